Background: an optimization exercise with open tools, aiming at small area, a short achievable clock period and few clock cycles. Do not read the settings as production practice.
Function was checked by simulation only, so behaviour that the tests miss may differ from the original.
Order is by start time. A run may have started before the one above it ended, and the first run may already hold edits.
The series may have gaps, and a smaller design here may also do less where the tests do not look.

`design/flow/config.mk`:
```
export PLATFORM = sky130hd
export DESIGN_NAME = ledger_dot4
export DESIGN_NICKNAME = ledger_dot4
export VERILOG_FILES = /design/flow/design.v
export SDC_FILE = /design/flow/constraint.sdc
export NUM_CORES = 4
export LEC_CHECK = 0
export CAP_MARGIN = 35
export CORE_MARGIN = 2
export CORE_UTILIZATION = 25
export GPL_ROUTABILITY_DRIVEN = 1
export PLACE_DENSITY = 0.32
export SLEW_MARGIN = 35
```
`design/flow/constraint.sdc`:
```
create_clock -name core_clock -period 50.0 [get_ports {clk}]
set_input_delay 10.0000 -clock core_clock [delete_from_list [all_inputs] [get_ports {clk}]]
set_output_delay 10.0000 -clock core_clock [all_outputs]
set_load 0.01 [all_outputs]
```
`design/flow/design.v`:
```
module ledger_dec (
    input  wire [2:0]        fmt,
    input  wire [7:0]        x,
    output reg               sign,
    output reg  [3:0]        man,
    output reg  signed [5:0] exp,
    output reg               nan,
    output reg               inf
);
    always @(*) begin
        sign = 1'b0;
        man  = 4'd0;
        exp  = 6'sd0;
        nan  = 1'b0;
        inf  = 1'b0;
        case (fmt)
            3'd0: begin  
                sign = x[7];
                man  = (x[6:3] == 4'd0) ? {1'b0, x[2:0]} : {1'b1, x[2:0]};
                exp  = ((x[6:3] == 4'd0) ? 6'sd1 : $signed({2'b00, x[6:3]})) - 6'sd10;
                nan  = (x[6:0] == 7'h7F);
            end
            3'd1: begin  
                sign = x[7];
                man  = (x[6:2] == 5'd0) ? {2'b00, x[1:0]} : {2'b01, x[1:0]};
                exp  = ((x[6:2] == 5'd0) ? 6'sd1 : $signed({1'b0, x[6:2]})) - 6'sd17;
                nan  = (x[6:2] == 5'd31) && (x[1:0] != 2'd0);
                inf  = (x[6:2] == 5'd31) && (x[1:0] == 2'd0);
            end
            3'd2: begin  
                sign = x[5];
                man  = (x[4:2] == 3'd0) ? {2'b00, x[1:0]} : {2'b01, x[1:0]};
                exp  = ((x[4:2] == 3'd0) ? 6'sd1 : $signed({3'b000, x[4:2]})) - 6'sd5;
            end
            3'd3: begin  
                sign = x[5];
                man  = (x[4:3] == 2'd0) ? {1'b0, x[2:0]} : {1'b1, x[2:0]};
                exp  = ((x[4:3] == 2'd0) ? 6'sd1 : $signed({4'b0000, x[4:3]})) - 6'sd4;
            end
            default: begin  
                sign = x[3];
                man  = (x[2:1] == 2'd0) ? {3'b000, x[0]} : {3'b001, x[0]};
                exp  = ((x[2:1] == 2'd0) ? 6'sd1 : $signed({4'b0000, x[2:1]})) - 6'sd2;
            end
        endcase
    end
endmodule
module ledger_prod (
    input  wire [2:0]         fmt_a,
    input  wire [2:0]         fmt_b,
    input  wire [7:0]         a,
    input  wire [7:0]         b,
    input  wire [7:0]         scale_a,
    input  wire [7:0]         scale_b,
    input  wire signed [9:0]  eref,
    output reg  [127:0]       word,
    output reg                spread,
    output reg                ovf
);
    localparam [127:0] W_NAN  = {1'b1, 127'd0};
    localparam [127:0] W_NSAT = {1'b1, 126'd0, 1'b1};
    localparam [127:0] W_PSAT = {1'b0, {127{1'b1}}};
    wire              sgn_a, sgn_b, nan_a, nan_b, inf_a, inf_b;
    wire [3:0]        man_a, man_b;
    wire signed [5:0] exp_a, exp_b;
    ledger_dec dec_a (.fmt(fmt_a), .x(a), .sign(sgn_a), .man(man_a), .exp(exp_a), .nan(nan_a), .inf(inf_a));
    ledger_dec dec_b (.fmt(fmt_b), .x(b), .sign(sgn_b), .man(man_b), .exp(exp_b), .nan(nan_b), .inf(inf_b));
    wire       psign = sgn_a ^ sgn_b;
    wire [7:0] pman  = man_a * man_b;
    wire signed [11:0] shift = $signed({{6{exp_a[5]}}, exp_a}) + $signed({{6{exp_b[5]}}, exp_b})
                             + $signed({4'b0000, scale_a}) + $signed({4'b0000, scale_b})
                             - $signed({{2{eref[9]}}, eref}) - 12'sd158;
    wire [7:0]   sh8   = shift[7:0] + 8'd8;
    wire [142:0] placed = {135'd0, pman} << sh8;
    reg [126:0] mag;
    always @(*) begin
        word   = 128'd0;
        spread = 1'b0;
        ovf    = 1'b0;
        mag    = 127'd0;
        if (nan_a || nan_b || scale_a == 8'hFF || scale_b == 8'hFF) begin
            word = W_NAN;
        end else if (inf_a || inf_b) begin
            if ((!inf_a && man_a == 4'd0) || (!inf_b && man_b == 4'd0))
                word = W_NAN;
            else
                word = psign ? W_NSAT : W_PSAT;
        end else if (pman != 8'd0) begin
            if (shift > 12'sd127) begin
                ovf = 1'b1;
            end else if (shift < -12'sd8) begin
                spread = 1'b1;
            end else begin
                ovf    = (placed[142:135] != 8'd0);
                spread = (placed[7:0] != 8'd0);
                mag    = placed[134:8];
            end
            if (ovf)
                word = psign ? W_NSAT : W_PSAT;
            else
                word = psign ? -{1'b0, mag} : {1'b0, mag};
        end
    end
endmodule
module ledger_add (
    input  wire [127:0] a,
    input  wire [127:0] b,
    output reg  [127:0] sum,
    output reg          ovf
);
    localparam [127:0] W_NAN  = {1'b1, 127'd0};
    localparam [127:0] W_NSAT = {1'b1, 126'd0, 1'b1};
    localparam [127:0] W_PSAT = {1'b0, {127{1'b1}}};
    wire a_nan = (a == W_NAN);
    wire b_nan = (b == W_NAN);
    wire a_sat = (a == W_NSAT) || (a == W_PSAT);
    wire b_sat = (b == W_NSAT) || (b == W_PSAT);
    wire signed [128:0] full = $signed({a[127], a}) + $signed({b[127], b});
    always @(*) begin
        ovf = 1'b0;
        if (a_nan || b_nan) begin
            sum = W_NAN;
        end else if (a_sat && b_sat) begin
            sum = (a == b) ? a : W_NAN;
        end else if (a_sat) begin
            sum = a;
        end else if (b_sat) begin
            sum = b;
        end else if (full > $signed({2'b00, {126{1'b1}}, 1'b0})) begin
            sum = W_PSAT;
            ovf = 1'b1;
        end else if (full < -$signed({2'b00, {126{1'b1}}, 1'b0})) begin
            sum = W_NSAT;
            ovf = 1'b1;
        end else begin
            sum = full[127:0];
        end
    end
endmodule
module ledger_dot4 (
    input  wire         clk,
    input  wire         rst,
    input  wire         in_valid,
    output wire         in_ready,
    input  wire         in_first,
    input  wire         in_last,
    input  wire [2:0]   in_fmt_a,
    input  wire [2:0]   in_fmt_b,
    input  wire [9:0]   in_eref,
    input  wire [7:0]   in_scale_a,
    input  wire [7:0]   in_scale_b,
    input  wire [31:0]  in_a,
    input  wire [31:0]  in_b,
    output reg          out_valid,
    output reg  [127:0] out_word,
    output reg          out_spread,
    output reg          out_ovf
);
    reg [127:0] acc;
    reg         acc_spread;
    reg         acc_ovf;
    reg [9:0]   eref_q;
    assign in_ready = 1'b1;
    wire [9:0] eref = in_first ? in_eref : eref_q;
    wire [127:0] p0, p1, p2, p3;
    wire [3:0]   p_spread, p_ovf;
    ledger_prod prod0 (.fmt_a(in_fmt_a), .fmt_b(in_fmt_b), .a(in_a[7:0]),   .b(in_b[7:0]),
                       .scale_a(in_scale_a), .scale_b(in_scale_b), .eref(eref),
                       .word(p0), .spread(p_spread[0]), .ovf(p_ovf[0]));
    ledger_prod prod1 (.fmt_a(in_fmt_a), .fmt_b(in_fmt_b), .a(in_a[15:8]),  .b(in_b[15:8]),
                       .scale_a(in_scale_a), .scale_b(in_scale_b), .eref(eref),
                       .word(p1), .spread(p_spread[1]), .ovf(p_ovf[1]));
    ledger_prod prod2 (.fmt_a(in_fmt_a), .fmt_b(in_fmt_b), .a(in_a[23:16]), .b(in_b[23:16]),
                       .scale_a(in_scale_a), .scale_b(in_scale_b), .eref(eref),
                       .word(p2), .spread(p_spread[2]), .ovf(p_ovf[2]));
    ledger_prod prod3 (.fmt_a(in_fmt_a), .fmt_b(in_fmt_b), .a(in_a[31:24]), .b(in_b[31:24]),
                       .scale_a(in_scale_a), .scale_b(in_scale_b), .eref(eref),
                       .word(p3), .spread(p_spread[3]), .ovf(p_ovf[3]));
    wire [127:0] s01, s23, tree, total;
    wire         o01, o23, otree, ototal;
    ledger_add add01  (.a(p0),  .b(p1),  .sum(s01),  .ovf(o01));
    ledger_add add23  (.a(p2),  .b(p3),  .sum(s23),  .ovf(o23));
    ledger_add addt   (.a(s01), .b(s23), .sum(tree), .ovf(otree));
    ledger_add addacc (.a(in_first ? 128'd0 : acc), .b(tree), .sum(total), .ovf(ototal));
    wire spread_new = (|p_spread) | (in_first ? 1'b0 : acc_spread);
    wire ovf_new    = (|p_ovf) | o01 | o23 | otree | ototal | (in_first ? 1'b0 : acc_ovf);
    always @(posedge clk) begin
        if (rst) begin
            out_valid <= 1'b0;
        end else begin
            out_valid <= in_valid && in_last;
            if (in_valid) begin
                acc        <= total;
                acc_spread <= spread_new;
                acc_ovf    <= ovf_new;
                if (in_first)
                    eref_q <= in_eref;
                if (in_last) begin
                    out_word   <= total;
                    out_spread <= spread_new;
                    out_ovf    <= ovf_new;
                end
            end
        end
    end
endmodule
```
`design/flow/run.sh`:
```
#!/bin/bash
# synth_recipe.tcl (not shown) runs the flow's synth.tcl, then flattens the netlist and writes it again
# the make line also repeats each setting of config.mk as NAME=value (left out here)
make -C /OpenROAD-flow-scripts/flow DESIGN_CONFIG=/design/flow/config.mk WORK_HOME=/design/flow/orfs CLKGATE_MAP_FILE= SYNTH_SCRIPT=/design/flow/synth_recipe.tcl finish
```
==> results list, run 1 <==
* Cell count after synthesis: about 16000
* Required time worst endpoint: 50.48 ns
- Highest-delay cell along the critical path: sky130_fd_sc_hd__a211oi_1
- Number of warnings reported in the yosys synthesis log: 4
- Compound-cell area share of the yosys netlist: 0.383
- Final Slew Violations: 0
* Number of cell rows: 233
- Critical path depth in cells: 118
- Async set-or-reset flop fraction in the synthesized netlist: 0
* Synth Net Count: between 15000 and 20000
- For the worst setup path, the data arrival time is approximately 48 ns.
- Count of cells along the worst hold path: 1
* Die Footprint: 0.409 mm²
- Ranked by total cell area, the synthesized netlist is headed by sky130_fd_sc_hd__a21oi_1 10%, sky130_fd_sc_hd__ha_1 8.7%, sky130_fd_sc_hd__edfxtp_1 8.0%.
* Flops & latches, synth: 271
* Cts-stage hold buffer count: 0
- Area of the multi-input gates: just under 0.09 mm²
- Routability-driven placement finished with a final weighted congestion of around 1.0.
* Timing-limited maximum frequency: 0.0211 GHz
- PortBufs: approximately 230
* # Post-CTS Setup Buffers: 0
- The later pin in the worst-skew pair is clocked with a latency of 0.72 ns.
* Post-synthesis share of cell area spent on and, or, nand and nor gates: 0.289
* Share of post-route cells with drive strength above 1: 0.0675
- The clock passes through at most 3 buffers.
- Type of destination of the critical path: register
- On the worst path, the slowest cell contributes a delay of 0.86 ns.
- Leaving out fill and tap cells, the most frequent cell in the layout is sky130_fd_sc_hd__a21oi_1.
- Multiplexer share of the synthesized area: 0.0128
* Ports placed on the boundary: about 230
* Post-synthesis adder-cell area fraction: 0.104
- For met1 alone, demand over resource in global routing was 0.504.
* Unique masters post-synth: 141
- Critical path class: in2reg
- In this run the remaining antenna-violating nets after routing total 0.
- Top flip-flop cell by instance count after synthesis: sky130_fd_sc_hd__edfxtp_1
* Length in cells of the worst reg-to-reg path: 112
* Number of buffers created by CTS: 37
- Die X: about 640 µm
- Number of search-and-repair iterations in the first detailed-routing pass: 8
- Max-cap violations in this run came to 0.
- The total count of hold-check failures in the final report is 0.
- Post-detailed-route wirelength per cell: 36.4 µm
- The kind of cell with the highest combined delay along the critical path is compound AO/OA/AOI/OAI gates.
- At the pin with the least slew margin, the transition time is roughly 1.1 ns.
- Proportion of synthesized chip area in sequential cells: 0.0805
- Clock Sinks: 271
- The worst hold path belongs to the class reg2reg.
- After detailed routing, the number of remaining DRC violations is 0.
* CP Buf/Inv Count: 14
* Post-layout nets: 16200
- Root cell of the clock tree: sky130_fd_sc_hd__clkbuf_16
- Die boundary height: around 640 µm
* Routed WL: 753 mm
- Yosys top cell area share: 0.102
- Congestion Overflow GR: 0
* Global routing met2 resource utilization: 0.519
- In this run the worst path has a maximum fanout of between 50 and 60.
- Combinational family with the most area after synthesis: compound AO/OA/AOI/OAI gates
- Tot GR Track Use: 0.352
- The via count of the first global-routing pass is about 120k.
- Mean instance size in the synthesized netlist: approximately 6.4 µm²
- Met3 capacity usage during global routing: 0.0607
- Area of the mapped netlist: 0.101 mm²
* Antenna violations before repair: 63
- The total area inside the core boundary comes to around 0.40 mm².
- Compared with the post-synthesis result, the final layout area differs by 10.4%.
- Filler cells: 45800
- The first global-routing pass estimated 1030 mm of wire.
- sky130_fd_sc_hd__a21oi_1 takes more of the synthesized area than any other cell.
- STA classifies the critical path startpoint as an input port.
- Crit-path most repeated cell: sky130_fd_sc_hd__a21oi_1
* HPWL reported at the end of detailed placement: about 620 mm
* Largest net degree at the start of global routing: approximately 140
* Count of final setup violators: 0
* Run status: timing/DRC/antenna clean
- Detailed-route via count: 132000
* CTS tree: built
* PostCTS Resize Cnt: 0
- Of the available clock period, the critical path in the final layout requires 0.947.
- Initial core utilization: 0.251
* Setup TNS: 0 ns
- Of the total synthesized cell area, the portion taken by XOR and XNOR cells is 0.0678.
- Clock-pin slew was measured on the worst setup and hold paths at 0.06 ns.
- Clock skew: 0.109 ns
- In this run, the number of DRC markers left after iteration 0 of detailed routing was roughly 17000.
- Counting flops with a built-in enable in the synthesized netlist gives 270.
* Commonest non-fill, non-tap cells in the layout: 2033 x sky130_fd_sc_hd__a21oi_1, 1722 x sky130_fd_sc_hd__nor2_1, 1497 x sky130_fd_sc_hd__o21ai_0
* Worst-case headroom to the max-slew limit: 0.233
- Using the TritonRoute via totals, the vias-per-cell ratio works out to 6.36.
- Global route hottest layer: met2
- The worst path in the final design needs a cycle of 47.37 ns, including I/O delays and setup.
- Max H-tree Level: 2
* FF/Latch Area: 0.00813 mm²
- Setup repair after global routing left no endpoint under its margin.
## cell families after synthesis
group                    Yosys count
adder cells (fa/ha/maj)          810
multiplexers                     118
XOR/XNOR                         763
other                              1
buffers and inverters           1659
AO/OA/AOI/OAI                   6230
flip-flops                       271
AND/OR/NAND/NOR                 5939
## Yosys cell counts, types with 46 or more instances
master                        n
sky130_fd_sc_hd__a21oi_1   2057
sky130_fd_sc_hd__nor2_1    1733
sky130_fd_sc_hd__o21ai_0   1562
sky130_fd_sc_hd__nand2_1   1445
sky130_fd_sc_hd__clkbuf_1  1011
sky130_fd_sc_hd__ha_1       702
sky130_fd_sc_hd__inv_1      479
sky130_fd_sc_hd__xnor2_1    474
sky130_fd_sc_hd__a21o_1     422
sky130_fd_sc_hd__nand3_1    411
sky130_fd_sc_hd__nand4_1    382
sky130_fd_sc_hd__nor3_1     364
sky130_fd_sc_hd__nor4_1     333
sky130_fd_sc_hd__nor2b_1    287
sky130_fd_sc_hd__xor2_1     276
sky130_fd_sc_hd__edfxtp_1   270
sky130_fd_sc_hd__a31oi_1    239
sky130_fd_sc_hd__o21bai_1   185
sky130_fd_sc_hd__nand2b_1   161
sky130_fd_sc_hd__o211ai_1   157
sky130_fd_sc_hd__o21a_1     150
sky130_fd_sc_hd__o31ai_1    142
sky130_fd_sc_hd__o21ai_1    139
sky130_fd_sc_hd__a211oi_1   124
sky130_fd_sc_hd__and2_1     119
sky130_fd_sc_hd__and3_1     118
sky130_fd_sc_hd__o22ai_1    117
sky130_fd_sc_hd__or3_1      115
sky130_fd_sc_hd__or2_2       95
sky130_fd_sc_hd__mux2i_1     75
sky130_fd_sc_hd__buf_1       74
sky130_fd_sc_hd__buf_2       74
sky130_fd_sc_hd__a21boi_0    67
sky130_fd_sc_hd__o221ai_1    64
sky130_fd_sc_hd__fa_1        62
sky130_fd_sc_hd__or4_1       62
sky130_fd_sc_hd__a211o_1     52
sky130_fd_sc_hd__nor3b_1     48
sky130_fd_sc_hd__o311ai_0    48
sky130_fd_sc_hd__a22oi_1     46
sky130_fd_sc_hd__maj3_1      46
## layer usage
layer,share of wire,vias to the layer above
met4,0.046,18
met1,0.46,65800
met2,0.41,6556
met5,0.00014,-
li1,-,58100
met3,0.082,1049
## sequential cells by signal, summed over array words and instances (netlist names)
name / flops
out_spread: 1
acc_ovf: 1
out_ovf: 1
acc_spread: 1
acc: 128
eref_q: 10
out_word: 128
out_valid: 1
## metrics by stage
stage / instance area [µm²] / utilization / instances / worst slack (ns) / hold slack, ns
2_1_floorplan: 101000 / - / 15800 / 13.09 / 0.544
3_3_place_gp: 109000 / 0.272 / 20600 / 3.05 / 0.563
3_5_place_dp: 110000 / 0.273 / 20600 / 3.33 / 0.567
4_1_cts: 111000 / 0.276 / 20700 / 3.91 / 0.579
5_1_grt: 111000 / 0.277 / 20700 / 1.13 / 0.593
6_report: 111000 / 0.277 / 20700 / 2.63 / 0.574
## area by class of cell
type                       count  area share
clock buffer                  47     0.00884
clock inverter                16     0.00174
timing repair buffer         709      0.0533
antenna                       22    0.000494
multi-input combinational  13900       0.787
inverter                     487      0.0164
tap                         5287      0.0594
sequential                   271      0.0730
## worst paths after layout
path / start / end / slack, ns
setup reg to reg: eref_q[1] / out_ovf / 13.85
hold reg to reg: eref_q[1] / eref_q[1] / 0.57
hold / removal: eref_q[1] / eref_q[1] / 0.57
setup / recovery: in_fmt_a[1] / out_ovf / 2.63
Testbench counts, summed over its fixed seeds: cycles 13,892.
Power of run 1 is left out: the tool's default activity adds up to more than one toggle a clock period on the data nets, which glitch-free logic cannot reach.
==> inputs of run 2 (changes only) <==
==> design/flow/design.v (replaced) <==
module ledger_dec (
    input  wire [2:0]        fmt,
    input  wire [7:0]        x,
    output reg               sign,
    output reg  [3:0]        man,
    output reg  signed [5:0] exp,
    output reg               nan,
    output reg               inf
);
    always @(*) begin
        sign = 1'b0;
        man  = 4'd0;
        exp  = 6'sd0;
        nan  = 1'b0;
        inf  = 1'b0;
        case (fmt)
            3'd0: begin  
                sign = x[7];
                man  = (x[6:3] == 4'd0) ? {1'b0, x[2:0]} : {1'b1, x[2:0]};
                exp  = ((x[6:3] == 4'd0) ? 6'sd1 : $signed({2'b00, x[6:3]})) - 6'sd10;
                nan  = (x[6:0] == 7'h7F);
            end
            3'd1: begin  
                sign = x[7];
                man  = (x[6:2] == 5'd0) ? {2'b00, x[1:0]} : {2'b01, x[1:0]};
                exp  = ((x[6:2] == 5'd0) ? 6'sd1 : $signed({1'b0, x[6:2]})) - 6'sd17;
                nan  = (x[6:2] == 5'd31) && (x[1:0] != 2'd0);
                inf  = (x[6:2] == 5'd31) && (x[1:0] == 2'd0);
            end
            3'd2: begin  
                sign = x[5];
                man  = (x[4:2] == 3'd0) ? {2'b00, x[1:0]} : {2'b01, x[1:0]};
                exp  = ((x[4:2] == 3'd0) ? 6'sd1 : $signed({3'b000, x[4:2]})) - 6'sd5;
            end
            3'd3: begin  
                sign = x[5];
                man  = (x[4:3] == 2'd0) ? {1'b0, x[2:0]} : {1'b1, x[2:0]};
                exp  = ((x[4:3] == 2'd0) ? 6'sd1 : $signed({4'b0000, x[4:3]})) - 6'sd4;
            end
            default: begin  
                sign = x[3];
                man  = (x[2:1] == 2'd0) ? {3'b000, x[0]} : {3'b001, x[0]};
                exp  = ((x[2:1] == 2'd0) ? 6'sd1 : $signed({4'b0000, x[2:1]})) - 6'sd2;
            end
        endcase
    end
endmodule
module ledger_prod (
    input  wire [2:0]        fmt_a,
    input  wire [2:0]        fmt_b,
    input  wire [7:0]        a,
    input  wire [7:0]        b,
    input  wire              scale_nan,
    input  wire signed [7:0] f,
    output wire              nan,
    output wire              sat,
    output wire              sign,
    output wire              ovf,
    output wire              spread,
    output wire [67:0]       val
);
    wire              sgn_a, sgn_b, nan_a, nan_b, inf_a, inf_b;
    wire [3:0]        man_a, man_b;
    wire signed [5:0] exp_a, exp_b;
    ledger_dec dec_a (.fmt(fmt_a), .x(a), .sign(sgn_a), .man(man_a), .exp(exp_a), .nan(nan_a), .inf(inf_a));
    ledger_dec dec_b (.fmt(fmt_b), .x(b), .sign(sgn_b), .man(man_b), .exp(exp_b), .nan(nan_b), .inf(inf_b));
    wire [7:0] pman = man_a * man_b;
    wire [5:0] k    = exp_a + exp_b + 6'd32;
    wire signed [8:0] d = $signed({f[7], f}) - $signed({3'b000, k});
    wire signed [9:0] e = $signed({d[8], d}) + 10'sd127;
    reg [7:0] keep, hi;
    integer i;
    always @(*) begin
        for (i = 0; i < 8; i = i + 1) begin
            keep[i] = ($signed({1'b0, i[8:0]}) >= $signed({d[8], d}));
            hi[i]   = ($signed({1'b0, i[9:0]}) >= e);
        end
    end
    wire [7:0] tman = pman & keep;
    wire       inf_any = inf_a | inf_b;
    wire       inf_zero = (!inf_a && man_a == 4'd0) || (!inf_b && man_b == 4'd0);
    assign sign   = sgn_a ^ sgn_b;
    assign nan    = nan_a | nan_b | scale_nan | (inf_any & inf_zero);
    assign ovf    = !nan_a && !nan_b && !scale_nan && !inf_any && ((pman & hi) != 8'd0);
    assign sat    = inf_any | ((pman & hi) != 8'd0);
    assign spread = !nan_a && !nan_b && !scale_nan && !inf_any && ((pman & ~keep) != 8'd0);
    wire signed [8:0]  sman = sign ? -$signed({1'b0, tman}) : $signed({1'b0, tman});
    wire signed [67:0] sext = sman;
    assign val = sext <<< k;
endmodule
module ledger_add #(parameter W = 68) (
    input  wire         nan_a,
    input  wire         sat_a,
    input  wire         sgn_a,
    input  wire [W-1:0] a,
    input  wire         nan_b,
    input  wire         sat_b,
    input  wire         sgn_b,
    input  wire [W-1:0] b,
    input  wire [W:0]   h,
    output wire         nan,
    output wire         sat,
    output wire         sgn,
    output wire [W:0]   sum,
    output wire         ovf
);
    assign sum = {a[W-1], a} + {b[W-1], b};
    wire         neg = sum[W];
    wire [W:0]   x   = sum ^ {(W+1){neg}};
    wire         big = ((x & h) != 0) || (neg && (&(x | h)));
    wire both_reg = !nan_a && !nan_b && !sat_a && !sat_b;
    assign nan = nan_a | nan_b | (sat_a & sat_b & (sgn_a ^ sgn_b));
    assign ovf = both_reg & big;
    assign sat = sat_a | sat_b | big;
    assign sgn = sat_a ? sgn_a : sat_b ? sgn_b : neg;
endmodule
module ledger_dot4 (
    input  wire         clk,
    input  wire         rst,
    input  wire         in_valid,
    output wire         in_ready,
    input  wire         in_first,
    input  wire         in_last,
    input  wire [2:0]   in_fmt_a,
    input  wire [2:0]   in_fmt_b,
    input  wire [9:0]   in_eref,
    input  wire [7:0]   in_scale_a,
    input  wire [7:0]   in_scale_b,
    input  wire [31:0]  in_a,
    input  wire [31:0]  in_b,
    output reg          out_valid,
    output wire [127:0] out_word,
    output wire         out_spread,
    output wire         out_ovf
);
    localparam [127:0] W_NAN  = {1'b1, 127'd0};
    localparam [127:0] W_NSAT = {1'b1, 126'd0, 1'b1};
    localparam [127:0] W_PSAT = {1'b0, {127{1'b1}}};
    assign in_ready = 1'b1;
    reg        v0, first0, last0;
    reg [2:0]  fa0, fb0;
    reg [7:0]  sa0, sb0;
    reg [31:0] a0, b0;
    reg [9:0]  eref_q;
    always @(posedge clk) begin
        v0     <= in_valid & ~rst;
        first0 <= in_first;
        last0  <= in_last;
        fa0    <= in_fmt_a;
        fb0    <= in_fmt_b;
        sa0    <= in_scale_a;
        sb0    <= in_scale_b;
        a0     <= in_a;
        b0     <= in_b;
        if (in_valid && in_first)
            eref_q <= in_eref;
    end
    wire signed [11:0] f_full = 12'sd190 - $signed({4'b0000, sa0}) - $signed({4'b0000, sb0})
                              + $signed({{2{eref_q[9]}}, eref_q});
    wire signed [7:0]  f_cl   = (f_full > 12'sd127) ? 8'sd127 :
                                (f_full < -12'sd127) ? -8'sd127 : f_full[7:0];
    wire signed [7:0]  f      = v0 ? f_cl : 8'sd127;
    wire               snan   = v0 & ((sa0 == 8'hFF) | (sb0 == 8'hFF));
    wire signed [8:0]  L = $signed({f[7], f}) + 9'sd127;
    reg [69:0] h;
    integer j;
    always @(*)
        for (j = 0; j < 70; j = j + 1)
            h[j] = ($signed({2'b00, j[7:0]}) >= $signed({L[8], L}));
    wire [3:0]  pn, ps, pg, po, psp;
    wire [67:0] pv [0:3];
    genvar g;
    generate
        for (g = 0; g < 4; g = g + 1) begin : prod
            wire nan_raw, sat_raw, ovf_raw, spread_raw;
            ledger_prod p (.fmt_a(fa0), .fmt_b(fb0), .a(a0[8*g +: 8]), .b(b0[8*g +: 8]),
                           .scale_nan(snan), .f(f),
                           .nan(nan_raw), .sat(sat_raw), .sign(pg[g]), .ovf(ovf_raw),
                           .spread(spread_raw), .val(pv[g]));
            assign pn[g]  = v0 & nan_raw;
            assign ps[g]  = v0 & sat_raw;
            assign po[g]  = v0 & ovf_raw;
            assign psp[g] = v0 & spread_raw;
        end
    endgenerate
    wire        n01, s01, g01, o01, n23, s23, g23, o23, nt, st, gt, ot;
    wire [68:0] v01, v23;
    wire [69:0] vt;
    ledger_add #(.W(68)) add01 (.nan_a(pn[0]), .sat_a(ps[0]), .sgn_a(pg[0]), .a(pv[0]),
                                .nan_b(pn[1]), .sat_b(ps[1]), .sgn_b(pg[1]), .b(pv[1]), .h(h[68:0]),
                                .nan(n01), .sat(s01), .sgn(g01), .sum(v01), .ovf(o01));
    ledger_add #(.W(68)) add23 (.nan_a(pn[2]), .sat_a(ps[2]), .sgn_a(pg[2]), .a(pv[2]),
                                .nan_b(pn[3]), .sat_b(ps[3]), .sgn_b(pg[3]), .b(pv[3]), .h(h[68:0]),
                                .nan(n23), .sat(s23), .sgn(g23), .sum(v23), .ovf(o23));
    ledger_add #(.W(69)) addt  (.nan_a(n01), .sat_a(s01), .sgn_a(g01), .a(v01),
                                .nan_b(n23), .sat_b(s23), .sgn_b(g23), .b(v23), .h(h),
                                .nan(nt), .sat(st), .sgn(gt), .sum(vt), .ovf(ot));
    reg        v1, first1, last1, nan1, sat1, sgn1, ovf1, spread1;
    reg [69:0] t1;
    reg [7:0]  u1;
    always @(posedge clk) begin
        v1      <= v0 & ~rst;
        first1  <= v0 & first0;
        last1   <= last0;
        nan1    <= nt;
        sat1    <= st & ~nt;
        sgn1    <= gt;
        ovf1    <= (|po) | o01 | o23 | ot;
        spread1 <= |psp;
        t1      <= vt;
        u1      <= f + 8'sd127;
    end
    reg [127:0] acc;
    reg         acc_nan, acc_sat, acc_spread, acc_ovf;
    wire signed [196:0] z     = {t1, 127'd0};
    wire        [196:0] zs    = z >>> u1;
    wire        [127:0] addend = zs[127:0];
    wire         a_nan = ~first1 & acc_nan;
    wire         a_sat = ~first1 & acc_sat;
    wire         a_sgn = acc[127];
    wire [127:0] a_val = first1 ? 128'd0 : acc;
    wire [128:0] s = {a_val[127], a_val} + {addend[127], addend};
    wire big_hi = ~s[128] & (s[127] | (&s[126:0]));
    wire big_lo =  s[128] & (~s[127] | ~(|s[126:1]));
    wire both_reg = ~a_nan & ~a_sat & ~nan1 & ~sat1;
    wire r_nan = a_nan | nan1 | (a_sat & sat1 & (a_sgn ^ sgn1));
    reg [127:0] r_word;
    always @(*) begin
        if (r_nan)        r_word = W_NAN;
        else if (a_sat)   r_word = a_sgn ? W_NSAT : W_PSAT;
        else if (sat1)    r_word = sgn1 ? W_NSAT : W_PSAT;
        else if (big_hi)  r_word = W_PSAT;
        else if (big_lo)  r_word = W_NSAT;
        else              r_word = s[127:0];
    end
    always @(posedge clk) begin
        acc        <= r_word;
        acc_nan    <= r_nan;
        acc_sat    <= ~r_nan & (a_sat | sat1 | big_hi | big_lo);
        acc_spread <= (~first1 & acc_spread) | spread1;
        acc_ovf    <= (~first1 & acc_ovf) | ovf1 | (both_reg & (big_hi | big_lo));
        out_valid  <= ~rst & v1 & last1;
    end
    assign out_word   = acc;
    assign out_spread = acc_spread;
    assign out_ovf    = acc_ovf;
endmodule
--- a/design/flow/config.mk
+++ b/design/flow/config.mk
@@ -7,7 +7,8 @@
 export LEC_CHECK = 0
-export CAP_MARGIN = 35
+export ABC_CLOCK_PERIOD_IN_PS = 12000
+export CAP_MARGIN = 20
 export CORE_MARGIN = 2
-export CORE_UTILIZATION = 25
+export CORE_UTILIZATION = 40
 export GPL_ROUTABILITY_DRIVEN = 1
-export PLACE_DENSITY = 0.32
-export SLEW_MARGIN = 35
+export PLACE_DENSITY = 0.5
+export SLEW_MARGIN = 20
==> run 2 against run 1 <==
  * Critical path depth shrank 51
  * Highest routed layer unchanged
  * Die area shrank 61%
  * Worst setup slack gained 27 ns
  * Critical endpoint is now ovf1
  * Critical path type is now reg2reg
  * Register-to-register slack gained 16 ns
  * Still clean on timing, DRC and antenna
==> results list, run 2 <==
- The instance count along the most critical hold path is 0 (-1).
- The clock transition time at the flip-flop clock pins of the worst setup and hold paths came to 0.06 ns (about the same).
- Worst-Margin Slew: 1.44 ns (+0.303 ns)
- Crit-path most repeated cell: sky130_fd_sc_hd__ha_1
* Number of flops mapped to enable cells by yosys: 10 (-96%)
- Maximum root-to-sink buffer count: 3 (unchanged)
- PostCTS Resize Cnt: 0 (unchanged)
- Largest net degree at the start of global routing: 94 (-30%)
* DRC marker count from the first detailed-route iteration: 10800 (-38%)
* Cell count after synthesis: 9156 (-42%)
* Yosys top cell area share: 0.102 (about the same)
* Area of the mapped netlist: 0.0625 mm² (-38%)
* Startpoint type of the worst setup path: register
- Number of cell rows: 145 (-38%)
- HPWL reported at the end of detailed placement: 289 mm (-54%)
* Tot GR Track Use: 0.436 (+0.0839)
* Post-detailed-route wirelength per cell: 32.2 µm (-11%)
- Detailed-route via count: 77700 (-41%)
- Critical path class: reg2reg
- Signal arrival time at the worst endpoint: 21.11 ns (-26.74 ns)
* Synth Net Count: 9803 (-41%)
- Unique masters post-synth: 117 (-17%)
- The fmax came to 0.0485 GHz (+130%).
* CTS tree: built
- The y dimension of the die came to 399 µm (-38%).
- PortBufs: 231 (unchanged)
- Clock Sinks: 318 (+17%)
* Register-to-register setup slack: 29.39 ns (+15.54 ns)
- Number of global-route vias before repair: 71300 (-42%)
- Async set-or-reset flop fraction in the synthesized netlist: 0 (unchanged)
- # Max-Cap Violations: 0 (unchanged)
- # Post-CTS Setup Buffers: 0 (unchanged)
- By count the netlist is led by 978 x sky130_fd_sc_hd__nand2_1, 954 x sky130_fd_sc_hd__o21ai_0, 849 x sky130_fd_sc_hd__a21oi_1.
- The largest driver fanout on the critical path was 34 (-35%).
- Max H-tree Level: 2 (unchanged)
* Ports placed on the boundary: 233 (unchanged)
- The final max-slew violation count came to 0 (unchanged).
- Number of remaining DRC errors: 0 (unchanged)
- Worst-case headroom to the max-slew limit: 0.0378 (-0.195)
- The total of fill cells in the finished design came to 16300 (-65%).
- Share of post-route cells with drive strength above 1: 0.0728 (+0.00531)
- Mean instance size in the synthesized netlist: 6.83 µm² (+6.8%)
* Reg-to-reg critical path startpoint: sa0[0]
- Area growth from synthesis to layout: 10.6%
- Number of buffers created by CTS: 42 (+14%)
- Leading cell type in the layout, fill and taps excluded: sky130_fd_sc_hd__nand2_1
- The first-pass iteration count of the detailed router came to 10 (+2).
* Setup TNS: 0 ns (unchanged)
- Terminus of the critical flop-to-flop path: ovf1
- The critical path's largest stage delay is 0.67 ns (-0.19 ns).
* Die Footprint: 0.159 mm² (-61%)
- Top flip-flop cell by instance count after synthesis: sky130_fd_sc_hd__dfxtp_1
* Post-detailed-route count of antenna-violating nets: 0 (unchanged)
- The clock skew is 0.0361 ns (-0.0734 ns).
- Number of warnings reported in the yosys synthesis log: 3 (-1)
* Flops & latches, synth: 318 (+17%)
* Cts-stage hold buffer count: 0 (unchanged)
* HP Start: last0
- The register with the most flip-flops in the final layout is acc.
* Most common cell in the netlist: sky130_fd_sc_hd__nand2_1
* Leading cell types by total area after synthesis: sky130_fd_sc_hd__ha_1 10%, sky130_fd_sc_hd__dfxtp_1 9.9%, sky130_fd_sc_hd__o21ai_0 7.6%
* Unrepaired setup endpoints after global routing: no
- Largest registers in the final layout: acc: 128 flops, t1: 70 flops
- Flip-flop count of the largest register, all copies and words added: 128
- The number of nets in the layout came to 9800 (-40%).
* Mean number of vias per cell: 6.90 (+8.5%)
- The weighted congestion at the end of routability-driven global placement was 1.17 (+12%).
- The initial antenna violation count came to 37 (-41%).
- The path class of the tightest hold or removal check is reg2reg.
- The horizontal extent of the die was 399 µm (-38%).
- The largest total area in the synthesized netlist belongs to sky130_fd_sc_hd__ha_1.
- Root cell of the clock tree: sky130_fd_sc_hd__clkbuf_16
- The endpoint required time on the critical path is 50.51 ns (+0.03 ns).
- The initial standard-cell utilization of the core came to 0.402 (+0.151).
* Highest-delay cell along the critical path: sky130_fd_sc_hd__or3b_1
* Type of destination of the critical path: register
- The clock network latency to the later pin of the worst-skew pair came to 0.68 ns (-0.04 ns).
- Commonest non-fill, non-tap cells in the layout: 977 x sky130_fd_sc_hd__nand2_1, 939 x sky130_fd_sc_hd__o21ai_0, 848 x sky130_fd_sc_hd__a21oi_1
- The time the final worst path needs with I/O delays and setup is 20.61 ns (-26.77 ns).
- The share of the yosys chip area belonging to registers was 0.103 (+0.0229).
- The final setup violation count is 0 (unchanged).
* Area of the core: 0.156 mm² (-61%)
* Global-route wire length before repair: 510 mm (-51%)
* Run status: timing/DRC/antenna clean
- The final critical-path share of the clock period was 0.412 (-0.535).
- The total count of hold-check failures in the final report was 0 (unchanged).
- The total wire length after detailed routing came to 363 mm (-52%).
* Length in cells of the worst reg-to-reg path: 67 (-40%)
- Congestion Overflow GR: 0 (unchanged)
- Endpoint with the worst hold slack: last1
==> run 2: cell type report <==
cell class	count	area (µm²)	share of cell area
Multi-Input combinational cell	7899	52700	0.763
Sequential cell	318	6490	0.0938
Timing Repair Buffer	484	4210	0.0609
Tap cell	2058	2570	0.0373
Inverter	408	1530	0.0222
Clock buffer	50	1110	0.0161
Clock inverter	28	409	0.00592
Antenna cell	22	55.1	0.000796
==> run 2: worst max path at each step <==
stage	startpoint	to	cells after the start
after floorplan	sa0[0]	sat1	73
after global placement	fa0[2]	sat1	61
after detailed placement	sa0[0]	sat1	65
after CTS	sa0[0]	sat1	63
after global routing	sa0[0]	ovf1	66
final	sa0[0]	ovf1	67
==> run 2: cell families (layout without fill, tap and decap cells) <==
group	count (synthesis)	count (layout)	share of synthesized area
and+or+nand+nor	3064	3064	0.233
AOI/OAI and AO/OA	3523	3523	0.364
buffers and inverters	939	970	0.0574
other	1	23	0.0000600
adders and majority gates	556	556	0.115
DFF	318	318	0.103
muxes	321	321	0.0646
xor gates and xnor gates	434	434	0.0615
==> run 2: stage by stage <==
| step | cells | worst slack, ns | cell area [µm²] | util | hold slack, ns |
|---|---|---|---|---|---|
| finish | 11300 | 29.39 | 69100 | 0.444 | 0.339 |
| global placement | 11200 | 30.09 | 67400 | 0.433 | 0.313 |
| floorplan | 9156 | 34.64 | 62500 | - | 0.310 |
| global route | 11300 | 28.21 | 69100 | 0.444 | 0.347 |
| detailed placement | 11200 | 30.04 | 67400 | 0.433 | 0.330 |
| CTS | 11200 | 29.96 | 69000 | 0.443 | 0.343 |
==> run 2: critical path, delay by kind of cell, from the launching register on <==
family	cells	cell delay, ns
simple gates	16	4.40
fa+ha+maj	9	3.33
xor+xnor	3	1.10
compound gates	31	8.96
buf+inv	8	2.24
flops	1	0.34
==> run 2: routing by layer <==
metal / global-route usage / up-vias / wire [µm]
met3: 0.126 / 1430 / 38600
met4: 0.340 / 36 / 35600
li1: - / 34300 / -
met2: 0.675 / 5153 / 155000
met1: 0.504 / 36800 / 134000
met5: 0 / - / 311
Testbench counts for the RTL of run 2, summed over its fixed seeds: cycles 13,908.
Power of run 2 is left out for the same reason.
==> inputs of run 3 (changes only) <==
--- a/design/flow/design.v
+++ b/design/flow/design.v
@@ -59,3 +59,4 @@
     output wire              spread,
-    output wire [67:0]       val
+    output wire [5:0]        k,
+    output wire [8:0]        val
 );
@@ -67,3 +68,3 @@
     wire [7:0] pman = man_a * man_b;
-    wire [5:0] k    = exp_a + exp_b + 6'd32;
+    assign k = exp_a + exp_b + 6'd32;
     wire signed [8:0] d = $signed({f[7], f}) - $signed({3'b000, k});
@@ -81,10 +82,49 @@
     wire       inf_zero = (!inf_a && man_a == 4'd0) || (!inf_b && man_b == 4'd0);
+    wire       big = (pman & hi) != 8'd0;
+    wire       fin = !nan_a && !nan_b && !scale_nan && !inf_any;
     assign sign   = sgn_a ^ sgn_b;
     assign nan    = nan_a | nan_b | scale_nan | (inf_any & inf_zero);
-    assign ovf    = !nan_a && !nan_b && !scale_nan && !inf_any && ((pman & hi) != 8'd0);
-    assign sat    = inf_any | ((pman & hi) != 8'd0);
-    assign spread = !nan_a && !nan_b && !scale_nan && !inf_any && ((pman & ~keep) != 8'd0);
-    wire signed [8:0]  sman = sign ? -$signed({1'b0, tman}) : $signed({1'b0, tman});
-    wire signed [67:0] sext = sman;
-    assign val = sext <<< k;
+    assign ovf    = fin & big;
+    assign sat    = inf_any | big;
+    assign spread = fin & ((pman & ~keep) != 8'd0);
+    assign val    = sign ? -{1'b0, tman} : {1'b0, tman};
+endmodule
+module ledger_sk #(parameter N = 8) (
+    input  wire [N-1:0] a,
+    input  wire [N-1:0] b,
+    input  wire         ci,
+    output wire [N-1:0] s,
+    output wire         co
+);
+    function integer lg2(input integer n);
+        integer v;
+        begin
+            lg2 = 0;
+            for (v = 1; v < n; v = v * 2)
+                lg2 = lg2 + 1;
+        end
+    endfunction
+    localparam LV = lg2(N);
+    wire [N-1:0] p = a ^ b;
+    wire [N-1:0] gg [0:LV];
+    wire [N-1:0] pp [0:LV];
+    assign gg[0] = {a[N-1:1] & b[N-1:1], (a[0] & b[0]) | (p[0] & ci)};
+    assign pp[0] = p;
+    genvar l, i;
+    generate
+        for (l = 0; l < LV; l = l + 1) begin : lvl
+            for (i = 0; i < N; i = i + 1) begin : node
+                if ((i >> l) & 1) begin : comb
+                    localparam integer SRC = ((i >> l) << l) - 1;
+                    assign gg[l+1][i] = gg[l][i] | (pp[l][i] & gg[l][SRC]);
+                    assign pp[l+1][i] = pp[l][i] & pp[l][SRC];
+                end else begin : pass
+                    assign gg[l+1][i] = gg[l][i];
+                    assign pp[l+1][i] = pp[l][i];
+                end
+            end
+        end
+    endgenerate
+    assign s  = p ^ {gg[LV][N-2:0], ci};
+    assign co = gg[LV][N-1];
 endmodule
@@ -99,3 +139,5 @@
     input  wire [W-1:0] b,
-    input  wire [W:0]   h,
+    input  wire [W:0]   oh,
+    input  wire [W:0]   lo,
+    input  wire         lin,
     output wire         nan,
@@ -106,6 +148,8 @@
 );
-    assign sum = {a[W-1], a} + {b[W-1], b};
-    wire         neg = sum[W];
-    wire [W:0]   x   = sum ^ {(W+1){neg}};
-    wire         big = ((x & h) != 0) || (neg && (&(x | h)));
+    wire co;
+    ledger_sk #(.N(W+1)) add (.a({a[W-1], a}), .b({b[W-1], b}), .ci(1'b0), .s(sum), .co(co));
+    wire neg   = sum[W];
+    wire bit_l = |(sum & oh);
+    wire low0  = ~|(sum & lo);
+    wire big   = lin & (neg ? (~bit_l | low0) : bit_l);
     wire both_reg = !nan_a && !nan_b && !sat_a && !sat_b;
@@ -163,10 +207,5 @@
     wire               snan   = v0 & ((sa0 == 8'hFF) | (sb0 == 8'hFF));
-    wire signed [8:0]  L = $signed({f[7], f}) + 9'sd127;
-    reg [69:0] h;
-    integer j;
-    always @(*)
-        for (j = 0; j < 70; j = j + 1)
-            h[j] = ($signed({2'b00, j[7:0]}) >= $signed({L[8], L}));
-    wire [3:0]  pn, ps, pg, po, psp;
-    wire [67:0] pv [0:3];
+    wire [3:0] pn, ps, pg, po, psp;
+    wire [5:0] pk [0:3];
+    wire [8:0] pv [0:3];
     genvar g;
@@ -178,3 +217,3 @@
                            .nan(nan_raw), .sat(sat_raw), .sign(pg[g]), .ovf(ovf_raw),
-                           .spread(spread_raw), .val(pv[g]));
+                           .spread(spread_raw), .k(pk[g]), .val(pv[g]));
             assign pn[g]  = v0 & nan_raw;
@@ -185,17 +224,7 @@
     endgenerate
-    wire        n01, s01, g01, o01, n23, s23, g23, o23, nt, st, gt, ot;
-    wire [68:0] v01, v23;
-    wire [69:0] vt;
-    ledger_add #(.W(68)) add01 (.nan_a(pn[0]), .sat_a(ps[0]), .sgn_a(pg[0]), .a(pv[0]),
-                                .nan_b(pn[1]), .sat_b(ps[1]), .sgn_b(pg[1]), .b(pv[1]), .h(h[68:0]),
-                                .nan(n01), .sat(s01), .sgn(g01), .sum(v01), .ovf(o01));
-    ledger_add #(.W(68)) add23 (.nan_a(pn[2]), .sat_a(ps[2]), .sgn_a(pg[2]), .a(pv[2]),
-                                .nan_b(pn[3]), .sat_b(ps[3]), .sgn_b(pg[3]), .b(pv[3]), .h(h[68:0]),
-                                .nan(n23), .sat(s23), .sgn(g23), .sum(v23), .ovf(o23));
-    ledger_add #(.W(69)) addt  (.nan_a(n01), .sat_a(s01), .sgn_a(g01), .a(v01),
-                                .nan_b(n23), .sat_b(s23), .sgn_b(g23), .b(v23), .h(h),
-                                .nan(nt), .sat(st), .sgn(gt), .sum(vt), .ovf(ot));
-    reg        v1, first1, last1, nan1, sat1, sgn1, ovf1, spread1;
-    reg [69:0] t1;
-    reg [7:0]  u1;
+    reg        v1, first1, last1, ovf1, spread1;
+    reg [3:0]  n1, s1, g1;
+    reg [23:0] k1;
+    reg [35:0] m1;
+    reg [7:0]  f1;
     always @(posedge clk) begin
@@ -204,9 +233,51 @@
         last1   <= last0;
-        nan1    <= nt;
-        sat1    <= st & ~nt;
-        sgn1    <= gt;
-        ovf1    <= (|po) | o01 | o23 | ot;
+        ovf1    <= |po;
         spread1 <= |psp;
-        t1      <= vt;
-        u1      <= f + 8'sd127;
+        n1      <= pn;
+        s1      <= ps;
+        g1      <= pg;
+        f1      <= f;
+        k1      <= {pk[3], pk[2], pk[1], pk[0]};
+        m1      <= {pv[3], pv[2], pv[1], pv[0]};
+    end
+    wire signed [8:0] L = $signed({f1[7], f1}) + 9'sd127;
+    reg [69:0] oh, lo;
+    integer j;
+    always @(*)
+        for (j = 0; j < 70; j = j + 1) begin
+            oh[j] = ($signed({2'b00, j[7:0]}) == $signed({L[8], L}));
+            lo[j] = ($signed({2'b00, j[7:0]}) <  $signed({L[8], L}));
+        end
+    wire lin68 = ($signed({L[8], L}) <= 10'sd68);
+    wire lin69 = ($signed({L[8], L}) <= 10'sd69);
+    wire [67:0] w0 = $signed(m1[0 +: 9]) <<< k1[0 +: 6];
+    wire [67:0] w1 = $signed(m1[9 +: 9]) <<< k1[6 +: 6];
+    wire [67:0] w2 = $signed(m1[18 +: 9]) <<< k1[12 +: 6];
+    wire [67:0] w3 = $signed(m1[27 +: 9]) <<< k1[18 +: 6];
+    wire        n01, s01, g01, o01, n23, s23, g23, o23, nt, st, gt, ot;
+    wire [68:0] v01, v23;
+    wire [69:0] vt;
+    ledger_add #(.W(68)) add01 (.nan_a(n1[0]), .sat_a(s1[0]), .sgn_a(g1[0]), .a(w0),
+                                .nan_b(n1[1]), .sat_b(s1[1]), .sgn_b(g1[1]), .b(w1), .oh(oh[68:0]), .lo(lo[68:0]), .lin(lin68),
+                                .nan(n01), .sat(s01), .sgn(g01), .sum(v01), .ovf(o01));
+    ledger_add #(.W(68)) add23 (.nan_a(n1[2]), .sat_a(s1[2]), .sgn_a(g1[2]), .a(w2),
+                                .nan_b(n1[3]), .sat_b(s1[3]), .sgn_b(g1[3]), .b(w3), .oh(oh[68:0]), .lo(lo[68:0]), .lin(lin68),
+                                .nan(n23), .sat(s23), .sgn(g23), .sum(v23), .ovf(o23));
+    ledger_add #(.W(69)) addt  (.nan_a(n01), .sat_a(s01), .sgn_a(g01), .a(v01),
+                                .nan_b(n23), .sat_b(s23), .sgn_b(g23), .b(v23), .oh(oh), .lo(lo), .lin(lin69),
+                                .nan(nt), .sat(st), .sgn(gt), .sum(vt), .ovf(ot));
+    reg        v2, first2, last2, nan2, sat2, sgn2, ovf2, spread2;
+    reg [69:0] t2;
+    reg [7:0]  u2;
+    always @(posedge clk) begin
+        v2      <= v1 & ~rst;
+        first2  <= first1;
+        last2   <= last1;
+        nan2    <= nt;
+        sat2    <= st & ~nt;
+        sgn2    <= gt;
+        ovf2    <= ovf1 | o01 | o23 | ot;
+        spread2 <= spread1;
+        t2      <= vt;
+        u2      <= f1 + 8'sd127;
     end
@@ -214,14 +285,17 @@
     reg         acc_nan, acc_sat, acc_spread, acc_ovf;
-    wire signed [196:0] z     = {t1, 127'd0};
-    wire        [196:0] zs    = z >>> u1;
+    wire signed [196:0] z      = {t2, 127'd0};
+    wire        [196:0] zs     = z >>> u2;
     wire        [127:0] addend = zs[127:0];
-    wire         a_nan = ~first1 & acc_nan;
-    wire         a_sat = ~first1 & acc_sat;
+    wire         a_nan = ~first2 & acc_nan;
+    wire         a_sat = ~first2 & acc_sat;
     wire         a_sgn = acc[127];
-    wire [127:0] a_val = first1 ? 128'd0 : acc;
-    wire [128:0] s = {a_val[127], a_val} + {addend[127], addend};
+    wire [127:0] a_val = first2 ? 128'd0 : acc;
+    wire [128:0] s;
+    wire         s_co;
+    ledger_sk #(.N(129)) acc_add (.a({a_val[127], a_val}), .b({addend[127], addend}), .ci(1'b0),
+                                  .s(s), .co(s_co));
     wire big_hi = ~s[128] & (s[127] | (&s[126:0]));
     wire big_lo =  s[128] & (~s[127] | ~(|s[126:1]));
-    wire both_reg = ~a_nan & ~a_sat & ~nan1 & ~sat1;
-    wire r_nan = a_nan | nan1 | (a_sat & sat1 & (a_sgn ^ sgn1));
+    wire both_reg = ~a_nan & ~a_sat & ~nan2 & ~sat2;
+    wire r_nan = a_nan | nan2 | (a_sat & sat2 & (a_sgn ^ sgn2));
     reg [127:0] r_word;
@@ -230,3 +304,3 @@
         else if (a_sat)   r_word = a_sgn ? W_NSAT : W_PSAT;
-        else if (sat1)    r_word = sgn1 ? W_NSAT : W_PSAT;
+        else if (sat2)    r_word = sgn2 ? W_NSAT : W_PSAT;
         else if (big_hi)  r_word = W_PSAT;
@@ -238,6 +312,6 @@
         acc_nan    <= r_nan;
-        acc_sat    <= ~r_nan & (a_sat | sat1 | big_hi | big_lo);
-        acc_spread <= (~first1 & acc_spread) | spread1;
-        acc_ovf    <= (~first1 & acc_ovf) | ovf1 | (both_reg & (big_hi | big_lo));
-        out_valid  <= ~rst & v1 & last1;
+        acc_sat    <= ~r_nan & (a_sat | sat2 | big_hi | big_lo);
+        acc_spread <= (~first2 & acc_spread) | spread2;
+        acc_ovf    <= (~first2 & acc_ovf) | ovf2 | (both_reg & (big_hi | big_lo));
+        out_valid  <= ~rst & v2 & last2;
     end
--- a/design/flow/config.mk
+++ b/design/flow/config.mk
@@ -7,3 +7,2 @@
 export LEC_CHECK = 0
-export ABC_CLOCK_PERIOD_IN_PS = 12000
 export CAP_MARGIN = 20
@@ -12,3 +11,3 @@
 export GPL_ROUTABILITY_DRIVEN = 1
-export PLACE_DENSITY = 0.5
+export PLACE_DENSITY = 0.55
 export SLEW_MARGIN = 20
==> run 3 against run 2 <==
  * Fmax rose by 62%
  * First-iteration DRC count fell by 4.0%
  * Worst setup slack improved by 7.9 ns
  * Critical path depth fell by 27
  * Global-route usage barely moved
  * Area after synthesis fell by 4.4%
  * Still clean
  * Register-to-register slack improved by 7.9 ns
==> results list, run 3 <==
* Flip-flop count of the largest register, all copies and words added: 128 (unchanged)
* Largest registers in the final layout: acc: 128 flops, t2: 70 flops, m1: 36 flops
- The share of the yosys chip area belonging to registers was 0.137 (+0.0333).
* Post-detailed-route wirelength per cell: 32.8 µm (+1.8%)
- The time the final worst path needs with I/O delays and setup is 12.69 ns (-7.91 ns).
- Final Slew Violations: 0 (unchanged)
- The horizontal extent of the die was 390 µm (-2.2%).
- Post-detailed-route count of antenna-violating nets: 0 (unchanged)
- Ports placed on the boundary: 233 (unchanged)
- The area of the die was 0.152 mm² (-4.4%).
* DRC marker count from the first detailed-route iteration: 10300 (-4.0%)
* Count of final setup violators: 0 (unchanged)
* Async set-or-reset flop fraction in the synthesized netlist: 0 (unchanged)
- The number of enable flip-flop cells after synthesis was 10 (unchanged).
* Antenna violations before repair: 24 (-35%)
- The largest driver fanout on the critical path is 15 (-56%).
* Clock skew: 0.0498 ns (+0.0137 ns)
- The run finished with no timing, DRC or antenna violations.
- STA classifies the critical path startpoint as a register.
- Most common cell in the netlist: sky130_fd_sc_hd__nand2_1
- Minimum hold slack: 0.325 ns (-0.0138 ns)
- The final HPWL from detailed placement came to 278 mm (-3.8%).
- # Max-Cap Violations: 0 (unchanged)
- The number of different library cells in the post-synthesis netlist was 112 (-4.3%).
* Initial core utilization: 0.404 (+0.00206)
* Area of the multi-input gates: 0.0483 mm² (-8.4%)
* Clock input transition at the sequential cells of the worst setup and hold paths: 0.06 ns (about the same)
- Post-layout nets: 9156 (-6.6%)
* Library cell with the largest summed area after synthesis: sky130_fd_sc_hd__dfxtp_1
- Number of warnings reported in the yosys synthesis log: 6 (+3)
- Unrepaired setup endpoints after global routing: no
- The endpoint required time on the critical path came to 50.51 ns (about the same).
* Clk Latency, worst-skew pair: 0.67 ns (about the same)
* Global-route wire length before repair: 483 mm (-5.2%)
- The critical path's largest stage delay was 0.93 ns (+0.26 ns).
- Count of cells along the worst hold path: 0 (unchanged)
- Number of global-route vias before repair: 65400 (-8.2%)
* Setup WS pre-CTS: 37.81 ns (+7.77 ns)
- The first-pass iteration count of the detailed router came to 7 (-3).
- # Post-CTS Setup Buffers: 0 (unchanged)
- The number of remaining DRC errors is 0 (unchanged).
- Timing-limited maximum frequency: 0.0788 GHz (+62%)
- Max H-tree Level: 2 (unchanged)
- Cell count after synthesis: 8475 (-7.4%)
- Register with the highest flop count: acc
- RD Place Congestion: 1.15 (-1.3%)
- The via density per instance came to 6.74 (-2.3%).
- The largest individual stage delay along the critical path comes from the cell sky130_fd_sc_hd__a211oi_1.
* Filler cells: 15300 (-5.7%)
* Placement-stage cell area: 0.0643 mm² (-4.6%)
- Tot GR Track Use: 0.436 (about the same)
* Congestion Overflow GR: 0 (unchanged)
- Final non-filler cell area: 0.0662 mm² (-4.3%)
- Largest net degree at the start of global routing: 82 (-13%)
- The depth of the worst register-to-register path was 40 (-40%).
- The per-instance average area after synthesis was 7.05 µm² (+3.3%).
- The via count was 70600 (-9.2%).
- The total wire length after detailed routing is 344 mm (-5.3%).
- Commonest non-fill, non-tap cells in the layout: 843 x sky130_fd_sc_hd__nand2_1, 785 x sky130_fd_sc_hd__nor2_1, 749 x sky130_fd_sc_hd__o21ai_0
* Number of cell rows: 141 (-2.8%)
- The area growth from synthesis to layout is 10.8%.
- TritonCTS built the clock tree.
- Critical path class: reg2reg
- The fraction of layout cells with a size suffix above 1 came to 0.0733 (+0.000451).
* Worst-Margin Slew: 1.36 ns (-0.0784 ns)
- Setup TNS: 0 ns (unchanged)
- The worst setup path is captured at a register.
* Top flip-flop cell by instance count after synthesis: sky130_fd_sc_hd__dfxtp_1
* Clock Sinks: 403 (+27%)
* Part of the cycle the worst path needs: 0.254 (-0.158)
- Root cell of the clock tree: sky130_fd_sc_hd__clkbuf_16
- The net count of the mapped netlist is 9139 (-6.8%).
- Flops & latches, synth: 403 (+27%)
* Total count of hold-check failures in the final report: 0 (unchanged)
- The number of buffers added by the clock tree synthesis step came to 49 (+17%).
- Path class of the lowest-slack min-delay path: reg2reg
- PortBufs: 231 (unchanged)
- Die boundary height: 390 µm (-2.2%)
- Among the stages of the critical path, the cell type that occurs most often is sky130_fd_sc_hd__nor2_1.
- The number of cells upsized or downsized after cts was 0 (unchanged).
* Leading cell types by total area after synthesis: sky130_fd_sc_hd__dfxtp_1 13%, sky130_fd_sc_hd__ha_1 11%, sky130_fd_sc_hd__o21ai_0 6.4%
- Area of the core: 0.148 mm² (-4.9%)
- The library cell used most frequently in the layout, excluding fill and tap cells, is sky130_fd_sc_hd__nand2_1.
* Area of the mapped netlist: 0.0597 mm² (-4.4%)
* Maximum root-to-sink buffer count: 3 (unchanged)
* Cts-stage hold buffer count: 0 (unchanged)
* Worst-case headroom to the max-slew limit: 0.0804 (+0.0427)
- The commonest cells after synthesis are 844 x sky130_fd_sc_hd__nand2_1, 788 x sky130_fd_sc_hd__nor2_1, 768 x sky130_fd_sc_hd__o21ai_0.
- Worst setup slack after layout: 37.31 ns (+7.91 ns)
- Yosys top cell area share: 0.132 (+0.0296)
* FF/Latch Area: 0.00819 mm² (+26%)
- Signal arrival time at the worst endpoint: 13.20 ns (-7.91 ns)
## run 3: cell count changes after synthesis, sizes merged, moves of 27 or more
cell and delta:
nor2b +27, o221ai -53, a221oi -39, dfxtp +85
xnor2 -45, a21oi -159, mux2i +43, inv +47
a21o -141, nor3 +38, clkbuf -37, o21ai -198
nand2 -135, nand4 -42
## run 3: final cells by class
class                      instances  area share
tap                             1930      0.0365
clock buffer                      56      0.0194
timing repair buffer             437      0.0587
sequential                       403       0.124
antenna                           15    0.000567
inverter                         452      0.0256
multi-input combinational       7149       0.730
clock inverter                    33     0.00533
## run 3: cells by family after synthesis
group                    count (synthesis)  synth area share
XOR/XNOR                               380            0.0557
AND/OR/NAND/NOR                       3070             0.251
other                                    1         0.0000628
multiplexers                           386            0.0785
flip-flops                             403             0.137
buffers and inverters                  923            0.0585
adder cells (fa/ha/maj)                569             0.126
AO/OA/AOI/OAI                         2743             0.294
## run 3: worst max-delay path, delay by kind of cell (launching register included)
kind                     cells  cell delay [ns]
multiplexers                 1             0.32
buffers and inverters        1             0.10
AO/OA/AOI/OAI               20             6.60
AND/OR/NAND/NOR             15             3.28
flip-flops                   1             0.68
adder cells (fa/ha/maj)      3             1.54
## run 3: worst paths after layout
kind	start	end	slack, ns
max	k1[19]	ovf2	37.31
min	first1	first2	0.32
max reg2reg	k1[19]	ovf2	37.31
min reg2reg	first1	first2	0.32
## run 3: stage by stage
| stage | std cells | utilization |
|---|---|---|
| floorplan | 8475 | - |
| global placement | 10400 | 0.434 |
| detailed placement | 10400 | 0.435 |
| CTS | 10500 | 0.446 |
| global route | 10500 | 0.447 |
| finish | 10500 | 0.447 |
## run 3: routing by layer
metal  vias up  global-route usage  wire length [µm]
li1      31200                   -                 -
met1     33600               0.525            129000
met2      4615               0.645            143000
met3      1174               0.123             38500
met4        20               0.355             33600
met5         -                   0               126
Testbench counts for the RTL of run 3, summed over its fixed seeds: cycles 13,916.
Power of run 3 is left out for the same reason.
==> inputs of run 4 (changes only) <==
--- a/design/flow/design.v
+++ b/design/flow/design.v
@@ -107,5 +107,6 @@
     localparam LV = lg2(N);
+    localparam NL = 2 * LV - 1;
     wire [N-1:0] p = a ^ b;
-    wire [N-1:0] gg [0:LV];
-    wire [N-1:0] pp [0:LV];
+    wire [N-1:0] gg [0:NL];
+    wire [N-1:0] pp [0:NL];
     assign gg[0] = {a[N-1:1] & b[N-1:1], (a[0] & b[0]) | (p[0] & ci)};
@@ -114,8 +115,9 @@
     generate
-        for (l = 0; l < LV; l = l + 1) begin : lvl
+        for (l = 0; l < NL; l = l + 1) begin : lvl
+            localparam integer SP = (l < LV) ? (1 << l) : (1 << (2 * LV - 2 - l));
             for (i = 0; i < N; i = i + 1) begin : node
-                if ((i >> l) & 1) begin : comb
-                    localparam integer SRC = ((i >> l) << l) - 1;
-                    assign gg[l+1][i] = gg[l][i] | (pp[l][i] & gg[l][SRC]);
-                    assign pp[l+1][i] = pp[l][i] & pp[l][SRC];
+                if ((l < LV) ? (((i + 1) % (2 * SP)) == 0)
+                             : ((((i + 1) % (2 * SP)) == SP) && (i + 1 > 2 * SP))) begin : comb
+                    assign gg[l+1][i] = gg[l][i] | (pp[l][i] & gg[l][i-SP]);
+                    assign pp[l+1][i] = pp[l][i] & pp[l][i-SP];
                 end else begin : pass
@@ -127,4 +129,4 @@
     endgenerate
-    assign s  = p ^ {gg[LV][N-2:0], ci};
-    assign co = gg[LV][N-1];
+    assign s  = p ^ {gg[NL][N-2:0], ci};
+    assign co = gg[NL][N-1];
 endmodule
@@ -203,5 +205,8 @@
                               + $signed({{2{eref_q[9]}}, eref_q});
-    wire signed [7:0]  f_cl   = (f_full > 12'sd127) ? 8'sd127 :
+    wire signed [7:0]  f_cl   = (f_full > 12'sd120) ? 8'sd120 :
                                 (f_full < -12'sd127) ? -8'sd127 : f_full[7:0];
-    wire signed [7:0]  f      = v0 ? f_cl : 8'sd127;
+    wire signed [7:0]  f      = v0 ? f_cl : 8'sd120;
+    wire [2:0]         r      = 3'd0 - f[2:0];
+    wire signed [7:0]  fw     = f + $signed({5'b00000, r});
+    wire signed [4:0]  q      = fw[7:3];
     wire               snan   = v0 & ((sa0 == 8'hFF) | (sb0 == 8'hFF));
@@ -226,5 +231,5 @@
     reg [3:0]  n1, s1, g1;
-    reg [23:0] k1;
+    reg [27:0] k1;
     reg [35:0] m1;
-    reg [7:0]  f1;
+    reg [4:0]  q1;
     always @(posedge clk) begin
@@ -238,11 +243,11 @@
         g1      <= pg;
-        f1      <= f;
-        k1      <= {pk[3], pk[2], pk[1], pk[0]};
+        q1      <= q;
+        k1      <= {{1'b0, pk[3]} + r, {1'b0, pk[2]} + r, {1'b0, pk[1]} + r, {1'b0, pk[0]} + r};
         m1      <= {pv[3], pv[2], pv[1], pv[0]};
     end
-    wire signed [8:0] L = $signed({f1[7], f1}) + 9'sd127;
-    reg [69:0] oh, lo;
+    wire signed [8:0] L = $signed({q1, 3'b000}) + 9'sd127;
+    reg [77:0] oh, lo;
     integer j;
     always @(*)
-        for (j = 0; j < 70; j = j + 1) begin
+        for (j = 0; j < 78; j = j + 1) begin
             oh[j] = ($signed({2'b00, j[7:0]}) == $signed({L[8], L}));
@@ -250,23 +255,23 @@
         end
-    wire lin68 = ($signed({L[8], L}) <= 10'sd68);
-    wire lin69 = ($signed({L[8], L}) <= 10'sd69);
-    wire [67:0] w0 = $signed(m1[0 +: 9]) <<< k1[0 +: 6];
-    wire [67:0] w1 = $signed(m1[9 +: 9]) <<< k1[6 +: 6];
-    wire [67:0] w2 = $signed(m1[18 +: 9]) <<< k1[12 +: 6];
-    wire [67:0] w3 = $signed(m1[27 +: 9]) <<< k1[18 +: 6];
+    wire lin76 = ($signed({L[8], L}) <= 10'sd76);
+    wire lin77 = ($signed({L[8], L}) <= 10'sd77);
+    wire [75:0] w0 = $signed(m1[0 +: 9]) <<< k1[0 +: 7];
+    wire [75:0] w1 = $signed(m1[9 +: 9]) <<< k1[7 +: 7];
+    wire [75:0] w2 = $signed(m1[18 +: 9]) <<< k1[14 +: 7];
+    wire [75:0] w3 = $signed(m1[27 +: 9]) <<< k1[21 +: 7];
     wire        n01, s01, g01, o01, n23, s23, g23, o23, nt, st, gt, ot;
-    wire [68:0] v01, v23;
-    wire [69:0] vt;
-    ledger_add #(.W(68)) add01 (.nan_a(n1[0]), .sat_a(s1[0]), .sgn_a(g1[0]), .a(w0),
-                                .nan_b(n1[1]), .sat_b(s1[1]), .sgn_b(g1[1]), .b(w1), .oh(oh[68:0]), .lo(lo[68:0]), .lin(lin68),
+    wire [76:0] v01, v23;
+    wire [77:0] vt;
+    ledger_add #(.W(76)) add01 (.nan_a(n1[0]), .sat_a(s1[0]), .sgn_a(g1[0]), .a(w0),
+                                .nan_b(n1[1]), .sat_b(s1[1]), .sgn_b(g1[1]), .b(w1), .oh(oh[76:0]), .lo(lo[76:0]), .lin(lin76),
                                 .nan(n01), .sat(s01), .sgn(g01), .sum(v01), .ovf(o01));
-    ledger_add #(.W(68)) add23 (.nan_a(n1[2]), .sat_a(s1[2]), .sgn_a(g1[2]), .a(w2),
-                                .nan_b(n1[3]), .sat_b(s1[3]), .sgn_b(g1[3]), .b(w3), .oh(oh[68:0]), .lo(lo[68:0]), .lin(lin68),
+    ledger_add #(.W(76)) add23 (.nan_a(n1[2]), .sat_a(s1[2]), .sgn_a(g1[2]), .a(w2),
+                                .nan_b(n1[3]), .sat_b(s1[3]), .sgn_b(g1[3]), .b(w3), .oh(oh[76:0]), .lo(lo[76:0]), .lin(lin76),
                                 .nan(n23), .sat(s23), .sgn(g23), .sum(v23), .ovf(o23));
-    ledger_add #(.W(69)) addt  (.nan_a(n01), .sat_a(s01), .sgn_a(g01), .a(v01),
-                                .nan_b(n23), .sat_b(s23), .sgn_b(g23), .b(v23), .oh(oh), .lo(lo), .lin(lin69),
+    ledger_add #(.W(77)) addt  (.nan_a(n01), .sat_a(s01), .sgn_a(g01), .a(v01),
+                                .nan_b(n23), .sat_b(s23), .sgn_b(g23), .b(v23), .oh(oh), .lo(lo), .lin(lin77),
                                 .nan(nt), .sat(st), .sgn(gt), .sum(vt), .ovf(ot));
     reg        v2, first2, last2, nan2, sat2, sgn2, ovf2, spread2;
-    reg [69:0] t2;
-    reg [7:0]  u2;
+    reg [77:0] t2;
+    reg [4:0]  u2;
     always @(posedge clk) begin
@@ -281,3 +286,3 @@
         t2      <= vt;
-        u2      <= f1 + 8'sd127;
+        u2      <= q1 + 5'd16;
     end
@@ -285,4 +290,4 @@
     reg         acc_nan, acc_sat, acc_spread, acc_ovf;
-    wire signed [196:0] z      = {t2, 127'd0};
-    wire        [196:0] zs     = z >>> u2;
+    wire signed [205:0] z      = {t2, 128'd0};
+    wire        [205:0] zs     = z >>> {u2, 3'b000};
     wire        [127:0] addend = zs[127:0];
--- a/design/flow/config.mk
+++ b/design/flow/config.mk
@@ -7,2 +7,3 @@
 export LEC_CHECK = 0
+export ABC_AREA = 1
 export CAP_MARGIN = 20
==> run 4 against run 3 <==
  * Worst setup slack improved by 0.99 ns
  * Global-route usage fell by 12 points
  * First-iteration DRC count fell by 50%
  * Still clean
==> results list, run 4 <==
- STA classifies the critical path endpoint as an output port.
* Maximum root-to-sink buffer count: 3 (unchanged)
- PostCTS Resize Cnt: 0 (unchanged)
* Synth cell count leaders: 1623 x sky130_fd_sc_hd__nand2_1, 1220 x sky130_fd_sc_hd__inv_1, 753 x sky130_fd_sc_hd__nor2_1
* Synth Net Count: 8663 (-5.2%)
- The number of top-level pins came to 233 (unchanged).
- Final Util: 0.446 (-0.000728)
* Endpoint with the worst hold slack: spread2
- The final max-slew violation count came to 0 (unchanged).
- Setup TNS: 0 ns (unchanged)
* Start point of the critical path: acc[127]
* Antenna violations before repair: 2 (-92%)
- The final HPWL from detailed placement was 178 mm (-36%).
* Length in cells of the worst reg-to-reg path: 42 (+5.0%)
* Number of global-route vias before repair: 49800 (-24%)
* Number of flops mapped to enable cells by yosys: 10 (unchanged)
* Post-layout nets: 8712 (-4.8%)
- Commonest non-fill, non-tap cells in the layout: 1622 x sky130_fd_sc_hd__nand2_1, 1218 x sky130_fd_sc_hd__inv_1, 752 x sky130_fd_sc_hd__nor2_1
- The area of the core region is 0.126 mm² (-15%).
* Total count of hold-check failures in the final report: 0 (unchanged)
- The post-route worst hold slack is 0.330 ns (+0.00489 ns).
- The routed length per placed instance came to 22.0 µm (-33%).
- The first-pass iteration count of the detailed router was 6 (-1).
- Compound-cell area share of the yosys netlist: 0.181 (-0.112)
- The endpoint identified for the worst register-to-register timing path is acc[89].
* Share of post-route cells with drive strength above 1: 0.0370 (-0.0363)
- Proportion of synthesized chip area in sequential cells: 0.164 (+0.0268)
* PortBufs: 231 (unchanged)
- Multiplexer share of the synthesized area: 0.00711 (-0.0714)
* Area of the multi-input gates: 0.0366 mm² (-24%)
- Post-detailed-route count of antenna-violating nets: 0 (unchanged)
* Critical path class: reg2out
* Number of buffers created by CTS: 49 (unchanged)
- Area of the mapped netlist: 0.0507 mm² (-15%)
- Die Footprint: 0.130 mm² (-15%)
- Startpoint type of the worst setup path: register
- Max H-tree Level: 2 (unchanged)
- Die boundary height: 360 µm (-7.8%)
* Tot GR Track Use: 0.314 (-0.122)
- The library cell used most frequently in the layout, excluding fill and tap cells, is sky130_fd_sc_hd__nand2_1.
- Part of the cycle the worst path needs: 0.234 (-0.0199)
- The share of synthesized flip-flops with an asynchronous set or reset came to 0 (unchanged).
- The via count was 53000 (-25%).
* Filler cells: 13400 (-13%)
- The first-iteration detailed-routing DRC count is 5161 (-50%).
- Die X: 360 µm (-7.8%)
* HP Start: spread1
- Initial core utilization: 0.403 (-0.000461)
- Clock Sinks: 409 (+1.5%)
- The instance count along the most critical hold path is 0 (unchanged).
* Leading cell types by total area after synthesis: sky130_fd_sc_hd__dfxtp_1 16%, sky130_fd_sc_hd__ha_1 13%, sky130_fd_sc_hd__nand2_1 12%
- Unique masters post-synth: 71 (-37%)
- The largest driver fanout on the critical path was 4 (-11).
* Post-synthesis share of cell area spent on and, or, nand and nor gates: 0.265 (+0.0142)
* Cts-stage hold buffer count: 0 (unchanged)
* Most common cell in the netlist: sky130_fd_sc_hd__nand2_1
* Register-to-register setup slack: 39.63 ns (+2.32 ns)
- The clock skew is 0.0532 ns (+0.00339 ns).
- By area, the combinational part of the netlist is dominated by simple AND/OR/NAND/NOR gates.
- Library cell with the largest summed area after synthesis: sky130_fd_sc_hd__dfxtp_1
- The remaining global-route overflow is 0 (unchanged).
- Required time worst endpoint: 40.00 ns (-10.51 ns)
- The tree is rooted in a sky130_fd_sc_hd__clkbuf_16.
- Worst-case headroom to the max-slew limit: 0.154 (+0.0738)
- Signal arrival time at the worst endpoint: 1.70 ns (-11.50 ns)
- The flip-flop count of the largest register after layout is 128 (unchanged).
- The clock network latency to the later pin of the worst-skew pair is 0.67 ns (about the same).
* CP Buf/Inv Count: 1 (unchanged)
- The fmax was 0.0855 GHz (+8.5%).
* Reg-to-reg critical path startpoint: u2[1]
* # Max-Cap Violations: 0 (unchanged)
- Number of warnings reported in the yosys synthesis log: 6 (unchanged)
- RD Place Congestion: 1.04 (-10%)
* Number of cell rows: 130 (-7.8%)
* Register with the highest flop count: acc
- Cell count after synthesis: 7807 (-7.9%)
- Highest-delay cell along the critical path: sky130_fd_sc_hd__clkdlybuf4s50_1
* Largest registers in the final layout: acc: 128 flops, t2: 78 flops, m1: 36 flops
* Placed Instances: 9454 (-8.8%)
- The run finished with no timing, DRC or antenna violations.
* Largest net degree at the start of global routing: 92 (+12%)
- Count of final setup violators: 0 (unchanged)
* Post-synthesis adder-cell area fraction: 0.218 (+0.0917)
* CTS tree: built
* Top flip-flop cell by instance count after synthesis: sky130_fd_sc_hd__dfxtp_1
- The critical path's largest stage delay is 0.64 ns (-0.29 ns).
- Number of remaining DRC errors: 0 (unchanged)
- The final instance count without filler cells came to 9546 (-8.9%).
- The parity-gate share of the synthesized area counting xor and xnor cells is 0.0493 (-0.00644).
- The time the final worst path needs with I/O delays and setup was 11.70 ns (-0.993 ns).
- Clock input transition at the sequential cells of the worst setup and hold paths: 0.06 ns (about the same)
- The via density per instance is 5.55 (-18%).
- The area share of the largest cell type after synthesis came to 0.158 (+0.0259).
- The total wire length after detailed routing came to 210 mm (-39%).
- The number of buffers inserted by post-CTS setup repair was 0 (unchanged).
- The growth of design area from synthesis to finish was 10.7% (about the same).
- The per-instance average area after synthesis was 6.49 µm² (-7.9%).
- FF/Latch Area: 0.00830 mm² (+1.4%)
- Ant diodes: 0 (-15)
- Setup repair after global routing left no endpoint under its margin.
- The slew of the pin with the lowest slew margin is 1.26 ns (-0.110 ns).
* Path class of the lowest-slack min-delay path: reg2reg
* Global-route wire length before repair: 311 mm (-36%)
- Traced cell by cell, the critical path runs through clkdlybuf4s50_1.
- The number of synthesized register bits came to 409 (+1.5%).
- In this design, the largest share of critical-path delay is due to buffers and inverters.
-- run 4: logic make-up after synthesis --
kind of cell / Yosys count
AO/OA/AOI/OAI: 1617
multiplexers: 36
flip-flops: 409
adder cells (fa/ha/maj): 755
XOR/XNOR: 283
other: 1
AND/OR/NAND/NOR: 3162
buffers and inverters: 1544
-- run 4: metal layers --
layer / global-route usage / up-vias / routed length (µm)
met5: 0 / - / 13
met4: 0.201 / 2 / 15700
met3: 0.0396 / 453 / 12800
met2: 0.531 / 2020 / 97200
met1: 0.375 / 24800 / 84300
li1: - / 25700 / -
-- run 4: layout make-up --
type / instances / area share
multi-input cells: 5854 / 0.652
flip-flops and latches: 409 / 0.148
inverters: 1254 / 0.0839
repair buffers: 288 / 0.0488
well taps: 1650 / 0.0368
clock buffers: 71 / 0.0264
clock inverters: 20 / 0.00470
-- run 4: metrics by stage --
stage | worst slack (ns) | cell area, µm²
final | 38.30 | 56100
after floorplan | 39.42 | 50700
after CTS | 38.28 | 56100
after global placement | 38.78 | 54400
after detailed placement | 38.76 | 54400
after global routing | 38.27 | 56100
-- run 4: worst max-delay path by stage --
stage / slack, ns / cells after the start / endpoint
2_1_floorplan: 39.42 / 2 / eref_q[0]
3_3_place_gp: 38.78 / 3 / eref_q[0]
3_5_place_dp: 38.76 / 3 / eref_q[0]
4_1_cts: 38.28 / 1 / out_word[127]
5_1_grt: 38.27 / 1 / out_word[127]
6_report: 38.30 / 1 / out_word[127]
Testbench counts for the RTL of run 4, summed over its fixed seeds: cycles 13,916.
Power of run 4 is left out for the same reason.
==> inputs of run 5 (changes only) <==
--- a/design/flow/design.v
+++ b/design/flow/design.v
@@ -67,14 +67,29 @@
     ledger_dec dec_b (.fmt(fmt_b), .x(b), .sign(sgn_b), .man(man_b), .exp(exp_b), .nan(nan_b), .inf(inf_b));
-    wire [7:0] pman = man_a * man_b;
-    assign k = exp_a + exp_b + 6'd32;
-    wire signed [8:0] d = $signed({f[7], f}) - $signed({3'b000, k});
-    wire signed [9:0] e = $signed({d[8], d}) + 10'sd127;
-    reg [7:0] keep, hi;
-    integer i;
-    always @(*) begin
-        for (i = 0; i < 8; i = i + 1) begin
-            keep[i] = ($signed({1'b0, i[8:0]}) >= $signed({d[8], d}));
-            hi[i]   = ($signed({1'b0, i[9:0]}) >= e);
+    wire [7:0] q0 = {4'b0, man_a & {4{man_b[0]}}};
+    wire [7:0] q1 = {3'b0, man_a & {4{man_b[1]}}, 1'b0};
+    wire [7:0] q2 = {2'b0, man_a & {4{man_b[2]}}, 2'b0};
+    wire [7:0] q3 = {1'b0, man_a & {4{man_b[3]}}, 3'b0};
+    wire [7:0] cs1 = q0 ^ q1 ^ q2;
+    wire [7:0] cc1 = {(q0[6:0] & q1[6:0]) | (q0[6:0] & q2[6:0]) | (q1[6:0] & q2[6:0]), 1'b0};
+    wire [7:0] cs2 = cs1 ^ cc1 ^ q3;
+    wire [7:0] cc2 = {(cs1[6:0] & cc1[6:0]) | (cs1[6:0] & q3[6:0]) | (cc1[6:0] & q3[6:0]), 1'b0};
+    wire [8:0] rc;
+    wire [7:0] pman;
+    assign rc[0] = 1'b0;
+    genvar gi;
+    generate
+        for (gi = 0; gi < 8; gi = gi + 1) begin : mul
+            assign pman[gi]  = cs2[gi] ^ cc2[gi] ^ rc[gi];
+            assign rc[gi+1] = (cs2[gi] & cc2[gi]) | (cs2[gi] & rc[gi]) | (cc2[gi] & rc[gi]);
         end
-    end
+    endgenerate
+    assign k = exp_a + exp_b + 6'd32;
+    wire signed [8:0] d    = $signed({f[7], f}) - $signed({3'b000, k});
+    wire              dle0 = d[8] | (d == 9'd0);
+    wire              dge8 = ~d[8] & (d[7:3] != 5'd0);
+    wire [7:0]        keep = dle0 ? 8'hFF : dge8 ? 8'h00 : (8'hFF << d[2:0]);
+    wire              ele0 = d[8] & (d[7:0] <= 8'h81);      
+    wire              ege8 = ~d[8] | (d[7:0] >= 8'h89);     
+    wire [2:0]        e3   = d[2:0] - 3'd1;
+    wire [7:0]        hi   = ele0 ? 8'hFF : ege8 ? 8'h00 : (8'hFF << e3);
     wire [7:0] tman = pman & keep;
==> run 5 against run 4 <==
  * Worst setup slack improved by 0.0018 ns
  * Register-to-register slack lost 0.98 ns
  * Non-clock buffer count fell by 7
  * Synthesized cell count down 4.2%
  * Fmax about the same
  * Count of clock-buffer cells in the layout fell by 11
  * Critical path type unchanged
==> results list, run 5 <==
- Maximum fanout along the worst path: 4 (unchanged)
- The cell area after placement came to 0.0530 mm² (-2.6%).
* Leading cell types by total area after synthesis: sky130_fd_sc_hd__dfxtp_1 16%, sky130_fd_sc_hd__ha_1 13%, sky130_fd_sc_hd__nand2_1 12%
- The area of the core region is 0.122 mm² (-2.9%).
- Number of cell rows: 128 (-1.5%)
- Die boundary height: 355 µm (-1.3%)
- The first-pass iteration count of the detailed router is 6 (unchanged).
- The fmax is 0.0855 GHz (about the same).
- The overall routing resource usage came to 0.315 (+0.00155).
- Number of flops mapped to enable cells by yosys: 10 (unchanged)
- # Max-Cap Violations: 0 (unchanged)
- The first-iteration detailed-routing DRC count is 5264 (+2.0%).
- The internal reg-to-reg setup slack is 38.65 ns (-0.98 ns).
* Number of buffers created by CTS: 49 (unchanged)
- Clock skew: 0.0515 ns (-0.00167 ns)
- The number of top-level pins is 233 (unchanged).
* RD Place Congestion: 1.07 (+2.6%)
* Terminus of the critical flop-to-flop path: acc[0]
- STA classifies the critical path endpoint as an output port.
* HPWL reported at the end of detailed placement: 171 mm (-3.9%)
- Required time worst endpoint: 40.00 ns (about the same)
* Start point of the critical path: acc[127]
* PortBufs: 231 (unchanged)
* CTS tree: built
* Critical path class: reg2out
- The setup slack after placement is 38.79 ns (+0.0309 ns).
- Library cell with the largest summed area after synthesis: sky130_fd_sc_hd__dfxtp_1
* Part of the cycle the worst path needs: 0.234 (about the same)
- The net count of the mapped netlist came to 8327 (-3.9%).
* Congestion Overflow GR: 0 (unchanged)
* Max H-tree Level: 2 (unchanged)
- The initial standard-cell utilization of the core was 0.404 (+0.00129).
- Worst-Margin Slew: 1.25 ns (-0.00225 ns)
- # Post-CTS Setup Buffers: 0 (unchanged)
- In this run the most critical hold path is launched from last1.
- The library cell used most frequently in the layout, excluding fill and tap cells, is sky130_fd_sc_hd__nand2_1.
- Count of final setup violators: 0 (unchanged)
- The number of warnings reported in the yosys synthesis log came to 5 (-1).
- Detailed-route via count: 51200 (-3.5%)
- Number of remaining DRC errors: 0 (unchanged)
- The clock transition time at the flip-flop clock pins of the worst setup and hold paths is 0.07 ns (about the same).
- The pin count of the biggest net entering global routing came to 77 (-16%).
- Highest-delay cell along the critical path: sky130_fd_sc_hd__clkdlybuf4s50_1
- Flip-flop count of the largest register, all copies and words added: 128 (unchanged)
- The setup slack after layout is 38.30 ns (+0.00180 ns).
- After synthesis, the most frequently instantiated cells are 1541 x sky130_fd_sc_hd__nand2_1, 1148 x sky130_fd_sc_hd__inv_1, 673 x sky130_fd_sc_hd__nor2_1.
* Unique masters post-synth: 67 (-5.6%)
* Worst-case headroom to the max-slew limit: 0.156 (+0.00152)
- Mean number of vias per cell: 5.57 (+0.24%)
- Register with the highest flop count: acc
- Clk Latency, worst-skew pair: 0.67 ns (about the same)
- The final max-slew violation count is 0 (unchanged).
- Setup repair after global routing left no endpoint under its margin.
- The fraction of layout cells with a size suffix above 1 was 0.0438 (+0.00678).
- End of the critical path: out_word[127]
- Path class of the lowest-slack min-delay path: reg2reg
- Reg-to-reg critical path startpoint: u2[0]
* PostCTS Resize Cnt: 0 (unchanged)
- The hold buffer count at cts is 0 (unchanged).
- Run status: timing/DRC/antenna clean
* Top flip-flop cell by instance count after synthesis: sky130_fd_sc_hd__dfxtp_1
- The time the final worst path needs with I/O delays and setup came to 11.70 ns (-0.00180 ns).
- The count of antenna-violating nets left after detailed routing came to 0 (unchanged).
- The number of sinks driven by the clock tree is 409 (unchanged).
* Async set-or-reset flop fraction in the synthesized netlist: 0 (unchanged)
* Number of global-route vias before repair: 48500 (-2.5%)
* Maximum root-to-sink buffer count: 3 (unchanged)
- Setup TNS: 0 ns (unchanged)
- The area of the die is 0.126 mm² (-2.6%).
* CP Cell Sequence: clkdlybuf4s50_1
* Critical path depth in cells: 1 (unchanged)
- CP Buf/Inv Count: 1 (unchanged)
- Mean instance size in the synthesized netlist: 6.60 µm² (+1.7%)
* Routed WL: 204 mm (-3.1%)
- The routed length per placed instance was 22.1 µm (+0.62%).
- The total count of hold-check failures in the final report was 0 (unchanged).
- Root cell of the clock tree: sky130_fd_sc_hd__clkbuf_16
- The worst path arrival time was 1.70 ns (about the same).
- Die X: 355 µm (-1.3%)
* Largest registers in the final layout: acc: 128 flops, t2: 78 flops, m1: 36 flops
- Length in cells of the worst reg-to-reg path: 43 (+2.4%)
* Cell type group with the largest total delay on the critical path: buffers and inverters
- Area growth from synthesis to layout: 10.8% (about the same)
- Proportion of synthesized chip area in sequential cells: 0.168 (+0.00441)
- Area of the mapped netlist: 0.0494 mm² (-2.6%)
- Flops & latches, synth: 409 (unchanged)
- The area share of the largest cell type after synthesis was 0.162 (+0.00425).
- Startpoint type of the worst setup path: register
- Post-layout nets: 8375 (-3.9%)
- Global-route wire length before repair: 303 mm (-2.6%)
- The initial antenna violation count is 1 (-1).
* Cell count after synthesis: 7477 (-4.2%)
- The final design instance area without fill came to 0.0547 mm² (-2.5%).
- Largest stage delay, worst path: 0.63 ns (about the same)
- Most common cell in the netlist: sky130_fd_sc_hd__nand2_1
* Commonest non-fill, non-tap cells in the layout: 1540 x sky130_fd_sc_hd__nand2_1, 1144 x sky130_fd_sc_hd__inv_1, 672 x sky130_fd_sc_hd__nor2_1
run 5: cell types whose count changed after synthesis, sizes merged, moves of 18 or more:
cell	previous run	this run
nand3	357	297
or2	42	70
nand4	144	126
nand2	1648	1583
inv	1238	1168
xor2	163	140
ha	540	518
nor2	768	683
run 5: kinds of logic after synthesis:
logic type,after synthesis,share of synthesized area
AO/OA/AOI/OAI,1598,0.184
adder cells (fa/ha/maj),749,0.225
multiplexers,40,0.00814
AND/OR/NAND/NOR,2952,0.254
other,1,0.0000760
flip-flops,409,0.168
buffers and inverters,1462,0.113
XOR/XNOR,266,0.0472
run 5: final cells by class:
type / instances / area, µm²
clock inverter: 30 / 377
tap: 1625 / 2030
inverter: 1178 / 4430
clock buffer: 60 / 1330
timing repair buffer: 281 / 2690
multi-input combinational: 5606 / 35500
fill: 12900 / 67300
antenna: 2 / 5.00
sequential: 409 / 8290
run 5: how the worst min path moves through the flow:
stage               endpoint  slack, ns  depth (start not counted)
global placement      first2       0.31                          0
global route          first2       0.33                          0
floorplan             first2       0.31                          0
detailed placement     last2       0.31                          0
CTS                   first2       0.33                          0
finish                 last2       0.33                          0
run 5: stage by stage:
step	util	cells	hold WS [ns]
3_5_place_dp	0.434	9098	0.312
2_1_floorplan	-	7477	0.310
4_1_cts	0.448	9188	0.327
3_3_place_gp	0.434	9098	0.311
5_1_grt	0.448	9189	0.330
6_report	0.448	9191	0.327
run 5: layer usage:
layer / routed length (µm) / global-route usage / part of all wire / up-vias
met3: 12900 / 0.0350 / 0.064 / 418
met4: 14200 / 0.189 / 0.070 / 0
met5: 0 / 0 / 0 / -
met1: 83600 / 0.393 / 0.41 / 24000
li1: - / - / - / 24600
met2: 92700 / 0.523 / 0.46 / 2160
Testbench counts for the RTL of run 5, summed over its fixed seeds: cycles 13,916.
Power of run 5 is left out for the same reason.

-- separate check: timing with driven ports --
The results above use ideal ports. As a check the final layouts listed here were re-extracted and re-timed, cells and wires unchanged.
Step 1: set_driving_cell puts a clkbuf_16 on clk and a buf_2 on each other input, an assumption about the parent block.
Step 2 moves the port delays by t, midway between the first and last clock arrival at a register: inputs arrive t later, outputs are due t later. That takes back most of the time a late clock gives input paths.
Slacks: ideal ports / drivers / drivers and shift; pairs: ideal ports / drivers.
run	shift t [ns]	setup WS [ns]	clock arrival spread, ns	worst slew at a driven data input, ns
run 1	0.780	2.626 / 2.716 / 1.936	0.109 / 0.109	0.13
run 2	0.746	29.395 / 29.395 / 29.395	0.036 / 0.036	0.05
run 3	0.735	37.307 / 37.307 / 37.307	0.055 / 0.056	0.06
run 4	0.720	38.300 / 38.222 / 38.775	0.058 / 0.058	0.04
run 5	0.713	38.301 / 38.229 / 38.645	0.052 / 0.051	0.04
After both steps every run listed still meets setup and hold. For run 1, which loses most, drivers alone change the setup slack by +0.090 ns; drivers and shift together by -0.690 ns.
